Context: an optimization exercise on an open-source flow, tuned for small area, a short achievable clock period and few clock cycles per item. The choices shown serve that exercise and are no tape-out recipe. The RTL was checked by simulation tests, not by an equivalence proof against the original design. Order is by start time. A run may have started before the one above it ended, and the first run may already hold edits. The series may have gaps, and a smaller design here may also do less where the tests do not look.

## design.v

```verilog
module mx_group_sum (
    input  wire [127:0]       w,        
    input  wire [127:0]       a,        
    input  wire [2:0]         gidx,     
    input  wire [1:0]         group,    
    output reg  signed [13:0] g         
);
    function automatic [3:0] e2m1_mag(input [2:0] c);
        case (c)
            3'd0: e2m1_mag = 4'd0;
            3'd1: e2m1_mag = 4'd1;
            3'd2: e2m1_mag = 4'd2;
            3'd3: e2m1_mag = 4'd3;
            3'd4: e2m1_mag = 4'd4;
            3'd5: e2m1_mag = 4'd6;
            3'd6: e2m1_mag = 4'd8;
            default: e2m1_mag = 4'd12;
        endcase
    endfunction
    reg  [4:0]  first;
    reg  [4:0]  size;
    reg  [4:0]  idx;
    reg  [7:0]  pmag;
    integer k;
    always @* begin
        case (group)
            2'd0:    size = 5'd4;
            2'd1:    size = 5'd8;
            default: size = 5'd16;
        endcase
        first = gidx * size;
        g = 14'sd0;
        idx = 5'd0;
        pmag = 8'd0;
        for (k = 0; k < 16; k = k + 1) begin
            if (k[4:0] < size) begin
                idx  = first + k[4:0];
                pmag = e2m1_mag(w[4*idx +: 3]) * e2m1_mag(a[4*idx +: 3]);
                if (w[4*idx + 3] ^ a[4*idx + 3])
                    g = g - $signed({6'd0, pmag});
                else
                    g = g + $signed({6'd0, pmag});
            end
        end
    end
endmodule
module mx_fp_promote (
    input  wire [31:0]        entry,    
    input  wire signed [31:0] n,        
    input  wire signed [9:0]  L,        
    input  wire               nan_in,   
    output reg  [31:0]        result
);
    localparam signed [11:0] ZERO_P = -12'sd1024;
    wire        a_sign = entry[31];
    wire [7:0]  a_expf = entry[30:23];
    wire [22:0] a_frac = entry[22:0];
    wire        a_nan  = (a_expf == 8'hFF) && (a_frac != 0);
    wire        a_inf  = (a_expf == 8'hFF) && (a_frac == 0);
    wire [31:0] a_mag  = (a_expf == 8'd0) ? {9'd0, a_frac} : {8'd0, 1'b1, a_frac};
    wire signed [11:0] a_lsb = (a_expf == 8'd0) ? -12'sd149
                                                : ($signed({4'd0, a_expf}) - 12'sd150);
    wire        b_sign = n[31];
    wire [31:0] b_mag  = n[31] ? (~n + 32'd1) : n;
    wire signed [11:0] b_lsb = {{2{L[9]}}, L};
    reg [5:0] a_lz, b_lz;
    integer i;
    always @* begin
        a_lz = 6'd32;
        for (i = 0; i < 32; i = i + 1)
            if (a_mag[i]) a_lz = 6'd31 - i[5:0];
        b_lz = 6'd32;
        for (i = 0; i < 32; i = i + 1)
            if (b_mag[i]) b_lz = 6'd31 - i[5:0];
    end
    wire [31:0] a_nm = a_mag << a_lz;
    wire [31:0] b_nm = b_mag << b_lz;
    wire signed [11:0] a_p = (a_mag == 0) ? ZERO_P : (a_lsb + 12'sd31 - $signed({6'd0, a_lz}));
    wire signed [11:0] b_p = (b_mag == 0) ? ZERO_P : (b_lsb + 12'sd31 - $signed({6'd0, b_lz}));
    wire a_big = (a_p > b_p) || ((a_p == b_p) && (a_nm >= b_nm));
    wire        x_sign = a_big ? a_sign : b_sign;
    wire        y_sign = a_big ? b_sign : a_sign;
    wire [31:0] x_nm   = a_big ? a_nm   : b_nm;
    wire [31:0] y_nm   = a_big ? b_nm   : a_nm;
    wire signed [11:0] x_p = a_big ? a_p : b_p;
    wire signed [11:0] y_p = a_big ? b_p : a_p;
    wire signed [11:0] dsh = x_p - y_p;           
    wire [6:0]  dcl = (dsh > 12'sd66) ? 7'd66 : dsh[6:0];
    wire [65:0]  x_ext = {x_nm, 34'd0};
    wire [131:0] y_wide = {y_nm, 100'd0} >> dcl;
    wire [65:0]  y_al  = {y_wide[131:67], y_wide[66] | (|y_wide[65:0])};
    wire [66:0] s_sum = (x_sign == y_sign) ? ({1'b0, x_ext} + {1'b0, y_al})
                                           : ({1'b0, x_ext} - {1'b0, y_al});
    reg [6:0] s_lz;
    always @* begin
        s_lz = 7'd67;
        for (i = 0; i < 67; i = i + 1)
            if (s_sum[i]) s_lz = 7'd66 - i[6:0];
    end
    wire [66:0] s_nm = s_sum << s_lz;
    wire signed [11:0] s_p = x_p + 12'sd1 - $signed({5'd0, s_lz});    
    wire signed [11:0] sub_x = -12'sd126 - s_p;
    wire [5:0] extra = (sub_x <= 0) ? 6'd0 : ((sub_x > 12'sd26) ? 6'd26 : sub_x[5:0]);
    wire [68:0] r_wide = {s_nm, 2'b00} >> extra;     
    wire [23:0] mant   = r_wide[68:45];
    wire        rbit   = r_wide[44];
    wire        sticky = |r_wide[43:0];
    wire        rinc   = rbit & (sticky | mant[0]);
    wire [24:0] mant_r = {1'b0, mant} + {24'd0, rinc};
    wire signed [11:0] ebase = (extra != 0) ? 12'sd0 : (s_p + 12'sd126);
    wire [22:0] frac_o = mant_r[24] ? mant_r[23:1] : mant_r[22:0];
    wire signed [13:0] exp_o = mant_r[24] ? ($signed({{2{ebase[11]}}, ebase}) + 14'sd2)
                                          : ($signed({{2{ebase[11]}}, ebase}) + {13'd0, mant_r[23]});
    wire        s_zero = (s_sum == 0);
    wire        ovf    = (exp_o >= 14'sd255);
    always @* begin
        if (nan_in || a_nan)
            result = 32'h7FC0_0000;
        else if (a_inf)
            result = entry;
        else if (s_zero)
            result = 32'h0000_0000;
        else if (ovf)
            result = {x_sign, 8'hFF, 23'd0};
        else
            result = {x_sign, exp_o[7:0], frac_o};
    end
endmodule
module mxfp4_dot_lane (
    input  wire         clk,
    input  wire         rst,         
    input  wire         in_valid,
    output wire         in_ready,
    input  wire         in_first,    
    input  wire         in_last,     
    input  wire [127:0] in_w,        
    input  wire [127:0] in_a,        
    input  wire [7:0]   in_wscale,   
    input  wire [7:0]   in_ascale,   
    input  wire         in_acc,      
    input  wire [31:0]  in_entry,    
    input  wire [2:0]   in_pint,     
    input  wire [1:0]   in_group,    
    output reg          out_valid,
    output reg  [31:0]  out_result
);
    localparam [1:0] S_IDLE = 2'd0, S_GRP = 2'd1, S_EPROM = 2'd2, S_PROM = 2'd3;
    localparam signed [9:0] WIN_B = -10'sd16;    
    reg [1:0]   state;
    reg [127:0] blk_w, blk_a;
    reg [7:0]   blk_ws, blk_as;
    reg         blk_last;
    reg         cfg_acc;
    reg [2:0]   cfg_pint;
    reg [1:0]   cfg_group;
    reg [31:0]        entry;
    reg               first_promo;    
    reg               run_start;      
    reg signed [31:0] n;
    reg signed [9:0]  L;
    reg               nan_st;
    reg [2:0]         gidx;
    reg [4:0]         bcnt;           
    assign in_ready = (state == S_IDLE);
    wire signed [13:0] g;
    mx_group_sum u_gsum (
        .w(blk_w), .a(blk_a), .gidx(gidx), .group(cfg_group), .g(g)
    );
    wire signed [9:0] s = $signed({2'b00, blk_ws}) + $signed({2'b00, blk_as}) - 10'sd254;
    wire              blk_nan = (blk_ws == 8'hFF) || (blk_as == 8'hFF);
    wire signed [10:0] d = $signed({s[9], s}) - 11'sd2 - $signed({L[9], L});
    wire        g_neg = g[13];
    wire [12:0] g_mag = g_neg ? (~g[12:0] + 13'd1) : g[12:0];
    reg  [44:0] c_mag;      
    reg         c_huge;     
    always @* begin
        c_huge = 1'b0;
        c_mag  = 45'd0;
        if (d >= 0) begin
            if (d > 11'sd32)
                c_huge = (g_mag != 0);
            else
                c_mag = {32'd0, g_mag} << d[5:0];
        end else begin
            if (d >= -11'sd13)
                c_mag = {32'd0, g_mag} >> (-d);
        end
        if (c_mag[44:32] != 0)
            c_huge = 1'b1;
    end
    wire signed [34:0] c_val = g_neg ? -$signed({2'b00, c_mag[32:0]}) : $signed({2'b00, c_mag[32:0]});
    wire signed [34:0] n_sum = $signed({{3{n[31]}}, n}) + c_val;
    wire overflow = c_huge || (n_sum > 35'sd2147483647) || (n_sum < -35'sd2147483648);
    wire signed [31:0] n_fresh = $signed({{18{g[13]}}, g}) <<< 14;
    wire signed [9:0]  L_fresh = s + WIN_B;
    wire [31:0] prom_entry = (first_promo && !cfg_acc) ? 32'h0000_0000 : entry;
    wire [31:0] prom_res;
    mx_fp_promote u_prom (
        .entry(prom_entry), .n(n), .L(L), .nan_in(nan_st), .result(prom_res)
    );
    reg [3:0] last_gidx;
    reg [4:0] p_blocks;
    always @* begin
        case (cfg_group)
            2'd0:    last_gidx = 4'd7;
            2'd1:    last_gidx = 4'd3;
            default: last_gidx = 4'd1;
        endcase
        case (cfg_pint)
            3'd0:    p_blocks = 5'd1;
            3'd1:    p_blocks = 5'd2;
            3'd2:    p_blocks = 5'd4;
            3'd3:    p_blocks = 5'd8;
            default: p_blocks = 5'd16;
        endcase
    end
    wire blk_done  = ({1'b0, gidx} == last_gidx);
    wire prom_due  = blk_last || ((bcnt + 5'd1) == p_blocks);
    always @(posedge clk) begin
        if (rst) begin
            state     <= S_IDLE;
            out_valid <= 1'b0;
        end else begin
            out_valid <= 1'b0;
            case (state)
                S_IDLE: begin
                    if (in_valid) begin
                        blk_w    <= in_w;
                        blk_a    <= in_a;
                        blk_ws   <= in_wscale;
                        blk_as   <= in_ascale;
                        blk_last <= in_last;
                        gidx     <= 3'd0;
                        if (in_first) begin
                            cfg_acc     <= in_acc;
                            cfg_pint    <= in_pint;
                            cfg_group   <= in_group;
                            entry       <= in_entry;
                            first_promo <= 1'b1;
                            run_start   <= 1'b1;
                            nan_st      <= 1'b0;
                            bcnt        <= 5'd0;
                        end
                        state <= S_GRP;
                    end
                end
                S_GRP: begin
                    if (blk_nan)
                        nan_st <= 1'b1;
                    if (run_start || !overflow) begin
                        if (run_start) begin
                            n         <= n_fresh;
                            L         <= L_fresh;
                            run_start <= 1'b0;
                        end else begin
                            n <= n_sum[31:0];
                        end
                        if (!blk_done) begin
                            gidx <= gidx + 3'd1;
                        end else if (prom_due) begin
                            state <= S_PROM;
                        end else begin
                            bcnt  <= bcnt + 5'd1;
                            state <= S_IDLE;
                        end
                    end else begin
                        state <= S_EPROM;
                    end
                end
                S_EPROM: begin
                    entry       <= prom_res;
                    first_promo <= 1'b0;
                    n           <= n_fresh;
                    L           <= L_fresh;
                    if (!blk_done) begin
                        gidx  <= gidx + 3'd1;
                        state <= S_GRP;
                    end else if (prom_due) begin
                        state <= S_PROM;
                    end else begin
                        bcnt  <= bcnt + 5'd1;
                        state <= S_IDLE;
                    end
                end
                default: begin  
                    entry       <= prom_res;
                    first_promo <= 1'b0;
                    run_start   <= 1'b1;
                    bcnt        <= 5'd0;
                    if (blk_last) begin
                        out_valid  <= 1'b1;
                        out_result <= prom_res;
                    end
                    state <= S_IDLE;
                end
            endcase
        end
    end
endmodule
```

## run.sh

```bash
#!/bin/bash
# synth_recipe.tcl (not shown) runs the flow's synth.tcl, then flattens the netlist and writes it again
# the make line also repeats each setting of config.mk as NAME=value (left out here)
make -C /OpenROAD-flow-scripts/flow DESIGN_CONFIG=/design/flow/config.mk WORK_HOME=/design/flow/orfs CLKGATE_MAP_FILE= SYNTH_SCRIPT=/design/flow/synth_recipe.tcl finish
```

## config.mk

```make
export PLATFORM = sky130hd
export DESIGN_NAME = mxfp4_dot_lane
export DESIGN_NICKNAME = mxfp4_dot_lane
export VERILOG_FILES = /design/flow/design.v
export SDC_FILE = /design/flow/constraint.sdc
export NUM_CORES = 4
export LEC_CHECK = 0
export CAP_MARGIN = 20
export CORE_MARGIN = 2
export CORE_UTILIZATION = 30
export SLEW_MARGIN = 20
```

## constraint.sdc

```tcl
create_clock -name core_clock -period 36.0 [get_ports {clk}]
set_input_delay 7.2000 -clock core_clock [delete_from_list [all_inputs] [get_ports {clk}]]
set_output_delay 7.2000 -clock core_clock [all_outputs]
set_load 0.01 [all_outputs]
```

==> run summary, run 1 <==
* Largest stage delay, worst path at 890 ps
* Critical Path End Type: flip-flop
* Vias in the first global route at 75400
* CTS H-tree lvls at 2
* GRT Total Usage at 24.2%
* Via-to-Cell Ratio at 6.01
* Drt first pass iters at 7
* WS Path Type: reg -> reg
* Synth-to-Final Area Change at 11.3%
* Min Tclk post-route at 32440 ps
* Layout Cells excl Fill at 13600
* Final instance area at 85300 µm²
* Vias at 81700
* Worst-path maximum fanout at 40
* Max-cap viol count at 0
* Post-CTS sizing at 0
* Setup TNS Final at 0 ps
* CTS Sinks at 399
* Antenna violations before repair at 15
* Commonest register cell after synthesis: edfxtp_1
* Post-synth top cells: nor2_1, nand2_1, a21oi_1, ha_1, o21ai_0
* Register clock-pin slew on the reported worst setup and hold paths at 60 ps
* Max-slew headroom at 17.2%
* Die width at 509 µm
* Synth top area share at 15.5%
* Distinct cells, synth at 146
* CP dominant cell by count: ha_1
* Number of flops mapped to enable cells by yosys at 396
* Layout cell share with drive strength beyond 1 at 7.27%
* Met3 usage at 3.67%
* Worst Path Arrival at 32830 ps
* Reg2Reg Setup Slack at 3560 ps
* Final Cycle Share at 90.1%
* GPL Wtd Cong at 1.06
* Final #Nets at 11200
* Cts hold-fix bufs at 0
* Most Used Layer, Global Route: met2
* Post-synth top area cell: edfxtp_1
* Top post-synthesis cells by area: edfxtp_1, ha_1, a21oi_1
* Number of synthesized register bits at 399
* Num CTS Buffers at 47
* Register area share after synthesis at 15.6%
* Clock Tree Root: clkbuf_16
* Setup Skew at 64.7 ps
* Largest net degree at the start of global routing at 177
* Grt ovf at 0
* DP Cell Count at 13500
* Worst hold path stage count at 2
* # IOs at 349
* Post-synthesis cell count at 10100
* Fraction of registers with async set/reset at 0%
* Critical Path RT at 36390 ps
* CTS Buffer Depth at 3
* TritonCTS clock tree: built
* Startpoint Class: flip-flop
* Met2 Use GR at 36.9%
* Unrepaired setup endpoints after global routing: no
* Most numerous cell in the Yosys netlist: nor2_1
* Drt wl/cell at 24.2 µm
* Post-layout util at 33.6%
* DIE HEIGHT at 509 µm
* Die area at 259000 µm²
* First-pass GRT wire length at 489000 µm
* Total core area at 254000 µm²
* Mapped Area at 76600 µm²
* Port bufs at 348
* Initial drt markers at 10300
* Cell Area, Placed at 83600 µm²
* Worst R2R Path Depth at 94
* Detail Route Antenna Nets at 0
* Setup violators final at 0
* M1 GR Usage at 33.1%
* Post-route DRC at 0
* Cell row count at 185
* Critical path's slowest cell: nor4bb_1
* Fin. Hold Viols at 0
* Hold/Removal Path Class: reg -> reg
* Skew-Pair Late Insertion Delay at 690 ps
* Detail Placement HPWL at 264000 µm
* Initial core utilization at 30.2%
* Synth warnings at 3
* Mean area per synthesized cell at 7.57 µm²
* Max Freq at 30.8 MHz
* Routed wire length at 329000 µm
* Post-CTS setup buffer count at 0
* Max Slew Vio Count at 0
* Status: finished clean
* Tightest Pin Transition at 1240 ps
[cell usage in the layout (no fill, tap or decap), types with 109 or more instances in the layout]
cell             count
nor2_1            1002
nand2_1            946
a21oi_1            770
ha_1               639
o21ai_0            623
inv_1              583
edfxtp_1           396
xnor2_1            396
clkdlybuf4s50_1    348
nand3_1            304
mux2i_1            302
nor3_1             301
xor2_1             224
a21o_1             222
buf_4              176
a211oi_1           135
or2_2              130
a31oi_1            127
o31ai_1            120
o211ai_1           119
o21bai_1           109
[critical path: cells and delay by family, from the launching register on]
family,cells,cell delay (ps)
fa+ha+maj,8,2630
buf+inv,10,2640
compound gates,34,10840
flops,1,580
simple gates,36,14100
xor+xnor,6,1190
[final cells by class]
cell class	instances	area, µm²
Antenna cell	17	42.5
Clock buffer	53	1200
Clock inverter	34	390
Fill cell	27000	169000
Inverter	597	2250
Multi-Input combinational cell	8593	60400
Sequential cell	399	12000
Tap cell	3366	4210
Timing Repair Buffer	531	4890
[per-layer routing]
layer | up-vias | share of wire (%)
met5 | - | 0.020
met4 | 10 | 6.0
met3 | 857 | 8.8
met2 | 4428 | 42
met1 | 38600 | 43
li1 | 37800 | -
[through the flow]
| step | hold slack, ps | setup slack (ps) |
|---|---|---|
| final | 512 | 3560 |
| after global routing | 556 | 1410 |
| after CTS | 507 | 4240 |
| after detailed placement | 492 | 4390 |
| after global placement | 490 | 4850 |
| after floorplan | 469 | 6850 |
[cells by family after synthesis]
logic type | after synthesis | share of synthesized area, %
adders and majority gates | 729 | 12.8
AOI/OAI and AO/OA | 3239 | 28.5
xor gates and xnor gates | 638 | 7.40
other | 2 | 0.00980
buffers and inverters | 1131 | 6.00
muxes | 475 | 7.89
and+or+nand+nor | 3501 | 21.8
DFF | 399 | 15.6
[path summary, 6_finish.rpt]
| check | endpoint | from |
|---|---|---|
| worst max-delay path | entry[5] | n[0] |
| worst max register to register | entry[5] | n[0] |
| worst min register to register | state[1] | state[1] |
| worst min-delay path | state[1] | state[1] |
[flip-flops by register name, summed over array words and instances (netlist names), 2 cells and up]
signal / count
cfg_pint: 3
blk_as: 8
blk_w: 128
out_result: 32
blk_a: 128
blk_ws: 8
entry: 32
gidx: 3
state: 2
L: 10
bcnt: 5
n: 32
cfg_group: 2
Testbench counts, summed over its fixed seeds: cycles 104,209, items 1,280.
Power of run 1 is left out: the tool's default activity adds up to more than one toggle a clock period on the data nets, which glitch-free logic cannot reach.
==> run 2: changes to the inputs <==
==> design.v (replaced) <==
module mx_group_sum (
    input  wire [127:0] w,
    input  wire [127:0] a,
    output wire [87:0]  g4
);
    function automatic [7:0] pmag(input [2:0] x, input [2:0] y);
        reg [1:0] mx, my, sx, sy;
        reg [3:0] mp;
        begin
            mx = (x[2:1] == 2'd0) ? {1'b0, x[0]} : {1'b1, x[0]};
            my = (y[2:1] == 2'd0) ? {1'b0, y[0]} : {1'b1, y[0]};
            sx = (x[2:1] == 2'd0) ? 2'd0 : x[2:1] - 2'd1;
            sy = (y[2:1] == 2'd0) ? 2'd0 : y[2:1] - 2'd1;
            mp = mx * my;
            pmag = {4'd0, mp} << ({1'b0, sx} + {1'b0, sy});
        end
    endfunction
    genvar gi, k;
    generate
        for (gi = 0; gi < 8; gi = gi + 1) begin : g_sum4
            wire [8:0] u [0:3];
            wire [3:0] sg;
            for (k = 0; k < 4; k = k + 1) begin : g_prod
                wire [7:0] m = pmag(w[16*gi + 4*k +: 3], a[16*gi + 4*k +: 3]);
                assign sg[k] = w[16*gi + 4*k + 3] ^ a[16*gi + 4*k + 3];
                assign u[k] = {~sg[k], m ^ {8{sg[k]}}};
            end
            wire [2:0]  cnt = {1'b0, sg[0] ^ sg[1]} + {1'b0, sg[2] ^ sg[3]} + {1'b0, sg[0] & sg[1], 1'b0} + {sg[2] & sg[3], 1'b0};
            wire [10:0] r0 = {2'b00, u[0]}, r1 = {2'b00, u[1]}, r2 = {2'b00, u[2]}, r3 = {2'b00, u[3]}, r4 = {8'd0, cnt};
            wire [10:0] s1 = r0 ^ r1 ^ r2;
            wire [10:0] c1 = {(r0[9:0] & r1[9:0]) | (r0[9:0] & r2[9:0]) | (r1[9:0] & r2[9:0]), 1'b0};
            wire [10:0] s2 = s1 ^ c1 ^ r3;
            wire [10:0] c2 = {(s1[9:0] & c1[9:0]) | (s1[9:0] & r3[9:0]) | (c1[9:0] & r3[9:0]), 1'b0};
            wire [10:0] s3 = s2 ^ c2 ^ r4;
            wire [10:0] c3 = {(s2[9:0] & c2[9:0]) | (s2[9:0] & r4[9:0]) | (c2[9:0] & r4[9:0]), 1'b0};
            wire [10:0] su = s3 + c3;
            assign g4[11*gi +: 11] = {~su[10], su[9:0]};
        end
    endgenerate
endmodule
module mx_fp_norm (
    input  wire signed [31:0] n,
    input  wire [8:0]         lraw,    
    output wire               b_s,
    output wire [31:0]        b_m,
    output wire               b_st,
    output wire signed [10:0] b_e,     
    output wire signed [10:0] b_q,     
    output reg  [5:0]         b_tz     
);
    wire [31:0] mag = n[31] ? (~n + 32'd1) : n;
    reg  [5:0] lz;
    integer i;
    always @* begin
        lz = 6'd32;
        for (i = 0; i < 32; i = i + 1)
            if (mag[i]) lz = 6'd31 - i[5:0];
    end
    wire [31:0] nm = mag << lz[4:0];
    wire signed [10:0] e_n = $signed({2'b00, lraw}) - 11'sd239 - $signed({5'd0, lz});
    wire        low  = (e_n < -11'sd126);
    wire signed [10:0] r_s = -11'sd126 - e_n;
    wire [5:0]  r    = low ? ((r_s > 11'sd32) ? 6'd32 : r_s[5:0]) : 6'd0;
    wire [63:0] sh   = {nm, 32'd0} >> r;
    assign b_s  = n[31];
    assign b_m  = (mag == 0) ? 32'd0 : sh[63:32];
    assign b_st = (mag != 0) && (|sh[31:0]);
    assign b_e  = (low || mag == 0) ? -11'sd126 : e_n;
    assign b_q = b_e + 11'sd127;
    wire [35:0] b_x = {b_m, 2'b00, b_st};
    integer k;
    always @* begin
        b_tz = 6'd63;
        for (k = 35; k >= 0; k = k - 1)
            if (b_x[k]) b_tz = k[5:0];
    end
endmodule
module mx_fp_add (
    input  wire [31:0]        entry,
    input  wire               b_s,
    input  wire [31:0]        b_m,
    input  wire               b_st,
    input  wire signed [10:0] b_e,
    input  wire signed [10:0] b_q,     
    input  wire [5:0]         b_tz,    
    output reg  [31:0]        result
);
    wire        a_s    = entry[31];
    wire [7:0]  a_f    = entry[30:23];
    wire        a_sub  = (a_f == 8'd0);
    wire        a_nan  = (a_f == 8'hFF) && (entry[22:0] != 0);
    wire        a_inf  = (a_f == 8'hFF) && (entry[22:0] == 0);
    wire [35:0] a_x    = {1'b0, ~a_sub, entry[22:0], 11'd0};    
    wire [35:0] b_x    = {1'b0, b_m, 2'b00, b_st};
    wire signed [10:0] a_e = a_sub ? -11'sd126 : ($signed({3'd0, a_f}) - 11'sd127);
    wire        sub    = a_s ^ b_s;
    wire [7:0]  a_fq   = a_sub ? 8'd1 : a_f;
    wire signed [10:0] dab = $signed({3'd0, a_fq}) - b_q;
    wire signed [10:0] dba = b_q - $signed({3'd0, a_fq});
    reg  [5:0]  a_tz;
    integer j;
    always @* begin
        a_tz = 6'd63;
        for (j = 34; j >= 3; j = j - 1)
            if (a_x[j]) a_tz = j[5:0];
    end
    wire        a_ge   = ~dab[10];
    wire        close  = sub && (dab == 11'sd0 || dab == 11'sd1 || dab == -11'sd1);
    wire        ab_far = |dab[9:6];      
    wire        ba_far = |dba[9:6];
    wire [35:0] bsh = ab_far ? 36'd0 : (b_x >> dab[5:0]);
    wire [35:0] ash = ba_far ? 36'd0 : (a_x >> dba[5:0]);
    wire        b_stk = ab_far ? (b_tz != 6'd63) : (b_tz < dab[5:0]);
    wire        a_stk = ba_far ? (a_tz != 6'd63) : (a_tz < dba[5:0]);
    wire [35:0] b_al = {bsh[35:1], bsh[0] | b_stk};
    wire [35:0] a_al = {ash[35:1], ash[0] | a_stk};
    wire [35:0] fx  = a_ge ? a_x : b_x;
    wire [35:0] fy  = a_ge ? b_al : a_al;
    wire [35:0] fs  = sub ? (fx - fy) : (fx + fy);
    wire signed [10:0] fe = a_ge ? a_e : b_e;
    wire        f_sg = a_ge ? a_s : b_s;
    wire signed [10:0] flim = fe + 11'sd127;
    wire [1:0]  flz = fs[35] ? 2'd0 : fs[34] ? 2'd1 : 2'd2;
    wire [1:0]  fsh = ($signed({9'd0, flz}) > flim) ? flim[1:0] : flz;
    wire [35:0] fn  = (fsh == 2'd0) ? fs : (fsh == 2'd1) ? {fs[34:0], 1'b0} : {fs[33:0], 2'b00};
    wire [35:0] ca  = (dab == -11'sd1) ? {1'b0, a_x[35:1]} : a_x;
    wire [35:0] cb  = (dab ==  11'sd1) ? {1'b0, b_x[35:2], b_x[1] | b_x[0]} : b_x;
    wire [36:0] d1  = {1'b0, ca} - {1'b0, cb};
    wire [35:0] d2  = cb - ca;
    wire        use_a = (dab == 11'sd1) || ((dab == 11'sd0) && !d1[36]);
    wire [35:0] cd  = use_a ? d1[35:0] : d2;
    wire        c_sg = use_a ? a_s : b_s;
    wire signed [10:0] ce = a_ge ? a_e : b_e;
    reg  [5:0]  clz;
    integer i;
    always @* begin
        clz = 6'd36;
        for (i = 0; i < 36; i = i + 1)
            if (cd[i]) clz = 6'd35 - i[5:0];
    end
    wire signed [10:0] clim = ce + 11'sd127;
    wire [5:0]  csh = ($signed({5'd0, clz}) > clim) ? clim[5:0] : clz;
    wire [35:0] cn  = cd << csh;
    wire [35:0] nm   = close ? cn : fn;
    wire [5:0]  sh   = close ? csh : {4'd0, fsh};
    wire signed [10:0] xe = close ? ce : fe;
    wire        x_s  = close ? c_sg : f_sg;
    wire [23:0] mant = nm[35:12];
    wire        rb   = nm[11];
    wire        st   = |nm[10:0];
    wire        inc  = rb & (st | mant[0]);
    wire [24:0] mr   = {1'b0, mant} + {24'd0, inc};
    wire signed [11:0] eb = nm[35] ? ($signed({xe[10], xe}) + 12'sd127 - $signed({6'd0, sh})) : 12'sd0;
    wire signed [11:0] ef = eb + $signed({10'd0, mr[24:23]});
    wire        ovf  = (ef >= 12'sd255);
    wire        zero = (nm == 36'd0);
    always @* begin
        if (a_nan)
            result = 32'h7FC0_0000;
        else if (a_inf)
            result = entry;
        else if (zero)
            result = 32'h0000_0000;
        else if (ovf)
            result = {x_s, 8'hFF, 23'd0};
        else
            result = {x_s, ef[7:0], mr[22:0]};
    end
endmodule
module mxfp4_dot_lane (
    input  wire         clk,
    input  wire         rst,         
    input  wire         in_valid,
    output wire         in_ready,
    input  wire         in_first,    
    input  wire         in_last,     
    input  wire [127:0] in_w,        
    input  wire [127:0] in_a,        
    input  wire [7:0]   in_wscale,   
    input  wire [7:0]   in_ascale,   
    input  wire         in_acc,      
    input  wire [31:0]  in_entry,    
    input  wire [2:0]   in_pint,     
    input  wire [1:0]   in_group,    
    output reg          out_valid,
    output reg  [31:0]  out_result
);
    localparam [2:0] S_RUN = 3'd0, S_F1 = 3'd1, S_F2 = 3'd2, S_SA = 3'd3, S_SB = 3'd4;
    wire [87:0] g4_in;
    mx_group_sum u_gsum (.w(in_w), .a(in_a), .g4(g4_in));
    wire [8:0]  sraw_in = {1'b0, in_wscale} + {1'b0, in_ascale};
    wire        nan_in  = (&in_wscale) | (&in_ascale);
    reg         rdy;
    assign in_ready = rdy;
    wire        take = in_valid & rdy;
    reg         cfg_acc;
    reg [31:0]  cfg_entry;
    reg [2:0]   cfg_pint;
    reg [1:0]   cfg_group;
    reg [3:0]   ib_cnt;      
    reg         had_prom;    
    wire [2:0]  pint_e = in_first ? in_pint : cfg_pint;
    reg  [3:0]  pm1;
    always @* begin
        case (pint_e)
            3'd0:    pm1 = 4'd0;
            3'd1:    pm1 = 4'd1;
            3'd2:    pm1 = 4'd3;
            3'd3:    pm1 = 4'd7;
            default: pm1 = 4'd15;
        endcase
    end
    wire [3:0]  cnt_e   = in_first ? 4'd0 : ib_cnt;
    wire        at_pt   = (cnt_e == pm1);
    wire        hadp_e  = in_first ? 1'b0 : had_prom;
    always @(posedge clk) begin
        if (take) begin
            if (in_first) begin
                cfg_acc   <= in_acc;
                cfg_entry <= in_entry;
                cfg_pint  <= in_pint;
                cfg_group <= in_group;
            end
            ib_cnt   <= at_pt ? 4'd0 : (cnt_e + 4'd1);
            had_prom <= hadp_e | at_pt;
        end
    end
    reg         g_v;
    reg [87:0]  g_g4;
    reg [8:0]   g_sraw;
    reg         g_nan, g_first, g_last, g_pdue;
    always @(posedge clk) begin
        if (rdy) begin
            g_g4   <= g4_in;
            g_sraw <= sraw_in;
            g_nan  <= nan_in;
            g_first <= in_first;
            g_last <= in_last;
            g_pdue <= in_last | at_pt;
        end
    end
    reg [2:0]          st;
    reg signed [31:0]  n;
    reg [8:0]          lraw;         
    reg                run_start;    
    reg                first_pend;   
    reg                nan_acc;
    reg signed [14:0]  sd_q;         
    reg signed [14:0]  sd_t;         
    reg [5:0]          sd_dsh;
    reg [8:0]          sd_sx;
    reg                sd_pd, sd_last;
    reg [2:0]          sj;
    reg                rq_v, rq_first, rq_last, rq_nan;
    wire signed [14:0] p [0:7];
    genvar gi;
    generate
        for (gi = 0; gi < 8; gi = gi + 1) begin : g_pre
            if (gi == 0) begin : g0
                assign p[0] = {{4{g_g4[10]}}, g_g4[10:0]};
            end else begin : gn
                assign p[gi] = p[gi-1] + {{4{g_g4[11*gi+10]}}, g_g4[11*gi +: 11]};
            end
        end
    endgenerate
    reg [7:0] gmask;
    reg [2:0] last_j;
    always @* begin
        case (cfg_group)
            2'd0:    begin gmask = 8'hFF; last_j = 3'd7; end
            2'd1:    begin gmask = 8'hAA; last_j = 3'd3; end
            default: begin gmask = 8'h88; last_j = 3'd1; end
        endcase
    end
    wire m_run = (st == S_RUN);
    wire m_f1  = (st == S_F1);
    wire m_sb  = (st == S_SB);
    wire rs_e = m_run ? (g_first | run_start) : run_start;
    wire signed [10:0] d_calc = $signed({2'b00, g_sraw}) - $signed({2'b00, lraw}) + 11'sd14;
    wire signed [10:0] d_e = rs_e ? 11'sd14 : d_calc;
    wire [5:0] dsh_c = d_e[10] ? 6'd0 : ((d_e > 11'sd32) ? 6'd32 : d_e[5:0]);
    wire [5:0] dsh   = m_f1 ? sd_dsh : dsh_c;
    wire signed [31:0] n_eff = rs_e ? 32'sd0 : n;
    wire [31:0] hi_room = {n_eff[31], ~n_eff[30:0]};    
    wire [31:0] lo_room = {~n_eff[31], n_eff[30:0]};    
    wire [31:0] hi_gap  = hi_room >> dsh;
    wire [31:0] lo_gap  = lo_room >> dsh;
    wire [14:0] hg = (|hi_gap[31:15]) ? 15'h7FFF : hi_gap[14:0];
    wire [14:0] lg = (|lo_gap[31:15]) ? 15'h7FFF : lo_gap[14:0];
    reg  [7:0] ovf;
    reg  signed [14:0] qv;
    integer i;
    always @* begin
        for (i = 0; i < 8; i = i + 1) begin
            qv = m_sb ? ((i == 0) ? sd_q : 15'sd0) : p[i];
            ovf[i] = (m_sb ? (i == 0) : gmask[i]) &&
                     (($signed({qv[14], qv}) > $signed({1'b0, hg})) ||
                      ($signed({qv[14], qv}) < -$signed({1'b0, lg})));
        end
    end
    wire any_ovf = |ovf;
    wire signed [14:0] q_last = (m_sb | m_f1) ? sd_q : p[7];
    wire signed [31:0] q_sh   = $signed({{17{q_last[14]}}, q_last}) <<< dsh;
    wire signed [31:0] n_new  = n_eff + q_sh;
    reg signed [14:0] q_prev;
    reg               seen;
    always @* begin
        q_prev = 15'sd0;
        seen   = 1'b0;
        for (i = 0; i < 8; i = i + 1) begin
            if (ovf[i] && !seen) begin
                seen = 1'b1;
                case (cfg_group)
                    2'd0:    q_prev = (i >= 1) ? p[(i >= 1) ? i - 1 : 0] : 15'sd0;
                    2'd1:    q_prev = (i >= 2) ? p[(i >= 2) ? i - 2 : 0] : 15'sd0;
                    default: q_prev = (i >= 4) ? p[(i >= 4) ? i - 4 : 0] : 15'sd0;
                endcase
            end
        end
    end
    reg signed [14:0] v_hi, v_lo;
    always @* begin
        case (cfg_group)
            2'd0:    begin v_hi = p[sj];            v_lo = (sj == 0) ? 15'sd0 : p[sj - 3'd1]; end
            2'd1:    begin v_hi = p[{sj[1:0], 1'b1}]; v_lo = (sj == 0) ? 15'sd0 : p[{sj[1:0], 1'b0} - 3'd1]; end
            default: begin v_hi = p[{sj[0], 2'b11}];  v_lo = (sj == 0) ? 15'sd0 : p[3]; end
        endcase
    end
    wire signed [14:0] v_j   = v_hi - v_lo;
    wire [14:0]        v_mag = v_j[14] ? (~v_j + 15'd1) : v_j;
    wire signed [11:0] nd    = -$signed({d_e[10], d_e});
    wire [3:0]         tk    = (nd > 12'sd15) ? 4'd15 : nd[3:0];
    wire [14:0]        t_mag = v_mag >> tk;
    wire signed [14:0] v_c   = d_e[10] ? (v_j[14] ? -$signed(t_mag) : $signed(t_mag)) : v_j;
    wire signed [14:0] r_rem = sd_t - sd_q;
    wire fp_e  = g_first | first_pend;
    wire nan_e = g_nan | (~g_first & nan_acc);
    wire go_ser = ~rs_e & d_calc[10];
    reg [2:0] st_nx;
    reg       g_take;    
    always @* begin
        st_nx  = st;
        g_take = 1'b0;
        case (st)
            S_RUN: if (g_v) begin
                if (go_ser)       st_nx = S_SA;
                else begin
                    g_take = 1'b1;
                    if (any_ovf)  st_nx = S_F1;
                end
            end
            S_F1: st_nx = S_F2;
            S_F2: st_nx = S_RUN;
            S_SA: st_nx = S_SB;
            default: begin  
                if (any_ovf)            st_nx = S_SA;
                else if (sj == last_j) begin st_nx = S_RUN; g_take = 1'b1; end
                else                    st_nx = S_SA;
            end
        endcase
    end
    wire        x_rs   = in_first | (g_v ? g_pdue : run_start);
    wire [8:0]  l_aft  = (g_v & (g_first | run_start)) ? g_sraw : lraw;
    wire        x_low  = ({1'b0, sraw_in} + 10'd14) < {1'b0, l_aft};
    wire        x_hold = take & ((in_last & ~hadp_e) | (~x_rs & x_low));
    always @(posedge clk) begin
        if (rst) begin
            st        <= S_RUN;
            g_v       <= 1'b0;
            rdy       <= 1'b1;
            rq_v      <= 1'b0;
        end else begin
            st  <= st_nx;
            if (rdy)         g_v <= in_valid;
            else if (g_take) g_v <= 1'b0;
            if (st_nx != S_RUN)      rdy <= 1'b0;
            else if (st != S_RUN)    rdy <= ~(g_v & ~g_take);
            else                     rdy <= ~x_hold;
            rq_v <= 1'b0;
            case (st)
                S_RUN: if (g_v && !go_ser) begin
                    nan_acc <= nan_e;
                    if (any_ovf) begin
                        first_pend <= fp_e;
                        sd_q    <= q_prev;
                        sd_t    <= p[7];
                        sd_dsh  <= dsh_c;
                        sd_sx   <= g_sraw;
                        sd_pd   <= g_pdue;
                        sd_last <= g_last;
                    end else begin
                        n <= n_new;
                        if (rs_e) lraw <= g_sraw;
                        run_start <= g_pdue;
                        first_pend <= fp_e & ~g_pdue;
                        rq_v     <= g_pdue;
                        rq_first <= fp_e;
                        rq_last  <= g_last;
                        rq_nan   <= nan_e;
                    end
                end else if (g_v) begin
                    sj <= 3'd0;
                end
                S_F1: begin
                    n          <= n_new;
                    rq_v       <= 1'b1;
                    rq_first   <= first_pend;
                    rq_last    <= 1'b0;
                    first_pend <= 1'b0;
                end
                S_F2: begin
                    n         <= {{3{r_rem[14]}}, r_rem, 14'd0};
                    lraw      <= sd_sx;
                    run_start <= sd_pd;
                    rq_v      <= sd_pd;
                    rq_first  <= 1'b0;
                    rq_last   <= sd_last;
                    rq_nan    <= nan_acc;
                end
                S_SA: begin
                    sd_q <= v_c;
                end
                default: begin  
                    if (any_ovf) begin
                        rq_v       <= 1'b1;
                        rq_first   <= first_pend;
                        rq_last    <= 1'b0;
                        first_pend <= 1'b0;
                        run_start  <= 1'b1;
                    end else begin
                        n <= n_new;
                        if (run_start) lraw <= g_sraw;
                        run_start <= 1'b0;
                        if (sj == last_j) begin
                            run_start  <= g_pdue;
                            nan_acc    <= nan_e;
                            rq_v       <= g_pdue;
                            rq_first   <= first_pend;
                            rq_last    <= g_last;
                            rq_nan     <= nan_e;
                            if (g_pdue) first_pend <= 1'b0;
                        end else begin
                            sj <= sj + 3'd1;
                        end
                    end
                end
            endcase
        end
    end
    wire               nb_s, nb_st;
    wire [31:0]        nb_m;
    wire signed [10:0] nb_e, nb_q;
    wire [5:0]         nb_tz;
    mx_fp_norm u_norm (.n(n), .lraw(lraw), .b_s(nb_s), .b_m(nb_m), .b_st(nb_st), .b_e(nb_e),
                       .b_q(nb_q), .b_tz(nb_tz));
    reg                p_v, p_last, p_nan, p_s, p_st;
    reg [31:0]         p_m;
    reg signed [10:0]  p_e, p_q;
    reg [5:0]          p_tz;
    always @(posedge clk) begin
        p_v    <= rq_v & ~rst;
        p_last <= rq_last;
        p_nan  <= rq_nan;
        p_s    <= nb_s;
        p_m    <= nb_m;
        p_st   <= nb_st;
        p_e    <= nb_e;
        p_q    <= nb_q;
        p_tz   <= nb_tz;
    end
    reg  [31:0] entry;
    wire [31:0] sum;
    mx_fp_add u_add (.entry(entry), .b_s(p_s), .b_m(p_m), .b_st(p_st), .b_e(p_e), .b_q(p_q), .b_tz(p_tz),
                    .result(sum));
    always @(posedge clk) begin
        if (rq_v && rq_first)
            entry <= cfg_acc ? cfg_entry : 32'd0;
        else if (p_v)
            entry <= sum;
        out_valid  <= p_v & p_last & ~rst;
        out_result <= p_nan ? 32'h7FC0_0000 : sum;
    end
endmodule
--- a/config.mk
+++ b/config.mk
@@ -5,7 +5,8 @@
 export SDC_FILE = /design/flow/constraint.sdc
 export NUM_CORES = 4
 export LEC_CHECK = 0
+export ABC_AREA = 1
 export CAP_MARGIN = 20
 export CORE_MARGIN = 2
-export CORE_UTILIZATION = 30
+export CORE_UTILIZATION = 45
 export SLEW_MARGIN = 20
==> run 2 against run 1 <==
  * Still clean on timing, DRC and antenna
  * Routed wire length is 5.6% lower
  * Sequential share of layout area shrank 1.7 points
  * Non-clock buffer count decreased by 48
  * Synthesized area fell by 0.82%
  * Hold slack got worse by 160 ps
  * Setup slack better by 15000 ps
  * Fmax rose by 85%
  * Highest routed layer unchanged
==> run summary, run 2 <==
* Post-CTS setup buffer count at 0 (unchanged)
* Final Cycle Share at 48.7% (-41 points)
* Initial drt markers at 8987 (-12%)
* Port bufs at 348 (unchanged)
* Commonest cells after routing, fill and taps aside: nand2_1, inv_1, o21ai_0
* Layout cell share with drive strength beyond 1 at 3.80% (-3.5 points)
* Worst r2r dst: entry[27]
* Detail Route Antenna Nets at 0 (unchanged)
* Post-synth top area cell: ha_1
* Number of synthesized register bits at 377 (-5.5%)
* Cell Area, Placed at 81900 µm² (-2.1%)
* Die area at 172000 µm² (-34%)
* Setup violators final at 0 (unchanged)
* Worst R2R Path Depth at 109 (+16%)
* Synth-to-Final Area Change at 9.79%
* WHS Endpoint: p_last
* CP dominant cell by count: nand2_1
* Max Slew Vio Count at 0 (unchanged)
* DIE HEIGHT at 415 µm (-19%)
* TritonCTS clock tree: built
* Tightest Pin Transition at 1240 ps (+2.64 ps)
* Via-to-Cell Ratio at 5.77 (-4.0%)
* Initial core utilization at 45.4% (+15 points)
* Antenna violations before repair at 9 (-6)
* Reg2Reg Setup Slack at 18450 ps (+14890 ps)
* Max-cap viol count at 0 (unchanged)
* Total core area at 167000 µm² (-34%)
* CTS Buffer Depth at 3 (unchanged)
* GRT Total Usage at 34.8% (+11 points)
* Most numerous cell in the Yosys netlist: nand2_1
* Setup Skew at 35.0 ps (-29.7 ps)
* Skew-Pair Late Insertion Delay at 670 ps (-20 ps)
* Post-CTS sizing at 0 (unchanged)
* Startpoint Class: flip-flop
* Worst Path Arrival at 17960 ps (-14870 ps)
* Drt wl/cell at 21.6 µm (-11%)
* Status: finished clean
* Routed wire length at 311000 µm (-5.6%)
* CTS H-tree lvls at 2 (unchanged)
* Post-synth top cells: nand2_1, inv_1, o21ai_0, nor2_1, ha_1
* Hold/Removal Path Class: reg -> reg
* Num CTS Buffers at 47 (unchanged)
* Worst-path maximum fanout at 82 (+110%)
* Vias in the first global route at 78500 (+4.1%)
* Setup TNS Final at 0 ps (unchanged)
* Biggest register: g_g4
* Cell row count at 150 (-19%)
* Commonest non-fill, non-tap cell in the layout: nand2_1
* Worst hold path stage count at 0 (-2)
* Mapped Area at 76000 µm² (-0.82%)
* Fraction of registers with async set/reset at 0% (unchanged)
* Largest net degree at the start of global routing at 113 (-36%)
* R2R Path Start: entry[23]
* Largest stage delay, worst path at 770 ps (-120 ps)
* Grt ovf at 0 (unchanged)
* Max reg flops at 88
* WS Path Type: reg -> reg
* Clock Tree Root: clkbuf_16
* Top post-synthesis cells by area: ha_1, nand2_1, edfxtp_1
* Final #Nets at 13500 (+21%)
* Die width at 415 µm (-19%)
* Drt first pass iters at 7 (unchanged)
* Critical path's slowest cell: nor4_1
* Cts hold-fix bufs at 0 (unchanged)
* Unrepaired setup endpoints after global routing: no
* Register area share after synthesis at 13.5% (-2.1 points)
* Mean area per synthesized cell at 6.34 µm² (-16%)
* Distinct cells, synth at 81 (-45%)
* Layout Cells excl Fill at 14400 (+5.9%)
* First-pass GRT wire length at 468000 µm (-4.3%)
* DP Cell Count at 14300 (+6.0%)
* Register clock-pin slew on the reported worst setup and hold paths at 60 ps (about the same)
* Max Freq at 57.0 MHz (+85%)
* Post-route DRC at 0 (unchanged)
* Max-slew headroom at 16.5% (-0.61 points)
* Post-synthesis cell count at 12000 (+18%)
* Critical Path End Type: flip-flop
* Synth top area share at 13.9% (-1.6 points)
* Min Tclk post-route at 17550 ps (-14890 ps)
* CTS Sinks at 377 (-5.5%)
* Vias at 83000 (+1.6%)
* Hold path start: rq_last
* Synth warnings at 4 (+1)
* # IOs at 349 (unchanged)
* GPL Wtd Cong at 1.04 (-1.6%)
* Detail Placement HPWL at 254000 µm (-4.0%)
* Fin. Hold Viols at 0 (unchanged)
* Commonest register cell after synthesis: edfxtp_1
* Critical Path RT at 36410 ps (+20 ps)
* Final instance area at 83400 µm² (-2.2%)
* Number of flops mapped to enable cells by yosys at 273 (-31%)
## run 2: stage by stage
stage | hold WS (ps) | utilization, % | worst slack, ps
floorplan | 323 | - | 23100
global route | 358 | 49.8 | 16800
detailed placement | 340 | 48.9 | 18840
finish | 349 | 49.8 | 18450
global placement | 328 | 48.9 | 18960
CTS | 346 | 49.8 | 18770
## run 2: metal layers
metal,up-vias,routed length (µm),GRT usage (%)
li1,40100,-,-
met1,38400,134000,46.4
met2,3625,131000,53.7
met3,825,25900,5.74
met4,4,19200,18.3
met5,-,23,0
## run 2: cell families (layout without fill, tap and decap cells)
kind of cell               Yosys count  in the layout  synth area share, %
AOI/OAI and AO/OA                 2760           2760                 20.6
DFF                                377            377                 13.5
xor gates and xnor gates           626            626                 7.25
buffers and inverters             2151           2349                 10.9
and+or+nand+nor                   4905           4905                 26.7
other                                0              9                    0
muxes                               86             86                 1.15
adders and majority gates         1071           1071                 19.9
## run 2: cell type report
type / count / area, µm²
Tap cell: 2204 / 2760
Multi-Input combinational cell: 9448 / 57700
Sequential cell: 377 / 10300
Timing Repair Buffer: 483 / 4500
Inverter: 1779 / 6690
Fill cell: 17300 / 84000
Clock inverter: 27 / 236
Antenna cell: 9 / 22.5
Clock buffer: 60 / 1250
## run 2: critical path: cells and delay by family (launching register included)
family | cells | cell delay (ps)
and+or+nand+nor | 75 | 9980
buffers and inverters | 16 | 2490
adders and majority gates | 7 | 2030
AOI/OAI and AO/OA | 10 | 1950
DFF | 1 | 430
xor gates and xnor gates | 1 | 320
## run 2: worst max path at each step
| stage | from | to | depth (start not counted) |
|---|---|---|---|
| finish | entry[23] | entry[27] | 109 |
| global route | entry[23] | entry[27] | 109 |
| CTS | entry[23] | entry[27] | 108 |
| detailed placement | entry[23] | entry[27] | 108 |
| global placement | entry[23] | entry[26] | 110 |
| floorplan | entry[23] | entry[26] | 108 |
Testbench counts for the RTL of run 2, summed over its fixed seeds: cycles 21,537, items 1,280.
Power of run 2 is left out for the same reason.
==> run 3: changes to the inputs <==
--- a/design.v
+++ b/design.v
@@ -46,34 +46,35 @@
     output wire               b_st,
     output wire signed [10:0] b_e,     
     output wire signed [10:0] b_q,     
-    output reg  [5:0]         b_tz     
+    output wire [5:0]         b_tz     
 );
     wire [31:0] mag = n[31] ? (~n + 32'd1) : n;
-    reg  [5:0] lz;
+    reg  [5:0] lz, tz;
     integer i;
     always @* begin
         lz = 6'd32;
         for (i = 0; i < 32; i = i + 1)
             if (mag[i]) lz = 6'd31 - i[5:0];
+        tz = 6'd32;
+        for (i = 31; i >= 0; i = i - 1)
+            if (mag[i]) tz = i[5:0];
     end
-    wire [31:0] nm = mag << lz[4:0];
-    wire signed [10:0] e_n = $signed({2'b00, lraw}) - 11'sd239 - $signed({5'd0, lz});
-    wire        low  = (e_n < -11'sd126);
-    wire signed [10:0] r_s = -11'sd126 - e_n;
-    wire [5:0]  r    = low ? ((r_s > 11'sd32) ? 6'd32 : r_s[5:0]) : 6'd0;
-    wire [63:0] sh   = {nm, 32'd0} >> r;
+    wire        zero = (mag == 32'd0);
+    wire signed [10:0] e_n  = $signed({2'b00, lraw}) - 11'sd239 - $signed({5'd0, lz});
+    wire signed [10:0] a_lo = $signed({2'b00, lraw}) - 11'sd113;    
+    wire        low  = (a_lo < $signed({5'd0, lz}));
+    wire signed [10:0] amt = low ? a_lo : $signed({5'd0, lz});
+    wire signed [10:0] k_s = 11'sd32 - amt;
+    wire [6:0]  k    = (k_s > 11'sd64) ? 7'd64 : k_s[6:0];
+    wire [63:0] sh   = {mag, 32'd0} >> k;
+    wire signed [10:0] namt = -amt;
     assign b_s  = n[31];
-    assign b_m  = (mag == 0) ? 32'd0 : sh[63:32];
-    assign b_st = (mag != 0) && (|sh[31:0]);
-    assign b_e  = (low || mag == 0) ? -11'sd126 : e_n;
-    assign b_q = b_e + 11'sd127;
-    wire [35:0] b_x = {b_m, 2'b00, b_st};
-    integer k;
-    always @* begin
-        b_tz = 6'd63;
-        for (k = 35; k >= 0; k = k - 1)
-            if (b_x[k]) b_tz = k[5:0];
-    end
+    assign b_m  = sh[31:0];
+    assign b_st = !zero && amt[10] && ($signed({5'd0, tz}) < namt);
+    assign b_e  = (low || zero) ? -11'sd126 : e_n;
+    assign b_q  = b_e + 11'sd127;
+    wire signed [10:0] tzb = $signed({5'd0, tz}) + amt + 11'sd3;
+    assign b_tz = b_st ? 6'd0 : (zero || b_m == 32'd0) ? 6'd63 : tzb[5:0];
 endmodule
 module mx_fp_add (
     input  wire [31:0]        entry,
==> flow/run.sh (new file) <==
#!/bin/bash
# The standard layout, with ORFS's timing repair asked to keep more setup
# slack than the default, so that it sizes and buffers the critical paths.
set -euo pipefail
bash standard.sh finish SETUP_SLACK_MARGIN=23 > flow_make.log 2>&1
==> standard.sh (new file) <==
#!/bin/bash
# synth_recipe.tcl (not shown) runs the flow's synth.tcl, then flattens the netlist and writes it again
# the make line also repeats each setting of config.mk as NAME=value (left out here)
make -C /OpenROAD-flow-scripts/flow DESIGN_CONFIG=/design/flow/config.mk WORK_HOME=/design/flow/orfs CLKGATE_MAP_FILE= SYNTH_SCRIPT=/design/flow/synth_recipe.tcl "${@:-finish}"
removed: run.sh
==> run 3 against run 2 <==
  * Critical path depth fell by 6
  * Die area down 0.74%
  * Still clean
  * Global-route usage is 3.1 points higher
  * Setup slack improved by 4500 ps
  * Sequential share of layout area shrank 1.1 points
  * Critical path type unchanged
  * Hold slack improved by 7.1 ps
  * Final area up 9.4%
  * Clock skew up 1.8 ps
  * Largest cell class unchanged
  * First-iteration DRC count increased by 7.0%
  * Highest routed layer unchanged
  * Synthesized cell count shrank 1.9%
  * Fmax up 34%
==> run summary, run 3 <==
* Setup Skew at 36.8 ps (+1.83 ps)
* Cell row count at 150 (unchanged)
* CP Launch Point: entry[23]
* Post-synthesis cell count at 11800 (-1.9%)
* Post-route DRC at 0 (unchanged)
* Vias at 85700 (+3.2%)
* Antenna violations before repair at 19 (+10)
* Worst Path Arrival at 13510 ps (-4450 ps)
* Critical Path End Type: flip-flop
* Max-cap viol count at 0 (unchanged)
* Synth warnings at 4 (unchanged)
* Die area at 171000 µm² (-0.74%)
* Worst R2R Path Depth at 103 (-5.5%)
* Initial drt markers at 9616 (+7.0%)
* Top post-synthesis cells by area: ha_1, nand2_1, edfxtp_1
* Most numerous cell in the Yosys netlist: nand2_1
* R2R Path Start: entry[23]
* Critical path's slowest cell: xor2_1
* Cell Area, Placed at 81300 µm² (-0.72%)
* Max Slew Vio Count at 0 (unchanged)
* CTS H-tree lvls at 2 (unchanged)
* First-pass GRT wire length at 493000 µm (+5.4%)
* Tightest Pin Transition at 1220 ps (-23.0 ps)
* CP dominant cell by count: nand2_1
* Max-slew headroom at 18.7% (+2.1 points)
* Routed wire length at 341000 µm (+9.7%)
* CTS Buffer Depth at 3 (unchanged)
* Mean area per synthesized cell at 6.42 µm² (+1.1%)
* Max Freq at 76.4 MHz (+34%)
* Commonest non-fill, non-tap cell in the layout: nand2_1
* Vias in the first global route at 80400 (+2.4%)
* Grt ovf at 0 (unchanged)
* Detail Route Antenna Nets at 0 (unchanged)
* Critical Path RT at 36420 ps (about the same)
* Largest net degree at the start of global routing at 114 (+0.88%)
* Synth-to-Final Area Change at 21.0%
* Crit path capture: entry[11]
* Register clock-pin slew on the reported worst setup and hold paths at 70 ps (about the same)
* Biggest register: g_g4
* Total core area at 167000 µm² (-0.34%)
* Fraction of registers with async set/reset at 0% (unchanged)
* Setup violators final at 0 (unchanged)
* Worst-path maximum fanout at 6 (-93%)
* Hold/Removal Path Class: reg -> reg
* GRT Total Usage at 37.8% (+3.1 points)
* Post-synth top cells: nand2_1, inv_1, o21ai_0, nor2_1, ha_1
* Commonest cells after routing, fill and taps aside: nand2_1, inv_1, o21ai_0
* Status: finished clean
* Final instance area at 91200 µm² (+9.4%)
* Skew-Pair Late Insertion Delay at 680 ps (about the same)
* TritonCTS clock tree: built
* Num CTS Buffers at 50 (+6.4%)
* Clock Tree Root: clkbuf_16
* Die width at 413 µm (-0.37%)
* Fill cells at 16700 (-3.8%)
* Startpoint Class: flip-flop
* DIE HEIGHT at 413 µm (-0.37%)
* Synth top area share at 14.3% (+0.42 points)
* Initial core utilization at 45.2% (-0.19 points)
* Fin. Hold Viols at 0 (unchanged)
* # IOs at 349 (unchanged)
* Commonest register cell after synthesis: edfxtp_1
* Port bufs at 348 (unchanged)
* Final Cycle Share at 36.3% (-12 points)
* Mapped Area at 75400 µm² (-0.75%)
* Final #Nets at 13700 (+1.6%)
* CTS Sinks at 377 (unchanged)
* Drt wl/cell at 23.4 µm (+8.2%)
* Post-synth top area cell: ha_1
* Unrepaired setup endpoints after global routing: yes
* Max reg flops at 88 (unchanged)
* Number of flops mapped to enable cells by yosys at 273 (unchanged)
* GPL Wtd Cong at 1.09 (+4.2%)
* Layout cell share with drive strength beyond 1 at 12.4% (+8.6 points)
* Distinct cells, synth at 82 (+1.2%)
* Drt first pass iters at 11 (+4)
* Detail Placement HPWL at 264000 µm (+4.0%)
* Register area share after synthesis at 13.6% (+0.10 points)
* Setup TNS Final at 0 ps (unchanged)
* WS Path Type: reg -> reg
* Largest stage delay, worst path at 540 ps (-230 ps)
* Reg2Reg Setup Slack at 22920 ps (+4470 ps)
* Number of synthesized register bits at 377 (unchanged)
* Min Tclk post-route at 13080 ps (-4470 ps)
* Worst r2r dst: entry[11]
* Via-to-Cell Ratio at 5.88 (+1.8%)
run 3: through the flow:
step                      cells  hold slack, ps  setup slack, ps  utilization, %
final                     14600             356            22920            54.7
after global routing      14600             370            22360            54.7
after CTS                 14400             360            23000            51.9
after detailed placement  14100             355            18350            48.7
after global placement    14100             332            18400            48.7
after floorplan           11800             323            23490               -
run 3: metal layers:
layer  up-vias  routed length [µm]  part of all wire, %  GRT usage [%]
met5         -                 157                0.046              0
met4        24               24300                  7.1           21.2
met3      1222               32200                  9.5           8.13
met2      4173              147000                   43           59.8
met1     40100              136000                   40           47.7
li1      40200                   -                    -              -
run 3: kinds of logic (layout without fill, tap and decap cells):
kind of cell | Yosys count | in the layout | share of synthesized area (%)
AO/OA/AOI/OAI | 2760 | 2761 | 20.9
XOR/XNOR | 653 | 653 | 7.61
adder cells (fa/ha/maj) | 1091 | 1091 | 20.4
buffers and inverters | 2149 | 2752 | 10.9
flip-flops | 377 | 377 | 13.6
multiplexers | 103 | 103 | 1.38
other | 0 | 7 | 0
AND/OR/NAND/NOR | 4620 | 4635 | 25.2
run 3: worst min-delay path by stage:
stage,start,end,slack (ps),cells past startpoint
detailed placement,rq_last,p_last,350,0
floorplan,rq_last,p_last,320,0
global route,rq_last,p_last,370,0
finish,rq_last,p_last,360,0
CTS,rq_last,p_last,360,0
global placement,rq_last,p_last,330,0
run 3: timing repair:
item | in CTS | in global routing
setup buffers | 154 | 202
hold buffers | 0 | 0
pin swaps | 108 | 250
setup endpoints to repair | 202 | 184
gates cloned | 21 | 14
gates resized for setup | 524 | 629
run 3: layout make-up:
cell class | count | area [µm²] | share of cell area (%)
Clock inverter | 25 | 309 | 0.339
Timing Repair Buffer | 860 | 8000 | 8.77
Antenna cell | 7 | 17.5 | 0.0192
Multi-Input combinational cell | 9243 | 61400 | 67.3
Inverter | 1794 | 6910 | 7.58
Clock buffer | 69 | 1490 | 1.63
Sequential cell | 377 | 10300 | 11.3
Timing Repair inverter | 4 | 31.3 | 0.0343
Tap cell | 2204 | 2760 | 3.02
run 3: critical path: cells and delay by family (launching register included):
kind                     cells  cell delay (ps)
AO/OA/AOI/OAI               17             2730
XOR/XNOR                     1              540
adder cells (fa/ha/maj)      5             1080
buffers and inverters       30             3660
flip-flops                   1              440
AND/OR/NAND/NOR             50             4320
Testbench counts for the RTL of run 3, summed over its fixed seeds: cycles 21,537, items 1,280.
Power of run 3 is left out for the same reason.
==> run 4: changes to the inputs <==
--- a/design.v
+++ b/design.v
@@ -4,15 +4,42 @@
     output wire [87:0]  g4
 );
     function automatic [7:0] pmag(input [2:0] x, input [2:0] y);
-        reg [1:0] mx, my, sx, sy;
+        reg [1:0] mx, my;
         reg [3:0] mp;
+        reg [2:0] sh;
         begin
-            mx = (x[2:1] == 2'd0) ? {1'b0, x[0]} : {1'b1, x[0]};
-            my = (y[2:1] == 2'd0) ? {1'b0, y[0]} : {1'b1, y[0]};
-            sx = (x[2:1] == 2'd0) ? 2'd0 : x[2:1] - 2'd1;
-            sy = (y[2:1] == 2'd0) ? 2'd0 : y[2:1] - 2'd1;
-            mp = mx * my;
-            pmag = {4'd0, mp} << ({1'b0, sx} + {1'b0, sy});
+            mx = {x[2] | x[1], x[0]};
+            my = {y[2] | y[1], y[0]};
+            mp[0] = mx[0] & my[0];
+            mp[1] = (mx[1] & my[0]) ^ (mx[0] & my[1]);
+            mp[2] = mx[1] & my[1] & ~(mx[0] & my[0]);
+            mp[3] = mx[1] & my[1] & mx[0] & my[0];
+            case ({x[2:1], y[2:1]})
+                4'b1010:                   sh = 3'd2;
+                4'b1011, 4'b1110:          sh = 3'd3;
+                4'b1111:                   sh = 3'd4;
+                4'b1000, 4'b1001, 4'b0010, 4'b0110: sh = 3'd1;
+                4'b1100, 4'b1101, 4'b0011, 4'b0111: sh = 3'd2;
+                default:                   sh = 3'd0;
+            endcase
+            case (sh)
+                3'd0:    pmag = {4'd0, mp};
+                3'd1:    pmag = {3'd0, mp, 1'b0};
+                3'd2:    pmag = {2'd0, mp, 2'b0};
+                3'd3:    pmag = {1'd0, mp, 3'b0};
+                default: pmag = {mp, 4'b0};
+            endcase
+        end
+    endfunction
+    function automatic [10:0] rip11(input [10:0] x, input [10:0] y);
+        reg c;
+        integer b;
+        begin
+            c = 1'b0;
+            for (b = 0; b < 11; b = b + 1) begin
+                rip11[b] = x[b] ^ y[b] ^ c;
+                c = (x[b] & y[b]) | (x[b] & c) | (y[b] & c);
+            end
         end
     endfunction
     genvar gi, k;
@@ -33,7 +60,7 @@
             wire [10:0] c2 = {(s1[9:0] & c1[9:0]) | (s1[9:0] & r3[9:0]) | (c1[9:0] & r3[9:0]), 1'b0};
             wire [10:0] s3 = s2 ^ c2 ^ r4;
             wire [10:0] c3 = {(s2[9:0] & c2[9:0]) | (s2[9:0] & r4[9:0]) | (c2[9:0] & r4[9:0]), 1'b0};
-            wire [10:0] su = s3 + c3;
+            wire [10:0] su = rip11(s3, c3);
             assign g4[11*gi +: 11] = {~su[10], su[9:0]};
         end
     endgenerate
@@ -288,6 +315,19 @@
     wire [31:0] lo_gap  = lo_room >> dsh;
     wire [14:0] hg = (|hi_gap[31:15]) ? 15'h7FFF : hi_gap[14:0];
     wire [14:0] lg = (|lo_gap[31:15]) ? 15'h7FFF : lo_gap[14:0];
+    function automatic gt15(input [14:0] x, input [14:0] y);
+        reg g, e;
+        integer b;
+        begin
+            g = 1'b0;
+            e = 1'b1;
+            for (b = 14; b >= 0; b = b - 1) begin
+                g = g | (e & x[b] & ~y[b]);
+                e = e & ~(x[b] ^ y[b]);
+            end
+            gt15 = g;
+        end
+    endfunction
     reg  [7:0] ovf;
     reg  signed [14:0] qv;
     integer i;
@@ -295,8 +335,7 @@
         for (i = 0; i < 8; i = i + 1) begin
             qv = m_sb ? ((i == 0) ? sd_q : 15'sd0) : p[i];
             ovf[i] = (m_sb ? (i == 0) : gmask[i]) &&
-                     (($signed({qv[14], qv}) > $signed({1'b0, hg})) ||
-                      ($signed({qv[14], qv}) < -$signed({1'b0, lg})));
+                     (qv[14] ? ~gt15(lg, ~qv) : gt15(qv, hg));
         end
     end
     wire any_ovf = |ovf;
==> flow/run.sh (replaced) <==
#!/bin/bash
# The standard layout, with ORFS's timing repair asked to keep more setup
# slack than the default, so that it sizes and buffers the critical paths.
set -euo pipefail
bash standard.sh finish SETUP_SLACK_MARGIN=24 > flow_make.log 2>&1
==> run 4 against run 3 <==
  * Critical path depth shrank 11
  * Non-clock buffer count grew 517
  * Register-to-register slack gained 520 ps
  * Global-route usage grew 0.96 points
  * Still clean on timing, DRC and antenna
  * Clock-buffer cell count shrank 12
  * Critical endpoint is now entry[3]
==> run summary, run 4 <==
* First-pass GRT wire length at 497000 µm (+0.86%)
* Via-to-Cell Ratio at 5.90 (+0.44%)
* GPL Wtd Cong at 1.05 (-3.5%)
* WS Path Type: reg -> reg
* Max Freq at 79.6 MHz (+4.1%)
* Setup TNS Final at 0 ps (unchanged)
* Skew-Pair Late Insertion Delay at 680 ps (about the same)
* Cell row count at 147 (-2.0%)
* Post-synth top cells: nand2_1, inv_1, nor2_1, o21ai_0, a21oi_1
* Number of synthesized register bits at 377 (unchanged)
* DIE HEIGHT at 407 µm (-1.6%)
* Place WS at 20130 ps (+1780 ps)
* Clock Tree Root: clkbuf_16
* Register area share after synthesis at 14.1% (+0.46 points)
* Drt wl/cell at 22.6 µm (-3.1%)
* Antenna violations before repair at 17 (-2)
* Number of flops mapped to enable cells by yosys at 273 (unchanged)
* Grt ovf at 0 (unchanged)
* Max Slew Vio Count at 0 (unchanged)
* Fin. Hold Viols at 0 (unchanged)
* Startpoint Class: flip-flop
* Final #Nets at 14000 (+2.3%)
* Min Tclk post-route at 12570 ps (-519 ps)
* Mean area per synthesized cell at 6.13 µm² (-4.5%)
* Critical path's slowest cell: fa_2
* Drt first pass iters at 11 (unchanged)
* Fill cells at 14900 (-11%)
* Fraction of registers with async set/reset at 0% (unchanged)
* Vias at 89600 (+4.6%)
* Largest net degree at the start of global routing at 85 (-25%)
* CP dominant cell by count: buf_4
* Commonest cells after routing, fill and taps aside: nand2_1, inv_1, nor2_1
* Register clock-pin slew on the reported worst setup and hold paths at 60 ps (about the same)
* Detail Route Antenna Nets at 0 (unchanged)
* Final WS setup at 23430 ps (+519 ps)
* Total core area at 161000 µm² (-3.7%)
* Die area at 165000 µm² (-3.3%)
* Vias in the first global route at 83900 (+4.4%)
* Tightest Pin Transition at 1270 ps (+52.9 ps)
* Synth warnings at 4 (unchanged)
* Commonest register cell after synthesis: edfxtp_1
* Worst-path maximum fanout at 7 (+1)
* Post-synthesis cell count at 11900 (+1.3%)
* Setup Skew at 30.3 ps (-6.50 ps)
* Max reg flops at 88 (unchanged)
* Worst Path Arrival at 12970 ps (-540 ps)
* Die width at 407 µm (-1.6%)
* Status: finished clean
* TritonCTS clock tree: built
* # IOs at 349 (unchanged)
* Port bufs at 348 (unchanged)
* Biggest register: g_g4
* Top post-synthesis cells by area: nand2_1, edfxtp_1, inv_1
* Synth top area share at 14.8% (+0.48 points)
* Layout cell share with drive strength beyond 1 at 24.2% (+12 points)
* GRT Total Usage at 38.8% (+0.96 points)
* Hold/Removal Path Class: reg -> reg
* Post-layout util at 60.9% (+6.2 points)
* Setup violators final at 0 (unchanged)
* CTS Buffer Depth at 3 (unchanged)
* Post-route DRC at 0 (unchanged)
* Unrepaired setup endpoints after global routing: yes
* Final Cycle Share at 34.9% (-1.4 points)
* Largest stage delay, worst path at 570 ps (+30 ps)
* Critical Path End Type: flip-flop
* CTS Sinks at 377 (unchanged)
* Hold_ws at 359 ps (+3.05 ps)
* Cts hold-fix bufs at 0 (unchanged)
* Distinct cells, synth at 85 (+3.7%)
* Commonest non-fill, non-tap cell in the layout: nand2_1
* Detail Placement HPWL at 252000 µm (-4.4%)
* CTS H-tree lvls at 2 (unchanged)
* Mapped Area at 72900 µm² (-3.3%)
* Most numerous cell in the Yosys netlist: nand2_1
* Max-cap viol count at 0 (unchanged)
* Initial drt markers at 10000 (+4.0%)
* Critical Path RT at 36400 ps (-20 ps)
* Routed wire length at 344000 µm (+0.93%)
* Max-slew headroom at 15.1% (-3.5 points)
* Num CTS Buffers at 48 (-4.0%)
* Synth-to-Final Area Change at 34.3%
* Initial core utilization at 45.4% (+0.17 points)
* Post-synth top area cell: nand2_1
## run 4: cell types whose count changed in the layout (fill, tap and decap cells not counted), sizes merged, moves of 117 or more
cell,delta
a21oi,-117
buf,+648
inv,+224
clkdlybuf4s50,-207
o21ai,-158
nand2,+317
ha,-370
## run 4: stage by stage
step,area [µm²],cells
after detailed placement,79600,14100
final,97900,15200
after CTS,92600,15000
after floorplan,74200,11900
after global routing,97900,15200
after global placement,79600,14100
## run 4: cell type report
type	instances	area [µm²]	share of cell area [%]
timing repair inverter	9	57.6	0.0588
clock buffer	57	1270	1.29
tap	2160	2700	2.76
sequential	377	10300	10.5
multi-input combinational	9144	62900	64.2
antenna	2	5.00	0.00511
clock inverter	33	375	0.383
inverter	2032	8100	8.27
timing repair buffer	1377	12200	12.5
## run 4: cells by family (layout without fill, tap and decap cells)
| kind of cell | after synthesis | count (layout) | share of synthesized area (%) |
|---|---|---|---|
| simple gates | 5128 | 5144 | 28.9 |
| fa+ha+maj | 757 | 757 | 15.5 |
| mux | 88 | 88 | 1.21 |
| buf+inv | 2398 | 3508 | 12.6 |
| other cells | 0 | 2 | 0 |
| compound gates | 2564 | 2564 | 20.5 |
| flops | 377 | 377 | 14.1 |
| xor+xnor | 591 | 591 | 7.17 |
## run 4: worst max-delay path, delay by kind of cell, from the launching register on
kind	cells	cell delay, ps
buf+inv	56	6960
simple gates	27	2890
fa+ha+maj	5	1460
flops	1	410
xor+xnor	2	310
compound gates	2	230
## run 4: timing repair
| action | in CTS | in global routing |
|---|---|---|
| resized for setup | 2141 | 1000 |
| pin swaps | 543 | 575 |
| endpoints found under the setup margin | 236 | 219 |
| cloned | 36 | 9 |
| setup buffers | 723 | 206 |
## run 4: path summary, 6_finish.rpt
path,start,end,slack (ps),cells after the start
min,rq_last,p_last,360,0
min reg2reg,rq_last,p_last,360,0
max reg2reg,entry[23],entry[3],23430,92
max,entry[23],entry[3],23430,92
## run 4: per-layer routing
metal | vias to the layer above | share of wire [%] | GRT usage (%) | wire length [µm]
met5 | - | 0.043 | 0 | 149
met4 | 24 | 6.7 | 20.5 | 23200
met3 | 1295 | 10 | 8.07 | 34600
met2 | 4951 | 44 | 62.2 | 152000
met1 | 42200 | 39 | 48.9 | 133000
li1 | 41200 | - | - | -
Testbench counts for the RTL of run 4, summed over its fixed seeds: cycles 21,537, items 1,280.
Power of run 4 is left out for the same reason.
==> run 5: changes to the inputs <==
==> flow/run.sh (replaced) <==
#!/bin/bash
# The standard layout, with ORFS's timing repair asked to keep more setup
# slack than the default, so that it sizes and buffers the critical paths.
set -euo pipefail
bash standard.sh finish SETUP_SLACK_MARGIN=22 > flow_make.log 2>&1
==> run 5 against run 4 <==
  * Still clean
  * Synthesized area unchanged
  * Final area down 15%
  * Fmax down 7.8%
  * Register-to-register slack worse by 900 ps
  * Sequential share of layout area up 1.8 points
  * Die area unchanged
  * Critical path depth down 74
  * First-iteration DRC count down 5.1%
  * Flip-flop and latch count unchanged
  * Clock skew down 7.0 ps
  * Global-route usage down 2.4 points
  * Critical path type is now in -> reg
  * Largest cell class unchanged
  * Highest routed layer unchanged
==> run summary, run 5 <==
* Status: finished clean
* Final #Nets at 13200 (-5.8%)
* CP delay by family, top: adder cells
* Worst Path Arrival at 14050 ps (+1080 ps)
* Commonest register cell after synthesis: edfxtp_1
* First-pass GRT wire length at 465000 µm (-6.5%)
* Layout cell share with drive strength beyond 1 at 7.12% (-17 points)
* Most numerous cell in the Yosys netlist: nand2_1
* Max Slew Vio Count at 0 (unchanged)
* Setup Skew at 23.3 ps (-7.00 ps)
* Register clock-pin slew on the reported worst setup and hold paths at 60 ps (about the same)
* Max Freq at 73.4 MHz (-7.8%)
* Mapped Area at 72900 µm² (unchanged)
* Mean area per synthesized cell at 6.13 µm² (unchanged)
* CTS H-tree lvls at 2 (unchanged)
* Top post-synthesis cells by area: nand2_1, edfxtp_1, inv_1
* Synth-to-Final Area Change at 14.3%
* Post-synth top area cell: nand2_1
* Cell row count at 147 (unchanged)
* Post-synthesis cell count at 11900 (unchanged)
* Final Cycle Share at 37.9% (+2.9 points)
* Post-route DRC at 0 (unchanged)
* Vias in the first global route at 77200 (-8.0%)
* Synth warnings at 4 (unchanged)
* Setup violators final at 0 (unchanged)
* Critical path's slowest cell: xnor2_1
* Max-slew headroom at 17.1% (+2.0 points)
* Detail Route Antenna Nets at 0 (unchanged)
* Number of synthesized register bits at 377 (unchanged)
* Crit-path cells: clkdlybuf4s50_1, xnor2_1, clkinv_1, xor2_1, fa_1, fa_1, fa_1, ha_1, fa_1, fa_1, inv_1, fa_1, fa_1, fa_1, fa_1, fa_1, fa_1, xor2_1
* Drt wl/cell at 22.0 µm (-2.6%)
* Max-cap viol count at 0 (unchanged)
* GPL Wtd Cong at 1.10 (+4.7%)
* Num CTS Buffers at 49 (+2.1%)
* Biggest register: g_g4
* Fin. Hold Viols at 0 (unchanged)
* Initial drt markers at 9489 (-5.1%)
* Hold/Removal Path Class: reg -> reg
* Setup TNS Final at 0 ps (unchanged)
* Largest net degree at the start of global routing at 74 (-13%)
* DIE HEIGHT at 407 µm (unchanged)
* Clock Tree Root: clkbuf_16
* Commonest cells after routing, fill and taps aside: nand2_1, inv_1, nor2_1
* Initial core utilization at 45.4% (unchanged)
* CTS Buffer Depth at 3 (unchanged)
* Largest stage delay, worst path at 800 ps (+230 ps)
* Worst path bufs/invs at 3 (-95%)
* Critical Path RT at 36420 ps (+20 ps)
* Die area at 165000 µm² (unchanged)
* Antenna violations before repair at 15 (-2)
* Critical Path End Type: flip-flop
* CTS Sinks at 377 (unchanged)
* Total core area at 161000 µm² (unchanged)
* Synth top area share at 14.8% (unchanged)
* # IOs at 349 (unchanged)
* Fraction of registers with async set/reset at 0% (unchanged)
* Min Tclk post-route at 13630 ps (+1060 ps)
* Tightest Pin Transition at 1230 ps (-45.2 ps)
* Worst-path maximum fanout at 6 (-1)
* Grt ovf at 0 (unchanged)
* Post-synth top cells: nand2_1, inv_1, nor2_1, o21ai_0, a21oi_1
* Distinct cells, synth at 85 (unchanged)
* Cts hold-fix bufs at 0 (unchanged)
* Detail Placement HPWL at 253000 µm (+0.29%)
* Max reg flops at 88 (unchanged)
* Skew-Pair Late Insertion Delay at 680 ps (about the same)
* Number of flops mapped to enable cells by yosys at 273 (unchanged)
* Routed wire length at 317000 µm (-7.8%)
* Unrepaired setup endpoints after global routing: no
* WS Path Type: in -> reg
* Die width at 407 µm (unchanged)
* Drt first pass iters at 9 (-2)
* TritonCTS clock tree: built
* Commonest non-fill, non-tap cell in the layout: nand2_1
* Register area share after synthesis at 14.1% (unchanged)
* Vias at 83800 (-6.5%)
* CP dominant cell by count: fa_1
* Port bufs at 348 (unchanged)
* GRT Total Usage at 36.4% (-2.4 points)
* Via-to-Cell Ratio at 5.83 (-1.3%)
* Startpoint Class: primary input
==> run 5: cell counts after synthesis <==
Identical to the previous run, type by type.
==> run 5: cell type report <==
cell class	count	area, µm²
fill	16800	77400
timing repair inverter	4	26.3
multi-input combinational	9138	55500
inverter	2032	7730
clock buffer	63	1320
tap	2160	2700
timing repair buffer	570	5540
antenna	8	20.0
clock inverter	29	255
sequential	377	10300
==> run 5: metal layers <==
metal	track usage [%]	wire, µm
met1	48.5	131000
met2	57.6	138000
met3	6.80	30800
met4	15.0	16200
met5	0	120
==> run 5: cells by family (layout without fill, tap and decap cells) <==
kind of cell / Yosys count / count (layout) / share of synthesized area, %
other cells: 0 / 8 / 0
fa+ha+maj: 757 / 757 / 15.5
compound gates: 2564 / 2564 / 20.5
mux: 88 / 88 / 1.21
xor+xnor: 591 / 591 / 7.17
flops: 377 / 377 / 14.1
simple gates: 5128 / 5138 / 28.9
buf+inv: 2398 / 2698 / 12.6
==> run 5: path summary, 6_finish.rpt <==
kind              slack (ps)        to  cells past startpoint  startpoint
setup / recovery       22370  g_g4[87]                     18   in_a[119]
hold reg to reg          340    p_last                      0     rq_last
hold / removal           340    p_last                      0     rq_last
setup reg to reg       22530  sd_q[10]                     52     g_g4[0]
==> run 5: worst reg2reg max path, delay by kind of cell, from the launching register on <==
| kind | cells | cell delay [ps] |
|---|---|---|
| XOR/XNOR | 5 | 2330 |
| AO/OA/AOI/OAI | 14 | 2930 |
| AND/OR/NAND/NOR | 20 | 2640 |
| buffers and inverters | 3 | 270 |
| adder cells (fa/ha/maj) | 10 | 4640 |
| flip-flops | 1 | 420 |
==> run 5: per-stage QoR <==
step                      setup WS (ps)  hold slack, ps  cells  instance area (µm²)  utilization (%)
final                             22370             342  14400                83400             51.9
after global placement            19080             334  14100                78400             48.7
after floorplan                   22900             323  11900                72900                -
after detailed placement          19060             334  14100                78400             48.8
after CTS                         22010             343  14300                80900             50.4
after global routing              21790             348  14400                83400             51.9
==> run 5: timing repair <==
item | in CTS | in global routing
gates resized for setup | 173 | 395
hold endpoints to repair | 0 | 0
cloned | 8 | 14
endpoints found under the setup margin | 187 | 186
pin swaps | 10 | 77
setup buffers | 28 | 91
Power of run 5 is left out for the same reason.
==> run 6: changes to the inputs <==
==> flow/run.sh (replaced) <==
#!/bin/bash
# The standard layout, with ORFS's timing repair asked to keep more setup
# slack than the default, so that it sizes and buffers the critical paths.
set -euo pipefail
bash standard.sh finish SETUP_SLACK_MARGIN=23 > flow_make.log 2>&1
==> run 6 against run 5 <==
  * Hold slack improved by 3.9 ps
  * Global-route usage shrank 0.43 points
  * Fmax is 6.0% higher
  * Utilization increased by 3.8 points
  * Register-to-register slack gained 730 ps
  * Flip-flop and latch count unchanged
  * Final cell count is 1.6% higher
  * Still clean on timing, DRC and antenna
  * Critical path depth grew 3
  * Sequential share of layout area shrank 0.84 points
  * Clock-buffer cell count down 4
  * Setup slack improved by 770 ps
==> run summary, run 6 <==
* Num CTS Buffers at 47 (-4.1%)
* Number of flops mapped to enable cells by yosys at 273 (unchanged)
* Setup Skew at 23.4 ps (+0.105 ps)
* Startpoint Class: primary input
* Layout cell share with drive strength beyond 1 at 13.4% (+6.3 points)
* Initial drt markers at 9300 (-2.0%)
* Synth warnings at 4 (unchanged)
* Number of synthesized register bits at 377 (unchanged)
* Mapped Area at 72900 µm² (unchanged)
* Commonest register cell after synthesis: edfxtp_1
* Post-synth top cells: nand2_1, inv_1, nor2_1, o21ai_0, a21oi_1
* Post-route DRC at 0 (unchanged)
* Port bufs at 348 (unchanged)
* Critical Path RT at 36400 ps (-20 ps)
* Setup TNS Final at 0 ps (unchanged)
* CTS H-tree lvls at 2 (unchanged)
* # IOs at 349 (unchanged)
* Final instance area at 89500 µm² (+7.3%)
* Cell row count at 147 (unchanged)
* Critical Path End Type: flip-flop
* Distinct cells, synth at 85 (unchanged)
* Worst-path maximum fanout at 5 (-1)
* Worst r2r dst: entry[18]
* First-pass GRT wire length at 462000 µm (-0.57%)
* Cts hold-fix bufs at 0 (unchanged)
* Commonest cells after routing, fill and taps aside: nand2_1, inv_1, nor2_1
* Clock Tree Root: clkbuf_16
* Fraction of registers with async set/reset at 0% (unchanged)
* Hold/Removal Path Class: reg -> reg
* Detail Placement HPWL at 248000 µm (-1.9%)
* Max-slew headroom at 16.8% (-0.33 points)
* Max Slew Vio Count at 0 (unchanged)
* Final #Nets at 13500 (+1.8%)
* Min Tclk post-route at 12860 ps (-767 ps)
* Grt ovf at 0 (unchanged)
* Final Cycle Share at 35.7% (-2.1 points)
* Via-to-Cell Ratio at 5.85 (+0.34%)
* DIE HEIGHT at 407 µm (unchanged)
* Routed wire length at 320000 µm (+0.88%)
* Hold path start: rq_nan
* Mean area per synthesized cell at 6.13 µm² (unchanged)
* Worst hold path stage count at 0 (unchanged)
* Max reg flops at 88 (unchanged)
* WS Path Type: in -> reg
* Reg2Reg Setup Slack at 23260 ps (+730 ps)
* Max-cap viol count at 0 (unchanged)
* Vias in the first global route at 77800 (+0.76%)
* Biggest register: g_g4
* TritonCTS clock tree: built
* Register clock-pin slew on the reported worst setup and hold paths at 70 ps (about the same)
* CTS Sinks at 377 (unchanged)
* Status: finished clean
* Register area share after synthesis at 14.1% (unchanged)
* Commonest non-fill, non-tap cell in the layout: nand2_1
* Max Freq at 77.8 MHz (+6.0%)
* CTS Buffer Depth at 3 (unchanged)
* Total core area at 161000 µm² (unchanged)
* Die area at 165000 µm² (unchanged)
* Worst R2R Path Depth at 89 (+71%)
* Fin. Hold Viols at 0 (unchanged)
* Worst Path Arrival at 13260 ps (-790 ps)
* Antenna violations before repair at 12 (-3)
* Die width at 407 µm (unchanged)
* Largest net degree at the start of global routing at 82 (+11%)
* Cell Area, Placed at 78500 µm² (+0.10%)
* Synth top area share at 14.8% (unchanged)
* Synth-to-Final Area Change at 22.7%
* Post-synthesis cell count at 11900 (unchanged)
* Most numerous cell in the Yosys netlist: nand2_1
* GPL Wtd Cong at 1.06 (-3.4%)
* R2R Path Start: entry[24]
* Detail Route Antenna Nets at 0 (unchanged)
* WHS Endpoint: p_nan
* Post-synth top area cell: nand2_1
* Vias at 85500 (+2.0%)
* Initial core utilization at 45.4% (unchanged)
* Top post-synthesis cells by area: nand2_1, edfxtp_1, inv_1
* Unrepaired setup endpoints after global routing: yes
* Skew-Pair Late Insertion Delay at 680 ps (about the same)
* Drt first pass iters at 8 (-1)
* Tightest Pin Transition at 1240 ps (+16.0 ps)
* GRT Total Usage at 36.0% (-0.43 points)
* Drt wl/cell at 21.9 µm (-0.74%)
* Setup violators final at 0 (unchanged)
## run 6: cell count changes in the layout (fill, tap and decap cells not counted), sizes merged, moves of 2 or more
cell	before	now
buf	214	446
clkdlybuf4s50	348	273
dlymetal6s2s	0	55
dlygate4sd2	0	20
inv	1997	1985
bufinv	1	9
clkinvlp	14	22
clkinv	53	50
diode	8	5
clkbuf	71	73
## run 6: kinds of logic (layout without fill, tap and decap cells)
logic type | Yosys count | count (layout) | synth area share, %
mux | 88 | 88 | 1.21
compound gates | 2564 | 2564 | 20.5
other cells | 0 | 5 | 0
fa+ha+maj | 757 | 757 | 15.5
flops | 377 | 377 | 14.1
simple gates | 5128 | 5140 | 28.9
xor+xnor | 591 | 591 | 7.17
buf+inv | 2398 | 2934 | 12.6
## run 6: worst max-delay path by stage
| stage | end | cells after the start | start | slack (ps) |
|---|---|---|---|---|
| 2_1_floorplan | g_g4[32] | 17 | in_a[39] | 23000 |
| 5_1_grt | entry[13] | 111 | entry[24] | 22570 |
| 6_report | g_g4[21] | 21 | in_w[26] | 23140 |
| 3_3_place_gp | entry[10] | 105 | entry[23] | 19900 |
| 4_1_cts | g_g4[43] | 21 | in_a[49] | 23000 |
| 3_5_place_dp | entry[1] | 106 | entry[23] | 19620 |
## run 6: area by class of cell
cell class / count / area, µm²
timing repair buffer: 809 / 7790
fill: 16100 / 71300
multi-input combinational: 9140 / 59100
sequential: 377 / 10300
clock inverter: 29 / 453
tap: 2160 / 2700
antenna: 5 / 12.5
clock buffer: 59 / 1250
inverter: 2032 / 7800
timing repair inverter: 5 / 33.8
## run 6: metal layers
metal  track usage, %  part of all wire [%]  up-vias
met5                0                 0.026        -
met4             13.2                   4.9       12
met3             7.90                    10      959
li1                 -                     -    40000
met1             47.4                    41    40000
met2             57.4                    44     4471
## run 6: critical path: stages
cell,delay (ps)
clkdlybuf4s50_1,480
nor2_1,300
o22ai_1,120
nand2_1,110
inv_1,90
a22o_1,220
xor2_2,160
fa_1,520
fa_1,540
fa_1,570
ha_1,160
fa_1,180
fa_1,160
inv_1,50
fa_1,370
fa_2,350
fa_2,350
fa_1,390
fa_2,350
fa_1,380
xor2_1,200
## run 6: repair_timing
action | CTS | global route
resized for setup | 467 | 1026
cloned | 11 | 24
pin swaps | 101 | 311
setup buffers | 125 | 226
setup endpoints to repair | 217 | 206
## run 6: per-stage QoR
| step | util [%] | setup WS [ps] | hold slack [ps] | instances |
|---|---|---|---|---|
| detailed placement | 48.8 | 19620 | 350 | 14100 |
| global placement | 48.8 | 19900 | 336 | 14100 |
| floorplan | - | 23000 | 323 | 11900 |
| CTS | 51.7 | 23000 | 354 | 14400 |
| global route | 55.6 | 22570 | 361 | 14600 |
| finish | 55.6 | 23140 | 346 | 14600 |
Power of run 6 is left out for the same reason.
==> run 7: changes to the inputs <==
==> flow/run.sh (replaced) <==
#!/bin/bash
# The standard layout, with ORFS's timing repair asked to keep more setup
# slack than the default, so that it sizes and buffers the critical paths.
set -euo pipefail
bash standard.sh finish SETUP_SLACK_MARGIN=21 > flow_make.log 2>&1
==> run 7 against run 6 <==
  * Still clean
  * Routed wire length decreased by 1.9%
  * Hold slack worse by 4.0 ps
  * Clock-buffer cell count is 4 higher
  * Final cell count shrank 2.3%
  * Fmax down 11%
  * Register-to-register slack got worse by 1700 ps
  * Clock skew fell by 2.1 ps
==> run summary, run 7 <==
* Synth warnings at 4 (unchanged)
* Commonest cells after routing, fill and taps aside: nand2_1, inv_1, nor2_1
* Status: finished clean
* Vias at 82900 (-3.0%)
* Skew-Pair Late Insertion Delay at 670 ps (about the same)
* # IOs at 349 (unchanged)
* Number of flops mapped to enable cells by yosys at 273 (unchanged)
* Worst-path maximum fanout at 8 (+3)
* Die area at 165000 µm² (unchanged)
* Critical path's slowest cell: fa_1
* Layout cell share with drive strength beyond 1 at 4.99% (-8.4 points)
* Routed wire length at 313000 µm (-1.9%)
* Synth-to-Final Area Change at 11.6%
* Post-synth top cells: nand2_1, inv_1, nor2_1, o21ai_0, a21oi_1
* Worst R2R Path Depth at 50 (-44%)
* GPL Wtd Cong at 1.10 (+3.6%)
* CP Launch Point: g_g4[0]
* Drt wl/cell at 21.9 µm (+0.33%)
* CTS H-tree lvls at 2 (unchanged)
* Worst r2r dst: sd_q[10]
* Commonest register cell after synthesis: edfxtp_1
* Setup TNS Final at 0 ps (unchanged)
* Setup violators final at 0 (unchanged)
* Max Slew Vio Count at 0 (unchanged)
* Initial core utilization at 45.4% (unchanged)
* Total core area at 161000 µm² (unchanged)
* Cell row count at 147 (unchanged)
* Cts hold-fix bufs at 0 (unchanged)
* Largest family of logic cells by synthesized area: simple AND/OR/NAND/NOR gates
* Fraction of registers with async set/reset at 0% (unchanged)
* Max-slew headroom at 16.7% (-0.11 points)
* R2R Path Start: g_g4[0]
* Antenna violations before repair at 11 (-1)
* Min Tclk post-route at 14440 ps (+1580 ps)
* Unrepaired setup endpoints after global routing: yes
* Tightest Pin Transition at 1230 ps (-9.48 ps)
* TritonCTS clock tree: built
* Post-synth top area cell: nand2_1
* Post-synthesis cell count at 11900 (unchanged)
* Num CTS Buffers at 49 (+4.3%)
* Mux contribution to synthesized area at 1.21% (unchanged)
* Top post-synthesis cells by area: nand2_1, edfxtp_1, inv_1
* First-pass GRT wire length at 463000 µm (about the same)
* Port bufs at 348 (unchanged)
* Adder-cell share of the synthesized area at 15.5% (unchanged)
* Clock Tree Root: clkbuf_16
* Setup Skew at 21.3 ps (-2.12 ps)
* Critical Path End Type: flip-flop
* Number of synthesized register bits at 377 (unchanged)
* Max-cap viol count at 0 (unchanged)
* Fill cells at 16900 (+4.9%)
* Detail Placement HPWL at 253000 µm (+2.0%)
* Drt first pass iters at 9 (+1)
* Hold/Removal Path Class: reg -> reg
* CTS Buffer Depth at 3 (unchanged)
* Worst hold path stage count at 0 (unchanged)
* Max reg flops at 88 (unchanged)
* Register area share after synthesis at 14.1% (unchanged)
* WHS Endpoint: p_last
* Worst Path Arrival at 14860 ps (+1600 ps)
* Distinct cells, synth at 85 (unchanged)
* Register clock-pin slew on the reported worst setup and hold paths at 70 ps (about the same)
* Detail Route Antenna Nets at 0 (unchanged)
* Final Cycle Share at 40.1% (+4.4 points)
* Startpoint Class: flip-flop
* Vias in the first global route at 76900 (-1.1%)
* Simple-gate portion of the synthesized area at 28.9% (unchanged)
* Largest net degree at the start of global routing at 74 (-9.8%)
* Reg2Reg Setup Slack at 21560 ps (-1700 ps)
* Via-to-Cell Ratio at 5.80 (-0.75%)
* Initial drt markers at 9397 (+1.0%)
* Most numerous cell in the Yosys netlist: nand2_1
* Synth top area share at 14.8% (unchanged)
* DIE HEIGHT at 407 µm (unchanged)
* Post-route DRC at 0 (unchanged)
* Biggest register: g_g4
* Commonest non-fill, non-tap cell in the layout: nand2_1
* Compound-gate portion of the synthesized area at 20.5% (unchanged)
* Max Freq at 69.3 MHz (-11%)
* Hold path start: rq_last
* Die width at 407 µm (unchanged)
* Fin. Hold Viols at 0 (unchanged)
* Mean area per synthesized cell at 6.13 µm² (unchanged)
* Largest stage delay, worst path at 1140 ps (+570 ps)
* Grt ovf at 0 (unchanged)
* Final #Nets at 13100 (-2.4%)
* WS Path Type: reg -> reg
* Xor/xnor cell area share of the yosys netlist at 7.17% (unchanged)
* GRT Total Usage at 36.2% (+0.25 points)
* Critical Path RT at 36420 ps (+20 ps)
* CTS Sinks at 377 (unchanged)
* Mapped Area at 72900 µm² (unchanged)
[run 7: cell count changes in the layout (fill, tap and decap cells not counted), moves of 58 or more]
cell,previous run,this run
ha_1,404,478
nand2_2,122,46
buf_4,390,118
inv_1,1876,1952
o21ai_0,956,1056
nand2_1,2693,2827
inv_2,93,33
a21oi_1,490,549
ha_4,78,8
nor2_2,81,23
clkdlybuf4s50_1,273,348
nor2_1,1143,1235
[run 7: critical path, delay by kind of cell (launching register included)]
kind                     cells  cell delay [ps]
XOR/XNOR                     3              860
AND/OR/NAND/NOR             13             1480
adder cells (fa/ha/maj)     10             6360
AO/OA/AOI/OAI               19             4510
buffers and inverters        5              570
flip-flops                   1              410
[run 7: worst max-delay path by stage]
stage	slack (ps)	end
after global routing	20920	entry[10]
after floorplan	22900	g_g4[21]
after CTS	21020	entry[8]
after detailed placement	19060	entry[14]
final	21560	sd_q[10]
after global placement	19080	entry[14]
[run 7: cell type report]
| class | count | area (µm²) | area share [%] |
|---|---|---|---|
| Multi-Input combinational cell | 9135 | 54500 | 66.9 |
| Sequential cell | 377 | 10300 | 12.6 |
| Inverter | 2032 | 7690 | 9.44 |
| Timing Repair Buffer | 484 | 4690 | 5.76 |
| Tap cell | 2160 | 2700 | 3.32 |
| Clock buffer | 63 | 1320 | 1.62 |
| Clock inverter | 29 | 255 | 0.313 |
| Timing Repair inverter | 3 | 15.0 | 0.0184 |
| Antenna cell | 3 | 7.51 | 0.00922 |
[run 7: kinds of logic after synthesis]
group,count (synthesis)
AND/OR/NAND/NOR,5128
AO/OA/AOI/OAI,2564
buffers and inverters,2398
adder cells (fa/ha/maj),757
XOR/XNOR,591
flip-flops,377
multiplexers,88
[run 7: repair_timing]
| item | in CTS | in global routing |
|---|---|---|
| setup buffers | 8 | 30 |
| resized for setup | 53 | 225 |
| pin swaps | 4 | 13 |
| endpoints found under the setup margin | 66 | 131 |
| gates cloned | 5 | 8 |
[run 7: layer usage]
layer	global-route usage, %	wire length, µm	vias up
met5	0	103	-
met2	57.1	136000	4104
met4	15.2	16100	14
met3	7.10	30800	864
li1	-	-	39300
met1	48.1	130000	38600
[run 7: metrics by stage]
stage | instances | worst slack (ps) | util (%) | hold slack (ps) | area (µm²)
global route | 14300 | 20920 | 50.6 | 348 | 81400
detailed placement | 14100 | 19060 | 48.8 | 334 | 78400
global placement | 14100 | 19080 | 48.7 | 334 | 78400
CTS | 14200 | 21020 | 49.9 | 343 | 80300
floorplan | 11900 | 22900 | - | 323 | 72900
finish | 14300 | 21560 | 50.6 | 342 | 81400
Power of run 7 is left out for the same reason.

==> separate check: timing with driven ports <==
No port has a modelled driver above. Below, the same layouts with a new extraction and two added sets of constraints. Step 1, drivers: a clkbuf_16 drives clk and a buf_2 each remaining input, both assumed. Step 2 moves the port delays by t, midway between the first and last clock arrival at a register: inputs arrive t later, outputs are due t later. That takes back most of the time a late clock gives input paths. Slacks: ideal ports / drivers / drivers and shift; pairs: ideal ports / drivers.
| run | t (ns) | setup WS [ns] | latest minus earliest clock arrival (ns) |
|---|---|---|---|
| run 1 | 0.744 | 3.560 / 3.560 / 3.560 | 0.085 / 0.085 |
| run 2 | 0.734 | 18.451 / 18.451 / 18.451 | 0.036 / 0.035 |
| run 3 | 0.742 | 22.916 / 22.916 / 22.915 | 0.036 / 0.037 |
| run 4 | 0.756 | 23.435 / 23.435 / 22.907 | 0.032 / 0.032 |
| run 5 | 0.755 | 22.374 / 22.445 / 21.690 | 0.026 / 0.026 |
| run 6 | 0.756 | 23.141 / 23.207 / 22.451 | 0.024 / 0.024 |
| run 7 | 0.750 | 21.562 / 21.562 / 21.562 | 0.023 / 0.023 |
After both steps every run listed still meets setup and hold. For run 6, which loses most, drivers alone change the setup slack by +0.066 ns; drivers and shift together by -0.690 ns.
